This design comes from an exercise in tuning for small area, a short achievable clock period and few clock cycles per item on the open sky130 flow, not from production work. Only simulation tests tie the RTL to the original design; equivalence was not proved. Runs are listed by start time; runs that overlapped did not see each other's results, and the first one shown may already differ from the original design. Not every run is shown, and edits may drop behaviour that the tests do not exercise.

### design.v
module law_unit (
    input  wire        clk,
    input  wire        rst,           
    input  wire        in_valid,
    output wire        in_ready,
    input  wire [15:0] qa,            
    input  wire [15:0] qb,
    input  wire [15:0] qc,
    input  wire [15:0] qd,
    input  wire        is_x,          
    input  wire [15:0] target,        
    input  wire [15:0] kp,            
    input  wire [15:0] ki,
    input  wire [15:0] a,
    input  wire [15:0] b,
    input  wire [15:0] krep,
    input  wire [15:0] shifts,        
    input  wire [15:0] ilim,          
    input  wire [15:0] u_min,         
    input  wire [15:0] u_max,         
    input  wire [15:0] rep_ahead,     
    input  wire [15:0] rep_now,       
    input  wire [15:0] rep_f,         
    input  wire [15:0] rep_l,         
    input  wire [15:0] ff,            
    input  wire [15:0] dith,          
    input  wire [39:0] i_in,          
    input  wire [31:0] d_in,          
    input  wire [15:0] e_prev_in,     
    input  wire        out_now_in,    
    output reg         out_valid,
    output reg  [15:0] m,             
    output reg  [15:0] e,             
    output reg  [15:0] u,             
    output reg  [39:0] i_out,         
    output reg  [31:0] d_out,         
    output reg  [15:0] rep_new,       
    output reg  [3:0]  flags          
);
    localparam ST_IDLE = 2'd0;
    localparam ST_DIV  = 2'd1;
    localparam ST_CALC = 2'd2;
    localparam signed [47:0] ACC_MAX = 48'sh00_7F_FFFF_FFFF;    
    localparam signed [47:0] ACC_MIN = -48'sh00_80_0000_0000;   
    reg [1:0] state;
    reg [4:0] count;
    reg [15:0] r_target, r_kp, r_ki, r_a, r_b, r_krep, r_shifts, r_ilim;
    reg [15:0] r_u_min, r_u_max, r_rep_ahead, r_rep_now, r_rep_f, r_rep_l;
    reg [15:0] r_ff, r_dith, r_e_prev;
    reg [39:0] r_i;
    reg [31:0] r_d;
    reg        r_out_now;
    reg [17:0] r_s;
    reg        r_neg;
    reg [16:0] r_low;       
    reg [18:0] r_rem;       
    reg [16:0] r_quo;       
    assign in_ready = (state == ST_IDLE);
    wire [17:0] s_w   = {2'b00, qa} + {2'b00, qb} + {2'b00, qc} + {2'b00, qd};
    wire [17:0] pos_w = is_x ? ({2'b00, qa} + {2'b00, qd}) : ({2'b00, qa} + {2'b00, qb});
    wire [17:0] neg_w = is_x ? ({2'b00, qb} + {2'b00, qc}) : ({2'b00, qc} + {2'b00, qd});
    wire        sign_w = pos_w < neg_w;
    wire [17:0] mag_w  = sign_w ? (neg_w - pos_w) : (pos_w - neg_w);
    wire [33:0] dvd_w = {mag_w, 16'd0};
    wire [18:0] trial = {r_rem[17:0], r_low[16]};
    wire        fits  = trial >= {1'b0, r_s};
    function signed [39:0] clamp40;
        input signed [47:0] x;
        begin
            if (x > ACC_MAX)      clamp40 = ACC_MAX[39:0];
            else if (x < ACC_MIN) clamp40 = ACC_MIN[39:0];
            else                  clamp40 = x[39:0];
        end
    endfunction
    function ovf40;
        input signed [47:0] x;
        begin
            ovf40 = (x > ACC_MAX) || (x < ACC_MIN);
        end
    endfunction
    function signed [15:0] sat16;
        input signed [24:0] x;
        begin
            if (x > 25'sd32767)       sat16 = 16'sh7FFF;
            else if (x < -25'sd32768) sat16 = 16'sh8000;
            else                      sat16 = x[15:0];
        end
    endfunction
    wire [3:0] s_kp  = r_shifts[3:0];
    wire [3:0] s_ki  = r_shifts[7:4];
    wire [3:0] s_b   = r_shifts[11:8];
    wire [3:0] s_rep = r_shifts[15:12];
    wire signed [18:0] q_mag   = {2'b00, r_quo};
    wire               q_inex  = (r_rem != 19'd0);
    wire signed [18:0] q_floor = r_neg ? -(q_mag + {18'd0, q_inex}) : q_mag;
    wire signed [18:0] q_rnd   = (q_floor + 19'sd1) >>> 1;
    wire signed [15:0] m_w     = (r_s == 18'd0) ? 16'sd0 : sat16({{6{q_rnd[18]}}, q_rnd});
    wire signed [16:0] e_raw = $signed({r_target[15], r_target}) - $signed({m_w[15], m_w});
    wire               e_sat = (e_raw > 17'sd32767) || (e_raw < -17'sd32768);
    wire signed [15:0] e_w   = sat16({{8{e_raw[16]}}, e_raw});
    wire signed [31:0] ki_e     = $signed(r_ki) * e_w;
    wire signed [47:0] ki_sh    = $signed({{16{ki_e[31]}}, ki_e}) <<< s_ki;
    wire signed [39:0] ki_term  = clamp40(ki_sh);
    wire               ki_ovf   = ovf40(ki_sh);
    wire signed [40:0] i_sum    = $signed(r_i) + ki_term;
    wire signed [40:0] i_lim    = r_ilim[15] ? 41'sd0 : $signed({11'd0, r_ilim[14:0], 15'd0});
    wire signed [40:0] i_clmp   = (i_sum > i_lim) ? i_lim : (i_sum < -i_lim) ? -i_lim : i_sum;
    wire               i_clamped = (i_clmp != i_sum);
    wire signed [39:0] i_w      = r_out_now ? $signed(r_i) : i_clmp[39:0];
    wire               int_sat  = !r_out_now && i_clamped;
    wire signed [16:0] de       = $signed({e_w[15], e_w}) - $signed({r_e_prev[15], r_e_prev});
    wire signed [32:0] b_de     = $signed(r_b) * de;
    wire signed [47:0] b_sh     = $signed({{15{b_de[32]}}, b_de}) <<< s_b;
    wire signed [39:0] b_term   = clamp40(b_sh);
    wire               b_ovf    = ovf40(b_sh);
    wire signed [33:0] d_q30    = $signed({r_d, 2'b00});
    wire signed [49:0] a_d      = $signed(r_a) * d_q30;
    wire signed [49:0] a_d_r    = (a_d + 50'sd16384) >>> 15;
    wire signed [40:0] d_raw    = b_term + $signed(a_d_r[40:0]);
    wire signed [40:0] D_LIM    = 41'sh002_0000_0000;      
    wire signed [40:0] d_w      = (d_raw > D_LIM) ? D_LIM : (d_raw < -D_LIM) ? -D_LIM : d_raw;
    wire               d_clamped = (d_w != d_raw);
    wire signed [31:0] kp_e     = $signed(r_kp) * e_w;
    wire signed [47:0] kp_sh    = $signed({{16{kp_e[31]}}, kp_e}) <<< s_kp;
    wire signed [39:0] kp_term  = clamp40(kp_sh);
    wire               kp_ovf   = ovf40(kp_sh);
    wire signed [31:0] kr_r     = $signed(r_krep) * $signed(r_rep_ahead);
    wire signed [47:0] kr_sh    = $signed({{16{kr_r[31]}}, kr_r}) <<< s_rep;
    wire signed [39:0] kr_term  = clamp40(kr_sh);
    wire               kr_ovf   = ovf40(kr_sh);
    wire signed [47:0] ff_term  = $signed({{17{r_ff[15]}}, r_ff, 15'd0});
    wire signed [47:0] dt_term  = $signed({{17{r_dith[15]}}, r_dith, 15'd0});
    wire signed [47:0] acc_raw  = $signed({{8{kp_term[39]}}, kp_term})
                                + $signed({{8{i_w[39]}}, i_w})
                                + $signed({{7{d_w[40]}}, d_w})
                                + $signed({{8{kr_term[39]}}, kr_term})
                                + ff_term + dt_term;
    wire signed [39:0] acc_w    = clamp40(acc_raw);
    wire               acc_ovf  = ovf40(acc_raw);
    wire signed [40:0] acc_rnd  = ($signed({acc_w[39], acc_w}) + 41'sd16384) >>> 15;
    wire signed [25:0] u_raw    = acc_rnd[25:0];
    wire signed [25:0] u_lo     = $signed({{10{r_u_min[15]}}, r_u_min});
    wire signed [25:0] u_hi     = $signed({{10{r_u_max[15]}}, r_u_max});
    wire signed [25:0] u_clmp   = (u_raw < u_lo) ? u_lo : (u_raw > u_hi) ? u_hi : u_raw;
    wire               out_sat  = (u_clmp != u_raw);
    wire signed [40:0] d_rnd    = (d_w + 41'sd2) >>> 2;
    wire signed [31:0] d_st     = (d_rnd > 41'sh000_7FFF_FFFF) ? 32'sh7FFF_FFFF
                                : (d_rnd < -41'sh000_8000_0000) ? 32'sh8000_0000
                                : d_rnd[31:0];
    wire signed [31:0] rf_r     = $signed(r_rep_f) * $signed(r_rep_now);
    wire signed [31:0] rl_e     = $signed(r_rep_l) * e_w;
    wire signed [32:0] rep_sum  = $signed({rf_r[31], rf_r}) + $signed({rl_e[31], rl_e});
    wire signed [32:0] rep_rnd  = (rep_sum + 33'sd16384) >>> 15;
    wire signed [15:0] rep_w    = sat16(rep_rnd[24:0]);
    wire               rep_sat  = ($signed({{9{rep_w[15]}}, rep_w}) != rep_rnd[24:0]);
    wire acc_sat = e_sat || (!r_out_now && ki_ovf) || b_ovf || d_clamped
                 || kp_ovf || kr_ovf || acc_ovf;
    always @(posedge clk) begin
        if (rst) begin
            state     <= ST_IDLE;
            count     <= 5'd0;
            out_valid <= 1'b0;
        end else begin
            out_valid <= 1'b0;
            case (state)
                ST_IDLE: begin
                    if (in_valid) begin
                        r_target    <= target;
                        r_kp        <= kp;
                        r_ki        <= ki;
                        r_a         <= a;
                        r_b         <= b;
                        r_krep      <= krep;
                        r_shifts    <= shifts;
                        r_ilim      <= ilim;
                        r_u_min     <= u_min;
                        r_u_max     <= u_max;
                        r_rep_ahead <= rep_ahead;
                        r_rep_now   <= rep_now;
                        r_rep_f     <= rep_f;
                        r_rep_l     <= rep_l;
                        r_ff        <= ff;
                        r_dith      <= dith;
                        r_i         <= i_in;
                        r_d         <= d_in;
                        r_e_prev    <= e_prev_in;
                        r_out_now   <= out_now_in;
                        r_s         <= s_w;
                        r_neg       <= sign_w;
                        r_rem       <= {2'b00, dvd_w[33:17]};
                        r_low       <= dvd_w[16:0];
                        r_quo       <= 17'd0;
                        count       <= 5'd0;
                        state       <= ST_DIV;
                    end
                end
                ST_DIV: begin
                    r_rem <= fits ? (trial - {1'b0, r_s}) : trial;
                    r_quo <= {r_quo[15:0], fits};
                    r_low <= {r_low[15:0], 1'b0};
                    count <= count + 5'd1;
                    if (count == 5'd16)
                        state <= ST_CALC;
                end
                ST_CALC: begin
                    m         <= m_w;
                    e         <= e_w;
                    u         <= u_clmp[15:0];
                    i_out     <= i_w;
                    d_out     <= d_st;
                    rep_new   <= rep_w;
                    flags     <= {rep_sat, acc_sat, int_sat, out_sat};
                    out_valid <= 1'b1;
                    state     <= ST_IDLE;
                end
                default: state <= ST_IDLE;
            endcase
        end
    end
endmodule
### run.sh
#!/bin/bash
# synth_recipe.tcl (not shown) runs the flow's synth.tcl, then flattens the netlist and writes it again
# the make line also repeats each setting of config.mk as NAME=value (left out here)
make -C /OpenROAD-flow-scripts/flow DESIGN_CONFIG=/design/flow/config.mk WORK_HOME=/design/flow/orfs CLKGATE_MAP_FILE= SYNTH_SCRIPT=/design/flow/synth_recipe.tcl finish
### config.mk
export PLATFORM = sky130hd
export DESIGN_NAME = law_unit
export DESIGN_NICKNAME = law_unit
export VERILOG_FILES = /design/flow/design.v
export SDC_FILE = /design/flow/constraint.sdc
export NUM_CORES = 4
export LEC_CHECK = 0
export CAP_MARGIN = 20
export CORE_MARGIN = 2
export CORE_UTILIZATION = 35
export SLEW_MARGIN = 20
### constraint.sdc
create_clock -name core_clock -period 40.0 [get_ports {clk}]
set_input_delay 8.0000 -clock core_clock [delete_from_list [all_inputs] [get_ports {clk}]]
set_output_delay 8.0000 -clock core_clock [all_outputs]
set_load 0.01 [all_outputs]
==> run_results.csv, run 1 <==
group,metric,value,unit
clock_network,cts.sinks,549,
min_path,holdCritPathClass,"reg -> reg",
critical_path,cp_data_required_time,40.59,ns
cells_and_area,layout_commonest_cell,"inv_1",
cells_and_area,seq_area,16400,um^2
min_path,hold_path_end,"count[4]",
cells_and_area,multi_input_area,99900,um^2
min_path,whs_path_depth,2,
detailed_routing,drt-total-wl,425000,um
synthesis,synth_fp_nets,18000,
global_route,grt_pass1_vias,103000,
synthesis,synth_edf_count,541,
clock_network,clk_pin_slew,0.07,ns
timing,rsz0062_at_grt,"no",
global_route,antenna_found_initial,21,
status,status,"finished clean",
timing,setup-tns-final,0,ns
detailed_routing,vias_per_cell,5.14,
critical_path,start_kind,"register",
clock_network,cts_tree,"built",
critical_path,end_kind,"register",
placed_design,gp_congestion,0.987,
floorplan,fp.dieW,611,um
synthesis,yosys_register_bits,549,
clock_network,clk_latency,0.83,ns
synthesis,synth.largest_area_cell,"fa_1",
global_route,grt_usage,23.1,%
synthesis,synth_cell_types,117,
floorplan,coreArea,366000,um^2
cells_and_area,area_growth,10.5,%
cells_and_area,fin_nets,18100,
timing,worst_pin_slew,1.22,ns
detailed_routing,drt-pass1-iter-count,5,
clock_network,root_buffer,"clkbuf_16",
min_path,hold_start,"count[4]",
cells_and_area,fillers,36700,
floorplan,dieHeight,611,um
global_route,grt_max_degree,66,
critical_path,timing.reg2reg.setup_slack,2.74,ns
floorplan,die_area,373000,um^2
synthesis,synth_top_flop_cell,"edfxtp_1",
placed_design,dp.cells,19200,
critical_path,r2r_end,"flags[0]",
detailed_routing,num_vias,99300,
clock_network,cts_hold_buf,0,
timing,finalCritPeriodShare,93.1,%
global_route,grt_pass1_wl,652000,um
synthesis,ys_top_cells_by_area,"fa_1 (36%), edfxtp_1 (13%), ha_1 (9.6%)",
synthesis,netlist_instances,14300,
clock_network,cts_made_buffers,78,
timing,maxSlewHeadroom,17.8,%
detailed_routing,drc_errors,0,
critical_path,crit_type,"reg -> reg",
critical_path,cpPeakStageDelay,0.69,ns
timing,hold_violations,0,
placed_design,dp.final_hpwl,353000,um
floorplan,io_pins,555,
clock_network,htreeDepth,3,
cells_and_area,stdcell_count,19300,
run,cap_viol_max_count,0,
timing,clock.fmax,0.0268,GHz
detailed_routing,post_drt_wl_per_cell,22.0,um
timing,setup_viol,0,
synthesis,netlist_area,129000,um^2
placed_design,io_buffers,554,
floorplan,start_util,35.2,%
critical_path,arrival,37.84,ns
critical_path,reg2reg_depth,135,
detailed_routing,postRouteAntennaNets,0,
synthesis,synth.avg_cell_area,9.03,um^2
global_route,grt-ovfl-total,0,
timing,drv_slew,0,
synthesis,synth_warnings,1,
critical_path,cp_max_fo,33,
synthesis,synth_sequential_area_ratio,12.7,%
clock_network,clk_path_buf_depth,4,
critical_path,regToRegStartpoint,"r_rem[14]",
cells_and_area,mostFrequentLayoutCells,"inv_1 (2765), fa_1 (2290), nand2_1 (1685)",
synthesis,async_flop_share,0,%
synthesis,synth_top_area_share,35.6,%
detailed_routing,drt_iter0_drc,7029,
timing,post-route-min-period,37.26,ns
floorplan,rows,222,
cells_and_area,drive_gt1_share,3.57,%
timing,finClkSkew,0.102,ns
critical_path,crit_slowest_cell,"o21ai_0",
critical_path,crit_top_cell,"o21ai_0",
-- per-layer routing --
metal | track usage [%] | vias up | routed length, um
met5 | 0 | - | 42
met4 | 9.56 | 6 | 21500
met3 | 2.91 | 502 | 23600
met2 | 37.4 | 2891 | 196000
met1 | 31.1 | 50200 | 185000
li1 | - | 45700 | -
-- worst max path at each step --
| stage | startpoint | end | depth (start not counted) |
|---|---|---|---|
| floorplan | r_rem[7] | flags[0] | 138 |
| global placement | r_rem[15] | flags[0] | 135 |
| detailed placement | r_rem[14] | flags[0] | 135 |
| CTS | r_rem[14] | flags[0] | 135 |
| global route | r_rem[14] | flags[0] | 139 |
| finish | r_rem[14] | flags[0] | 135 |
-- worst max-delay path, delay by kind of cell (launching register included) --
family	cells	cell delay, ns
AOI/OAI and AO/OA	58	13.25
xor gates and xnor gates	2	0.70
adders and majority gates	20	8.47
buffers and inverters	15	2.56
DFF	1	0.43
muxes	1	0.33
and+or+nand+nor	39	11.16
-- synth_stat cells, drive strengths merged (60+ instances only) --
library cell  instances
fa                 2290
ha                  990
mux2i               223
nand2b              158
nand4                92
or3                  72
a211oi               80
nor2b               135
xnor2               398
o21bai               90
inv                2767
nor2                578
nand3               176
clkbuf              558
nor3                126
o21ai               521
and2                751
mux2                 74
a21oi               592
edfxtp              541
xor2                168
nand2              1690
a21o                276
a31oi                71
buf                  60
o21a                 89
-- repair_timing --
| item | in CTS | in global routing |
|---|---|---|
| resized for setup | 0 | 3 |
| setup buffers | 0 | 3 |
| endpoints found under the setup margin | 0 | 1 |
-- cell families after synthesis --
logic type	after synthesis	synth area share (%)
AOI/OAI and AO/OA	2120	10.6
adders and majority gates	3283	45.2
DFF	549	12.7
xor gates and xnor gates	566	3.87
buffers and inverters	3391	9.92
and+or+nand+nor	4048	15.2
muxes	301	2.45
-- final cells by class --
| class | instances | share of cell area, % |
|---|---|---|
| Inverter | 2773 | 7.32 |
| Tap cell | 4816 | 4.24 |
| Multi-Input combinational cell | 10300 | 70.2 |
| Sequential cell | 549 | 11.5 |
| Clock buffer | 86 | 1.40 |
| Timing Repair Buffer | 735 | 4.88 |
| Clock inverter | 48 | 0.395 |
| Antenna cell | 14 | 0.0246 |
-- registers in the layout, summed over array words and instances, names as in the netlist, 17 cells and up --
signal and count:
r_d 32, i_out 40, d_out 32, r_i 40, r_quo 17, r_rem 19
r_s 18
-- per-stage QoR --
step | cell area (um^2) | setup slack (ns) | hold slack [ns] | util, %
global placement | 140000 | 3.28 | 0.464 | 38.2
floorplan | 129000 | 8.75 | 0.452 | -
CTS | 142000 | 2.54 | 0.493 | 38.9
detailed placement | 140000 | 2.66 | 0.486 | 38.2
global route | 142000 | 0.131 | 0.523 | 38.9
finish | 142000 | 2.74 | 0.488 | 38.9
Testbench counts, summed over its fixed seeds: cycles 91,200, items 4,800.
Power of run 1 is left out: the tool's default activity adds up to more than one toggle a clock period on the data nets, which glitch-free logic cannot reach.
==> run 2: too many edits to list; what changed since run 1 <==
design.v: 220 -> 4538 lines; modules unchanged: 0
  law_unit: edited, 220 -> 274 lines
  lu_mul16: new, 685 lines, not shown
  lu_mul16x17: new, 731 lines, not shown
  lu_mul_ad: new, 1393 lines, not shown
  lu_mac_rep: new, 1455 lines, shown in part
==> module law_unit as of run 2 <==
module law_unit (
    input  wire        clk,
    input  wire        rst,           
    input  wire        in_valid,
    output wire        in_ready,
    input  wire [15:0] qa,            
    input  wire [15:0] qb,
    input  wire [15:0] qc,
    input  wire [15:0] qd,
    input  wire        is_x,          
    input  wire [15:0] target,        
    input  wire [15:0] kp,            
    input  wire [15:0] ki,
    input  wire [15:0] a,
    input  wire [15:0] b,
    input  wire [15:0] krep,
    input  wire [15:0] shifts,        
    input  wire [15:0] ilim,          
    input  wire [15:0] u_min,         
    input  wire [15:0] u_max,         
    input  wire [15:0] rep_ahead,     
    input  wire [15:0] rep_now,       
    input  wire [15:0] rep_f,         
    input  wire [15:0] rep_l,         
    input  wire [15:0] ff,            
    input  wire [15:0] dith,          
    input  wire [39:0] i_in,          
    input  wire [31:0] d_in,          
    input  wire [15:0] e_prev_in,     
    input  wire        out_now_in,    
    output reg         out_valid,
    output reg  [15:0] m,             
    output reg  [15:0] e,             
    output reg  [15:0] u,             
    output reg  [39:0] i_out,         
    output reg  [31:0] d_out,         
    output reg  [15:0] rep_new,       
    output reg  [3:0]  flags          
);
    function [40:0] shc;              
        input signed [32:0] p;
        input [3:0] k;
        reg signed [47:0] x;
        begin
            x = $signed({{15{p[32]}}, p}) <<< k;
            if (x[47:39] == 9'h000 || x[47:39] == 9'h1FF)
                shc = {1'b0, x[39:0]};
            else
                shc = {1'b1, x[47], {39{~x[47]}}};
        end
    endfunction
    reg rdy;
    assign in_ready = rdy;
    reg        v0;
    reg [15:0] s0_qa, s0_qb, s0_qc, s0_qd;
    reg        s0_is_x;
    reg [15:0] s0_target, s0_kp, s0_ki, s0_a, s0_b, s0_krep, s0_shifts, s0_ilim;
    reg [15:0] s0_u_min, s0_u_max, s0_rep_ahead, s0_rep_now, s0_rep_f, s0_rep_l;
    reg [15:0] s0_ff, s0_dith, s0_e_prev;
    reg [39:0] s0_i;
    reg [31:0] s0_d;
    reg        s0_out_now;
    always @(posedge clk) begin
        rdy <= ~rst;
        v0  <= in_valid & rdy & ~rst;
        s0_qa <= qa; s0_qb <= qb; s0_qc <= qc; s0_qd <= qd; s0_is_x <= is_x;
        s0_target <= target; s0_kp <= kp; s0_ki <= ki; s0_a <= a; s0_b <= b;
        s0_krep <= krep; s0_shifts <= shifts; s0_ilim <= ilim;
        s0_u_min <= u_min; s0_u_max <= u_max;
        s0_rep_ahead <= rep_ahead; s0_rep_now <= rep_now;
        s0_rep_f <= rep_f; s0_rep_l <= rep_l; s0_ff <= ff; s0_dith <= dith;
        s0_e_prev <= e_prev_in; s0_i <= i_in; s0_d <= d_in; s0_out_now <= out_now_in;
    end
    wire [16:0] pos1 = {1'b0, s0_qa} + {1'b0, (s0_is_x ? s0_qd : s0_qb)};
    wire [16:0] neg1 = {1'b0, s0_qc} + {1'b0, (s0_is_x ? s0_qb : s0_qd)};
    wire [17:0] s1   = {1'b0, pos1} + {1'b0, neg1};
    wire [31:0] kr1;
    lu_mul16 u_kr (.x(s0_krep), .y(s0_rep_ahead), .p(kr1));
    wire [47:0] ad1;                                           
    lu_mul_ad u_ad (.x(s0_a), .y(s0_d), .p(ad1));
    wire [34:0] adr1 = ad1[47:13];                             
    wire [16:0] fd1 = {s0_ff[15], s0_ff} + {s0_dith[15], s0_dith};
    reg        v1;
    reg [17:0] r1_s;
    reg [19:0] r1_s3;
    reg [16:0] r1_pos;
    reg        r1_sz, r1_nz;
    reg [31:0] r1_kr;
    reg [15:0] r1_rep_f, r1_rep_now;
    reg [34:0] r1_adr;
    reg [16:0] r1_fd;
    reg [3:0]  r1_srep;
    reg [15:0] r1_target, r1_kp, r1_ki, r1_b, r1_rep_l, r1_u_min, r1_u_max, r1_e_prev;
    reg [11:0] r1_sh;
    reg [14:0] r1_lim;
    reg [39:0] r1_i;
    reg        r1_out_now;
    always @(posedge clk) begin
        v1 <= v0 & ~rst;
        r1_s <= s1; r1_s3 <= {2'b00, s1} + {1'b0, s1, 1'b0}; r1_pos <= pos1;
        r1_sz <= (s1 == 18'd0); r1_nz <= (neg1 == 17'd0);
        r1_kr <= kr1; r1_rep_f <= s0_rep_f; r1_rep_now <= s0_rep_now; r1_adr <= adr1; r1_fd <= fd1;
        r1_srep <= s0_shifts[15:12]; r1_sh <= s0_shifts[11:0];
        r1_target <= s0_target; r1_kp <= s0_kp; r1_ki <= s0_ki; r1_b <= s0_b;
        r1_rep_l <= s0_rep_l; r1_u_min <= s0_u_min; r1_u_max <= s0_u_max;
        r1_e_prev <= s0_e_prev; r1_i <= s0_i; r1_out_now <= s0_out_now;
        r1_lim <= s0_ilim[15] ? 15'd0 : s0_ilim[14:0];
    end
    localparam [7:0] DIV_CUT = 8'b1010_1010;
    localparam SW = 1+1+1 + 32 + 35 + 43 + 16*8 + 12 + 15 + 40 + 1;
    wire [40:0] krs  = shc({r1_kr[31], r1_kr}, r1_srep);
    wire signed [42:0] pre_w = $signed({{3{krs[39]}}, krs[39:0]}) + $signed({{11{r1_fd[16]}}, r1_fd, 15'd0});
    wire [SW-1:0] side_in = {r1_sz, r1_nz, krs[40], r1_rep_f, r1_rep_now, r1_adr, pre_w,
                             r1_target, r1_kp, r1_ki, r1_b, r1_rep_l, r1_u_min, r1_u_max, r1_e_prev,
                             r1_sh, r1_lim, r1_i, r1_out_now};
    wire [18:0] t0   = {r1_pos, 1'b0};
    wire [19:0] df0  = {1'b0, t0} - {2'b00, r1_s};
    wire        c0   = ~df0[19];
    wire [17:0] w0   = c0 ? df0[17:0] : t0[17:0];
    wire [17:0] dv_s  [0:8];
    wire [19:0] dv_s3 [0:8];
    wire [17:0] dv_w  [0:8];
    wire [16:0] dv_q  [0:8];
    wire        dv_v  [0:8];
    wire [SW-1:0] dv_x [0:8];
    assign dv_s[0] = r1_s;
    assign dv_s3[0] = r1_s3;
    assign dv_w[0] = w0;
    assign dv_q[0] = {16'd0, c0};
    assign dv_v[0] = v1;
    assign dv_x[0] = side_in;
    genvar gi;
    generate
        for (gi = 0; gi < 8; gi = gi + 1) begin : g_div
            wire [19:0] t4 = {dv_w[gi], 2'b00};
            wire [20:0] d1 = {1'b0, t4} - {3'b000, dv_s[gi]};
            wire [20:0] d2 = {1'b0, t4} - {2'b00, dv_s[gi], 1'b0};
            wire [20:0] d3 = {1'b0, t4} - {1'b0, dv_s3[gi]};
            wire c1 = ~d1[20], c2 = ~d2[20], c3 = ~d3[20];
            wire [17:0] wn = c3 ? d3[17:0] : c2 ? d2[17:0] : c1 ? d1[17:0] : t4[17:0];
            wire [16:0] qn = {dv_q[gi][14:0], c2, c3 | (c1 & ~c2)};
            if (DIV_CUT[gi]) begin : g_reg
                reg [17:0] s_q, w_q;
                reg [19:0] s3_q;
                reg [16:0] q_q;
                reg        v_q;
                reg [SW-1:0] x_q;
                always @(posedge clk) begin
                    s_q <= dv_s[gi]; s3_q <= dv_s3[gi]; w_q <= wn; q_q <= qn; x_q <= dv_x[gi];
                    v_q <= dv_v[gi] & ~rst;
                end
                assign dv_s[gi+1] = s_q; assign dv_s3[gi+1] = s3_q; assign dv_w[gi+1] = w_q;
                assign dv_q[gi+1] = q_q; assign dv_v[gi+1] = v_q;
                assign dv_x[gi+1] = x_q;
            end else begin : g_comb
                assign dv_s[gi+1] = dv_s[gi]; assign dv_s3[gi+1] = dv_s3[gi]; assign dv_w[gi+1] = wn;
                assign dv_q[gi+1] = qn; assign dv_v[gi+1] = dv_v[gi];
                assign dv_x[gi+1] = dv_x[gi];
            end
        end
    endgenerate
    wire [16:0] Q  = dv_q[8];
    wire        vd = dv_v[8];
    wire        d_sz, d_nz, d_krovf, d_out_now;
    wire [15:0] d_rep_f, d_rep_now;
    wire [34:0] d_adr;
    wire [42:0] d_pre;
    wire [15:0] d_target, d_kp, d_ki, d_b, d_rep_l, d_u_min, d_u_max, d_e_prev;
    wire [11:0] d_sh;
    wire [14:0] d_lim;
    wire [39:0] d_i;
    assign {d_sz, d_nz, d_krovf, d_rep_f, d_rep_now, d_adr, d_pre,
            d_target, d_kp, d_ki, d_b, d_rep_l, d_u_min, d_u_max, d_e_prev,
            d_sh, d_lim, d_i, d_out_now} = dv_x[8];
    wire [16:0] V   = {1'b0, Q[16:1]} + {16'd0, Q[0]};       
    wire [15:0] m_w = d_sz ? 16'd0 : (d_nz | V[16]) ? 16'h7FFF : {~V[15], V[14:0]};
    wire signed [16:0] e_raw = $signed({d_target[15], d_target}) - $signed({m_w[15], m_w});
    wire        e_sat = (e_raw[16] != e_raw[15]);
    wire [15:0] e_w   = e_sat ? {e_raw[16], {15{~e_raw[16]}}} : e_raw[15:0];
    wire signed [16:0] de = $signed({e_w[15], e_w}) - $signed({d_e_prev[15], d_e_prev});
    reg        ve;
    reg [15:0] re_m, re_e, re_kp, re_ki, re_b, re_rep_l, re_rep_f, re_rep_now;
    reg [16:0] re_de;
    reg        re_esat, re_krovf, re_out_now;
    reg [34:0] re_adr;
    reg [42:0] re_pre;
    reg [15:0] re_u_min, re_u_max;
    reg [11:0] re_sh;
    reg [14:0] re_lim;
    reg [39:0] re_i;
    always @(posedge clk) begin
        ve <= vd & ~rst;
        re_m <= m_w; re_e <= e_w; re_de <= de; re_esat <= e_sat; re_krovf <= d_krovf;
        re_out_now <= d_out_now; re_kp <= d_kp; re_ki <= d_ki; re_b <= d_b; re_rep_l <= d_rep_l;
        re_rep_f <= d_rep_f; re_rep_now <= d_rep_now;
        re_adr <= d_adr; re_pre <= d_pre; re_u_min <= d_u_min; re_u_max <= d_u_max;
        re_sh <= d_sh; re_lim <= d_lim; re_i <= d_i;
    end
    wire [31:0] kpe, kie;
    wire [32:0] bde, repm;
    lu_mul16    u_kp (.x(re_kp), .y(re_e), .p(kpe));
    lu_mul16    u_ki (.x(re_ki), .y(re_e), .p(kie));
    lu_mul16x17 u_b  (.x(re_b), .y(re_de), .p(bde));
    lu_mac_rep  u_rp (.x1(re_rep_f), .y1(re_rep_now), .x2(re_rep_l), .y2(re_e), .p(repm));
    reg        va;
    reg [15:0] ra_m, ra_e;
    reg        ra_esat, ra_krovf, ra_out_now;
    reg [31:0] ra_kpe, ra_kie;
    reg [32:0] ra_bde;
    reg [17:0] ra_rep;
    reg [34:0] ra_adr;
    reg [42:0] ra_pre;
    reg [15:0] ra_u_min, ra_u_max;
    reg [11:0] ra_sh;
    reg [14:0] ra_lim;
    reg [39:0] ra_i;
    always @(posedge clk) begin
        va <= ve & ~rst;
        ra_m <= re_m; ra_e <= re_e; ra_esat <= re_esat; ra_krovf <= re_krovf; ra_out_now <= re_out_now;
        ra_kpe <= kpe; ra_kie <= kie; ra_bde <= bde; ra_rep <= repm[32:15];
        ra_adr <= re_adr; ra_pre <= re_pre; ra_u_min <= re_u_min; ra_u_max <= re_u_max;
        ra_sh <= re_sh; ra_lim <= re_lim; ra_i <= re_i;
    end
    wire [40:0] kps = shc({ra_kpe[31], ra_kpe}, ra_sh[3:0]);
    wire [40:0] kis = shc({ra_kie[31], ra_kie}, ra_sh[7:4]);
    wire [40:0] bs  = shc(ra_bde, ra_sh[11:8]);
    wire signed [40:0] i_sum  = $signed({ra_i[39], ra_i}) + $signed({kis[39], kis[39:0]});
    wire signed [40:0] i_lim  = {11'd0, ra_lim, 15'd0};
    wire        i_hi   = i_sum > i_lim;
    wire        i_lo   = i_sum < -i_lim;
    wire signed [40:0] i_cl = i_hi ? i_lim : i_lo ? -i_lim : i_sum;
    wire [39:0] i_w    = ra_out_now ? ra_i : i_cl[39:0];
    wire        int_sat = ~ra_out_now & (i_hi | i_lo);
    wire signed [40:0] d_raw = $signed({bs[39], bs[39:0]}) + $signed({{6{ra_adr[34]}}, ra_adr});
    wire signed [40:0] D_LIM = 41'sh002_0000_0000;
    wire        d_hi  = d_raw > D_LIM;
    wire        d_lo  = d_raw < -D_LIM;
    wire signed [34:0] dd = d_hi ? 35'sh2_0000_0000 : d_lo ? -35'sh2_0000_0000 : d_raw[34:0];
    wire [17:0] rep_rnd = ra_rep;                             
    wire        rep_sat = (rep_rnd[17:15] != 3'b000) && (rep_rnd[17:15] != 3'b111);
    wire [15:0] rep_w   = rep_sat ? {rep_rnd[17], {15{~rep_rnd[17]}}} : rep_rnd[15:0];
    wire acc_sat_b = ra_esat | (~ra_out_now & kis[40]) | bs[40] | d_hi | d_lo | kps[40] | ra_krovf;
    reg        vb;
    reg [15:0] rb_m, rb_e, rb_rep, rb_u_min, rb_u_max;
    reg        rb_rep_sat, rb_int_sat, rb_acc_sat;
    reg [39:0] rb_kps, rb_i;
    reg [34:0] rb_dd;
    reg [42:0] rb_pre;
    always @(posedge clk) begin
        vb <= va & ~rst;
        rb_m <= ra_m; rb_e <= ra_e; rb_rep <= rep_w; rb_u_min <= ra_u_min; rb_u_max <= ra_u_max;
        rb_rep_sat <= rep_sat; rb_int_sat <= int_sat; rb_acc_sat <= acc_sat_b;
        rb_kps <= kps[39:0]; rb_i <= i_w; rb_dd <= dd; rb_pre <= ra_pre;
    end
    wire signed [44:0] acc_raw = $signed({{5{rb_kps[39]}}, rb_kps}) + $signed({{5{rb_i[39]}}, rb_i})
                               + $signed({{10{rb_dd[34]}}, rb_dd}) + $signed({{2{rb_pre[42]}}, rb_pre});
    wire        acc_hi = (acc_raw[44:39] != 6'd0) && !acc_raw[44];
    wire        acc_lo = acc_raw[44] && (acc_raw[44:39] != 6'h3F);
    wire signed [39:0] acc_w = acc_hi ? 40'sh7F_FFFF_FFFF : acc_lo ? -40'sh80_0000_0000 : acc_raw[39:0];
    wire signed [25:0] u_raw = ($signed({acc_w[39], acc_w}) + 41'sd16384) >>> 15;
    wire signed [25:0] u_lo  = {{10{rb_u_min[15]}}, rb_u_min};
    wire signed [25:0] u_hi  = {{10{rb_u_max[15]}}, rb_u_max};
    wire        below  = u_raw < u_lo;
    wire        above  = u_raw > u_hi;
    wire [15:0] u_w    = below ? rb_u_min : above ? rb_u_max : u_raw[15:0];
    wire        out_sat = below | above;
    wire signed [34:0] d_rnd = ($signed(rb_dd) + 35'sd2) >>> 2;
    wire [31:0] d_st = (!d_rnd[34] && d_rnd[31]) ? 32'h7FFF_FFFF : d_rnd[31:0];
    always @(posedge clk) begin
        out_valid <= vb & ~rst;
        m <= rb_m; e <= rb_e; u <= u_w; i_out <= rb_i; d_out <= d_st; rep_new <= rb_rep;
        flags <= {rb_rep_sat, rb_acc_sat | acc_hi | acc_lo, rb_int_sat, out_sat};
    end
endmodule
==> module lu_mac_rep as of run 2, first 61 of 1455 lines <==
module lu_mac_rep (
    input wire [15:0] x1,
    input wire [15:0] y1,
    input wire [15:0] x2,
    input wire [15:0] y2,
    output wire [32:0] p
);
    wire n0 = x1[0] & y1[0];
    wire n1 = x1[0] & y1[1];
    wire n2 = x1[0] & y1[2];
    wire n3 = x1[0] & y1[3];
    wire n4 = x1[0] & y1[4];
    wire n5 = x1[0] & y1[5];
    wire n6 = x1[0] & y1[6];
    wire n7 = x1[0] & y1[7];
    wire n8 = x1[0] & y1[8];
    wire n9 = x1[0] & y1[9];
    wire n10 = x1[0] & y1[10];
    wire n11 = x1[0] & y1[11];
    wire n12 = x1[0] & y1[12];
    wire n13 = x1[0] & y1[13];
    wire n14 = x1[0] & y1[14];
    wire n15 = ~(x1[0] & y1[15]);
    wire n16 = x1[1] & y1[0];
    wire n17 = x1[1] & y1[1];
    wire n18 = x1[1] & y1[2];
    wire n19 = x1[1] & y1[3];
    wire n20 = x1[1] & y1[4];
    wire n21 = x1[1] & y1[5];
    wire n22 = x1[1] & y1[6];
    wire n23 = x1[1] & y1[7];
    wire n24 = x1[1] & y1[8];
    wire n25 = x1[1] & y1[9];
    wire n26 = x1[1] & y1[10];
    wire n27 = x1[1] & y1[11];
    wire n28 = x1[1] & y1[12];
    wire n29 = x1[1] & y1[13];
    wire n30 = x1[1] & y1[14];
    wire n31 = ~(x1[1] & y1[15]);
    wire n32 = x1[2] & y1[0];
    wire n33 = x1[2] & y1[1];
    wire n34 = x1[2] & y1[2];
    wire n35 = x1[2] & y1[3];
    wire n36 = x1[2] & y1[4];
    wire n37 = x1[2] & y1[5];
    wire n38 = x1[2] & y1[6];
    wire n39 = x1[2] & y1[7];
    wire n40 = x1[2] & y1[8];
    wire n41 = x1[2] & y1[9];
    wire n42 = x1[2] & y1[10];
    wire n43 = x1[2] & y1[11];
    wire n44 = x1[2] & y1[12];
    wire n45 = x1[2] & y1[13];
    wire n46 = x1[2] & y1[14];
    wire n47 = ~(x1[2] & y1[15]);
    wire n48 = x1[3] & y1[0];
    wire n49 = x1[3] & y1[1];
    wire n50 = x1[3] & y1[2];
    wire n51 = x1[3] & y1[3];
    wire n52 = x1[3] & y1[4];
    wire n53 = x1[3] & y1[5];
==> run_results.csv, run 2 <==
group,metric,value,unit
min_path,holdCritPathClass,"reg -> reg",
global_route,grt-ovfl-total,0,
critical_path,r2r_end,"g_div[1].g_reg.w_q[17]",
critical_path,start_kind,"register",
clock_network,cts_made_buffers,343,
global_route,grt_max_degree,76,
clock_network,htreeDepth,5,
critical_path,startpoint,"r1_s3[0]",
critical_path,cp_max_fo,20,
placed_design,dp.final_hpwl,364000,um
synthesis,netlist_area,176000,um^2
global_route,grt_pass1_wl,722000,um
clock_network,cts_resized,0,
cells_and_area,regMostFlops,"g_div.g_reg.x_q",
floorplan,coreArea,501000,um^2
critical_path,crit_slowest_cell,"nor3_2",
timing,post-route-min-period,12.24,ns
global_route,grt_usage,18.3,%
critical_path,regToRegStartpoint,"r1_s3[0]",
detailed_routing,num_vias,118000,
clock_network,clk_pin_slew,0.06,ns
cells_and_area,fillers,48600,
detailed_routing,drt-pass1-iter-count,6,
placed_design,gp_congestion,0.909,
floorplan,rows,260,
cells_and_area,fin_nets,21000,
timing,clock.fmax,0.0817,GHz
run,cap_viol_max_count,0,
detailed_routing,drt_iter0_drc,7031,
floorplan,dieHeight,713,um
timing,drv_slew,0,
clock_network,clk_latency,0.99,ns
synthesis,ys_top_cells_by_area,"dfxtp_1 (37%), fa_1 (20%), ha_1 (7.8%)",
global_route,grt_pass1_vias,120000,
floorplan,fp.dieW,713,um
clock_network,cts_hold_buf,0,
clock_network,cts_setup_buffers,0,
critical_path,cp_data_required_time,40.77,ns
timing,maxSlewHeadroom,19.8,%
timing,worst_pin_slew,1.19,ns
synthesis,synth_top_area_share,37.1,%
timing,finalCritPeriodShare,30.6,%
detailed_routing,vias_per_cell,4.78,
critical_path,timing.reg2reg.setup_slack,27.76,ns
clock_network,root_buffer,"clkbuf_16",
clock_network,cts.sinks,3257,
clock_network,cts_tree,"built",
synthesis,netlist_instances,17300,
synthesis,synth.avg_cell_area,10.2,um^2
timing,hold_violations,0,
synthesis,synth_warnings,1,
detailed_routing,drc_errors,0,
critical_path,arrival,13.01,ns
floorplan,io_pins,555,
cells_and_area,mostFrequentLayoutCells,"dfxtp_1 (3217), inv_1 (2533), fa_1 (1759)",
detailed_routing,drt-total-wl,473000,um
status,status,"finished clean",
synthesis,synth_edf_count,0,
floorplan,die_area,508000,um^2
floorplan,start_util,35.1,%
synthesis,yosys_register_bits,3257,
synthesis,synth_sequential_area_ratio,37.1,%
timing,setup_viol,0,
timing,finClkSkew,0.111,ns
cells_and_area,layout_commonest_cell,"dfxtp_1",
timing,rsz0062_at_grt,"no",
synthesis,synth_most_common_cell,"dfxtp_1",
timing,setup-tns-final,0,ns
cells_and_area,area_growth,14.4,%
synthesis,synth_top_flop_cell,"dfxtp_1",
critical_path,end_kind,"register",
cells_and_area,drive_gt1_share,5.62,%
synthesis,synth_cell_types,114,
synthesis,synth_fp_nets,20500,
global_route,antenna_found_initial,46,
detailed_routing,post_drt_wl_per_cell,19.1,um
cells_and_area,largest_register_ffs,1228,
min_path,whs_path_depth,0,
critical_path,reg2reg_depth,37,
cells_and_area,top_regs,"g_div.g_reg.x_q (1228), g_div.g_reg.s3_q (60), g_div.g_reg.w_q (54)",
synthesis,synth.largest_area_cell,"dfxtp_1",
critical_path,crit_type,"reg -> reg",
clock_network,clk_path_buf_depth,4,
critical_path,cpPeakStageDelay,0.81,ns
placed_design,io_buffers,554,
synthesis,synth_common_cells,"dfxtp_1 (3257), inv_1 (2533), fa_1 (1759)",
detailed_routing,postRouteAntennaNets,0,
critical_path,timing.critical_path.to,"g_div[1].g_reg.w_q[17]",
synthesis,async_flop_share,0,%
-- run 2: cell types whose count changed after synthesis, sizes merged, moves of 63 or more --
cell / previous run / this run
clkbuf: 558 / 495
xor2: 168 / 232
dfxtp: 8 / 3257
inv: 2767 / 2533
nor3: 126 / 200
and2: 751 / 1633
fa: 2290 / 1759
o21a: 89 / 165
a21oi: 592 / 832
ha: 990 / 1093
nor2: 578 / 665
edfxtp: 541 / 0
nand2: 1690 / 1097
-- run 2: metrics by stage --
step | cell area, um^2 | util [%] | instances | setup slack (ns) | hold WS (ns)
global route | 201000 | 40.1 | 24700 | 26.89 | 0.237
detailed placement | 189000 | 37.7 | 24100 | 27.86 | 0.312
global placement | 188000 | 37.6 | 24100 | 27.83 | 0.310
CTS | 201000 | 40.1 | 24700 | 27.82 | 0.243
floorplan | 176000 | - | 17300 | 31.24 | 0.310
finish | 201000 | 40.1 | 24700 | 27.76 | 0.247
-- run 2: kinds of logic (layout without fill, tap and decap cells) --
logic type | count (synthesis) | in the layout | share of synthesized area (%)
AOI/OAI and AO/OA | 2696 | 2696 | 9.84
xor gates and xnor gates | 675 | 675 | 3.37
adders and majority gates | 2852 | 2852 | 27.8
buffers and inverters | 3102 | 3843 | 6.66
DFF | 3257 | 3257 | 37.1
muxes | 312 | 312 | 2.24
other | 0 | 12 | 0
and+or+nand+nor | 4384 | 4384 | 13.0
-- run 2: how the worst min path moves through the flow --
stage	startpoint	endpoint	slack [ns]
after floorplan	dv_q[2][0]	dv_q[4][4]	0.31
after global placement	g_div[7].g_reg.x_q[215]	re_pre[19]	0.31
after detailed placement	r1_b[3]	g_div[1].g_reg.x_q[135]	0.31
after CTS	g_div[3].g_reg.x_q[205]	g_div[5].g_reg.x_q[205]	0.24
after global routing	r1_i[37]	g_div[1].g_reg.x_q[38]	0.24
final	g_div[3].g_reg.x_q[205]	g_div[5].g_reg.x_q[205]	0.25
-- run 2: layout make-up --
cell class | count | area [um^2] | share of cell area (%)
Multi-Input combinational cell | 10900 | 98900 | 49.2
Tap cell | 6681 | 8360 | 4.16
Inverter | 2537 | 9520 | 4.74
Clock inverter | 183 | 2800 | 1.39
Antenna cell | 12 | 30.0 | 0.0149
Timing Repair Buffer | 671 | 6430 | 3.20
Sequential cell | 3257 | 65300 | 32.5
Clock buffer | 452 | 9660 | 4.80
-- run 2: metal layers --
layer	GRT usage [%]	up-vias	part of all wire, %
met5	0	-	0.0017
met4	5.40	2	2.9
met3	2.50	637	5.2
met2	29.4	2882	45
met1	25.7	58200	47
li1	-	56400	-
-- run 2: worst max-delay path: cells and delay by family (launching register included) --
| kind | cells | cell delay [ns] |
|---|---|---|
| buffers and inverters | 4 | 1.53 |
| AND/OR/NAND/NOR | 7 | 2.59 |
| adder cells (fa/ha/maj) | 3 | 1.21 |
| flip-flops | 1 | 0.77 |
| AO/OA/AOI/OAI | 23 | 5.95 |
Testbench counts for the RTL of run 2, summed over its fixed seeds: cycles 4,880, items 4,800.
Power of run 2 is left out for the same reason.
==> run 3, diff against run 2 <==
--- a/design.v
+++ b/design.v
@@ -74,6 +74,9 @@
     wire [16:0] pos1 = {1'b0, s0_qa} + {1'b0, (s0_is_x ? s0_qd : s0_qb)};
     wire [16:0] neg1 = {1'b0, s0_qc} + {1'b0, (s0_is_x ? s0_qb : s0_qd)};
     wire [17:0] s1   = {1'b0, pos1} + {1'b0, neg1};
+    wire [17:0] pmn1 = {1'b0, pos1} - {1'b0, neg1};
+    wire        c0_1 = ~pmn1[17];
+    wire [17:0] w0_1 = c0_1 ? {1'b0, pmn1[16:0]} : {pos1, 1'b0};
     wire [31:0] kr1;
     lu_mul16 u_kr (.x(s0_krep), .y(s0_rep_ahead), .p(kr1));
     wire [47:0] ad1;                                           
@@ -83,7 +86,8 @@
     reg        v1;
     reg [17:0] r1_s;
     reg [19:0] r1_s3;
-    reg [16:0] r1_pos;
+    reg [17:0] r1_w0;
+    reg        r1_c0;
     reg        r1_sz, r1_nz;
     reg [31:0] r1_kr;
     reg [15:0] r1_rep_f, r1_rep_now;
@@ -97,7 +101,7 @@
     reg        r1_out_now;
     always @(posedge clk) begin
         v1 <= v0 & ~rst;
-        r1_s <= s1; r1_s3 <= {2'b00, s1} + {1'b0, s1, 1'b0}; r1_pos <= pos1;
+        r1_s <= s1; r1_s3 <= {2'b00, s1} + {1'b0, s1, 1'b0}; r1_w0 <= w0_1; r1_c0 <= c0_1;
         r1_sz <= (s1 == 18'd0); r1_nz <= (neg1 == 17'd0);
         r1_kr <= kr1; r1_rep_f <= s0_rep_f; r1_rep_now <= s0_rep_now; r1_adr <= adr1; r1_fd <= fd1;
         r1_srep <= s0_shifts[15:12]; r1_sh <= s0_shifts[11:0];
@@ -113,10 +117,6 @@
     wire [SW-1:0] side_in = {r1_sz, r1_nz, krs[40], r1_rep_f, r1_rep_now, r1_adr, pre_w,
                              r1_target, r1_kp, r1_ki, r1_b, r1_rep_l, r1_u_min, r1_u_max, r1_e_prev,
                              r1_sh, r1_lim, r1_i, r1_out_now};
-    wire [18:0] t0   = {r1_pos, 1'b0};
-    wire [19:0] df0  = {1'b0, t0} - {2'b00, r1_s};
-    wire        c0   = ~df0[19];
-    wire [17:0] w0   = c0 ? df0[17:0] : t0[17:0];
     wire [17:0] dv_s  [0:8];
     wire [19:0] dv_s3 [0:8];
     wire [17:0] dv_w  [0:8];
@@ -125,8 +125,8 @@
     wire [SW-1:0] dv_x [0:8];
     assign dv_s[0] = r1_s;
     assign dv_s3[0] = r1_s3;
-    assign dv_w[0] = w0;
-    assign dv_q[0] = {16'd0, c0};
+    assign dv_w[0] = r1_w0;
+    assign dv_q[0] = {16'd0, r1_c0};
     assign dv_v[0] = v1;
     assign dv_x[0] = side_in;
     genvar gi;
@@ -137,7 +137,9 @@
             wire [20:0] d2 = {1'b0, t4} - {2'b00, dv_s[gi], 1'b0};
             wire [20:0] d3 = {1'b0, t4} - {1'b0, dv_s3[gi]};
             wire c1 = ~d1[20], c2 = ~d2[20], c3 = ~d3[20];
-            wire [17:0] wn = c3 ? d3[17:0] : c2 ? d2[17:0] : c1 ? d1[17:0] : t4[17:0];
+            wire k3 = c3, k2 = c2 & ~c3, k1 = c1 & ~c2, k0 = ~c1;
+            wire [17:0] wn = ({18{k3}} & d3[17:0]) | ({18{k2}} & d2[17:0])
+                           | ({18{k1}} & d1[17:0]) | ({18{k0}} & t4[17:0]);
             wire [16:0] qn = {dv_q[gi][14:0], c2, c3 | (c1 & ~c2)};
             if (DIV_CUT[gi]) begin : g_reg
                 reg [17:0] s_q, w_q;
@@ -174,10 +176,15 @@
             d_sh, d_lim, d_i, d_out_now} = dv_x[8];
     wire [16:0] V   = {1'b0, Q[16:1]} + {16'd0, Q[0]};       
     wire [15:0] m_w = d_sz ? 16'd0 : (d_nz | V[16]) ? 16'h7FFF : {~V[15], V[14:0]};
-    wire signed [16:0] e_raw = $signed({d_target[15], d_target}) - $signed({m_w[15], m_w});
+    wire [16:0] tq  = {1'b0, ~d_target[15], d_target[14:0]};
+    wire [17:0] e_n = {1'b0, tq} + {1'b1, ~{1'b0, Q[16:1]}} + {17'd0, ~Q[0]};
+    wire signed [16:0] e_t1 = $signed({d_target[15], d_target}) - 17'sd32767;
+    wire        q_all = &Q;
+    wire signed [16:0] e_raw = d_sz ? $signed({d_target[15], d_target})
+                             : (d_nz | q_all) ? e_t1 : $signed(e_n[16:0]);
     wire        e_sat = (e_raw[16] != e_raw[15]);
     wire [15:0] e_w   = e_sat ? {e_raw[16], {15{~e_raw[16]}}} : e_raw[15:0];
-    wire signed [16:0] de = $signed({e_w[15], e_w}) - $signed({d_e_prev[15], d_e_prev});
+    wire signed [16:0] de_w = $signed({e_w[15], e_w}) - $signed({d_e_prev[15], d_e_prev});
     reg        ve;
     reg [15:0] re_m, re_e, re_kp, re_ki, re_b, re_rep_l, re_rep_f, re_rep_now;
     reg [16:0] re_de;
@@ -190,7 +197,7 @@
     reg [39:0] re_i;
     always @(posedge clk) begin
         ve <= vd & ~rst;
-        re_m <= m_w; re_e <= e_w; re_de <= de; re_esat <= e_sat; re_krovf <= d_krovf;
+        re_m <= m_w; re_e <= e_w; re_de <= de_w; re_esat <= e_sat; re_krovf <= d_krovf;
         re_out_now <= d_out_now; re_kp <= d_kp; re_ki <= d_ki; re_b <= d_b; re_rep_l <= d_rep_l;
         re_rep_f <= d_rep_f; re_rep_now <= d_rep_now;
         re_adr <= d_adr; re_pre <= d_pre; re_u_min <= d_u_min; re_u_max <= d_u_max;
@@ -226,8 +233,10 @@
     wire [40:0] bs  = shc(ra_bde, ra_sh[11:8]);
     wire signed [40:0] i_sum  = $signed({ra_i[39], ra_i}) + $signed({kis[39], kis[39:0]});
     wire signed [40:0] i_lim  = {11'd0, ra_lim, 15'd0};
-    wire        i_hi   = i_sum > i_lim;
-    wire        i_lo   = i_sum < -i_lim;
+    wire signed [42:0] i_ht = $signed({3'b000, ra_lim, 15'd0}) - $signed({{3{ra_i[39]}}, ra_i}) - $signed({{3{kis[39]}}, kis[39:0]});
+    wire signed [42:0] i_lt = $signed({3'b000, ra_lim, 15'd0}) + $signed({{3{ra_i[39]}}, ra_i}) + $signed({{3{kis[39]}}, kis[39:0]});
+    wire        i_hi   = i_ht[42];                              
+    wire        i_lo   = i_lt[42];                              
     wire signed [40:0] i_cl = i_hi ? i_lim : i_lo ? -i_lim : i_sum;
     wire [39:0] i_w    = ra_out_now ? ra_i : i_cl[39:0];
     wire        int_sat = ~ra_out_now & (i_hi | i_lo);
@@ -258,18 +267,30 @@
     wire        acc_lo = acc_raw[44] && (acc_raw[44:39] != 6'h3F);
     wire signed [39:0] acc_w = acc_hi ? 40'sh7F_FFFF_FFFF : acc_lo ? -40'sh80_0000_0000 : acc_raw[39:0];
     wire signed [25:0] u_raw = ($signed({acc_w[39], acc_w}) + 41'sd16384) >>> 15;
-    wire signed [25:0] u_lo  = {{10{rb_u_min[15]}}, rb_u_min};
-    wire signed [25:0] u_hi  = {{10{rb_u_max[15]}}, rb_u_max};
-    wire        below  = u_raw < u_lo;
-    wire        above  = u_raw > u_hi;
-    wire [15:0] u_w    = below ? rb_u_min : above ? rb_u_max : u_raw[15:0];
-    wire        out_sat = below | above;
     wire signed [34:0] d_rnd = ($signed(rb_dd) + 35'sd2) >>> 2;
     wire [31:0] d_st = (!d_rnd[34] && d_rnd[31]) ? 32'h7FFF_FFFF : d_rnd[31:0];
+    reg        vc;
+    reg [15:0] rc_m, rc_e, rc_rep, rc_u_min, rc_u_max;
+    reg [25:0] rc_u_raw;
+    reg [39:0] rc_i;
+    reg [31:0] rc_d;
+    reg [2:0]  rc_flags;
+    always @(posedge clk) begin
+        vc <= vb & ~rst;
+        rc_m <= rb_m; rc_e <= rb_e; rc_rep <= rb_rep; rc_u_min <= rb_u_min; rc_u_max <= rb_u_max;
+        rc_u_raw <= u_raw; rc_i <= rb_i; rc_d <= d_st;
+        rc_flags <= {rb_rep_sat, rb_acc_sat | acc_hi | acc_lo, rb_int_sat};
+    end
+    wire signed [25:0] u_lo  = {{10{rc_u_min[15]}}, rc_u_min};
+    wire signed [25:0] u_hi  = {{10{rc_u_max[15]}}, rc_u_max};
+    wire        below  = $signed(rc_u_raw) < u_lo;
+    wire        above  = $signed(rc_u_raw) > u_hi;
+    wire [15:0] u_w    = below ? rc_u_min : above ? rc_u_max : rc_u_raw[15:0];
+    wire        out_sat = below | above;
     always @(posedge clk) begin
-        out_valid <= vb & ~rst;
-        m <= rb_m; e <= rb_e; u <= u_w; i_out <= rb_i; d_out <= d_st; rep_new <= rb_rep;
-        flags <= {rb_rep_sat, rb_acc_sat | acc_hi | acc_lo, rb_int_sat, out_sat};
+        out_valid <= vc & ~rst;
+        m <= rc_m; e <= rc_e; u <= u_w; i_out <= rc_i; d_out <= rc_d; rep_new <= rc_rep;
+        flags <= {rc_flags, out_sat};
     end
 endmodule
 module lu_mul16 (
--- a/config.mk
+++ b/config.mk
@@ -5,7 +5,7 @@
 export SDC_FILE = /design/flow/constraint.sdc
 export NUM_CORES = 4
 export LEC_CHECK = 0
-export CAP_MARGIN = 20
+export CAP_MARGIN = 70
 export CORE_MARGIN = 2
-export CORE_UTILIZATION = 35
-export SLEW_MARGIN = 20
+export CORE_UTILIZATION = 45
+export SLEW_MARGIN = 70
==> run_results.csv, run 3 <==
group,metric,value,unit
critical_path,regToRegStartpoint,"re_rep_f[0]",
synthesis,synth_cell_types,108,
detailed_routing,drt-total-wl,455000,um
synthesis,synth_top_flop_cell,"dfxtp_1",
floorplan,io_pins,555,
global_route,grt_max_degree,70,
floorplan,die_area,405000,um^2
critical_path,end_kind,"output pin",
timing,finClkSkew,0.134,ns
critical_path,cp_data_required_time,32.00,ns
global_route,antenna_found_initial,32,
clock_network,cts_made_buffers,346,
synthesis,synth_common_cells,"dfxtp_1 (3441), inv_1 (2340), fa_1 (1812)",
critical_path,cp_max_fo,1,
synthesis,synth_most_common_cell,"dfxtp_1",
synthesis,netlist_area,180000,um^2
cells_and_area,drive_gt1_share,7.75,%
global_route,met2_usage,37.5,%
floorplan,coreArea,399000,um^2
cells_and_area,largest_register_ffs,1228,
timing,hold_violations,0,
timing,finalCritPeriodShare,24.6,%
placed_design,io_buffers,554,
critical_path,crit_family,"buffers and inverters",
clock_network,clk_latency,0.98,ns
timing,setup_viol,0,
timing,rsz0062_at_grt,"no",
clock_network,cts_resized,0,
timing,setup-tns-final,0,ns
detailed_routing,drc_errors,0,
critical_path,startpoint,"d_out[31]",
critical_path,cpPeakStageDelay,0.55,ns
detailed_routing,postRouteAntennaNets,0,
placed_design,dp.final_hpwl,351000,um
timing,maxSlewHeadroom,67.5,%
status,status,"finished clean",
timing,post-route-min-period,9.84,ns
clock_network,htreeDepth,5,
synthesis,synth_warnings,1,
cells_and_area,top_regs,"g_div.g_reg.x_q (1228), g_div.g_reg.s3_q (60), g_div.g_reg.w_q (54)",
clock_network,cts_tree,"built",
min_path,holdCritPathClass,"reg -> reg",
synthesis,ys_top_cells_by_area,"dfxtp_1 (38%), fa_1 (20%), ha_1 (8.1%)",
synthesis,async_flop_share,0,%
detailed_routing,post_drt_wl_per_cell,19.4,um
run,cap_viol_max_count,0,
synthesis,synth_fp_nets,20700,
placed_design,gp_congestion,0.926,
clock_network,clk_pin_slew,0.06,ns
synthesis,netlist_instances,17300,
floorplan,start_util,45.1,%
critical_path,arrival,1.84,ns
floorplan,fp.dieW,636,um
timing,worst_pin_slew,0.486,ns
synthesis,synth_sequential_area_ratio,38.3,%
timing,clock.fmax,0.102,GHz
critical_path,crit_type,"reg -> out",
cells_and_area,area_growth,14.4,%
global_route,grt-ovfl-total,0,
clock_network,cts_hold_buf,0,
detailed_routing,drt_iter0_drc,6850,
synthesis,synth.avg_cell_area,10.4,um^2
critical_path,crit_slowest_cell,"clkdlybuf4s50_1",
cells_and_area,mostFrequentLayoutCells,"dfxtp_1 (3221), inv_1 (2332), fa_1 (1812)",
global_route,met3_usage,2.84,%
critical_path,crit_chain,"clkdlybuf4s50_1",
clock_network,root_buffer,"clkbuf_16",
floorplan,rows,232,
clock_network,clk_path_buf_depth,4,
critical_path,path_buf_inv,1,
synthesis,synth.largest_area_cell,"dfxtp_1",
clock_network,cts.sinks,3441,
cells_and_area,fin_nets,21200,
cells_and_area,layout_commonest_cell,"dfxtp_1",
cells_and_area,regMostFlops,"g_div.g_reg.x_q",
global_route,grt_usage,22.4,%
floorplan,dieHeight,636,um
global_route,grt_use_met1,30.2,%
detailed_routing,drt-pass1-iter-count,7,
detailed_routing,num_vias,118000,
synthesis,yosys_register_bits,3441,
min_path,hold_start,"ra_pre[10]",
critical_path,start_kind,"register",
global_route,grt_pass1_vias,122000,
global_route,grt-busiest-layer,"met2",
detailed_routing,vias_per_cell,5.05,
synthesis,synth_top_area_share,38.3,%
clock_network,cts_setup_buffers,0,
synthesis,synth_edf_count,0,
timing,drv_slew,0,
global_route,grt_pass1_wl,709000,um
-- run 3: final timing paths --
check / end / slack [ns] / depth (start not counted)
worst max-delay path: d_out[31] / 30.16 / 1
worst min-delay path: rb_pre[10] / 0.21 / 0
worst max register to register: ra_rep[15] / 31.44 / 31
worst min register to register: rb_pre[10] / 0.21 / 0
-- run 3: stage by stage --
stage	hold WS (ns)	cell area [um^2]	utilization (%)	setup slack, ns	instances
2_1_floorplan	0.310	180000	-	31.56	17300
3_3_place_gp	0.310	191000	47.9	30.95	22700
3_5_place_dp	0.312	193000	48.4	30.91	22800
4_1_cts	0.209	205000	51.5	30.04	23400
5_1_grt	0.199	206000	51.6	30.03	23400
6_report	0.206	206000	51.6	30.16	23400
-- run 3: area by class of cell --
type	count	area, um^2
fillers	35700	193000
multi-input cells	11000	101000
flip-flops and latches	3441	69300
clock buffers	461	9840
inverters	2351	8830
repair buffers	750	7470
well taps	5265	6590
clock inverters	171	2290
diodes	24	60.1
-- run 3: per-layer routing --
layer  wire length (um)  vias to the layer above
met3              24000                      690
met1             202000                    58000
li1                   -                    56700
met2             214000                     2814
met4              15100                        0
met5                  0                        -
-- run 3: kinds of logic (layout without fill, tap and decap cells) --
kind of cell	Yosys count	count (layout)	share of synthesized area, %
buffers and inverters	2905	3733	6.08
AND/OR/NAND/NOR	4489	4489	12.8
XOR/XNOR	646	646	3.15
adder cells (fa/ha/maj)	2983	2983	28.3
AO/OA/AOI/OAI	2555	2555	9.15
multiplexers	290	290	2.22
flip-flops	3441	3441	38.3
other	0	24	0
-- run 3: worst reg2reg max path, delay by kind of cell, from the launching register on --
family	cells	cell delay, ns
buf+inv	8	0.71
flops	1	0.43
fa+ha+maj	8	3.56
simple gates	5	0.94
compound gates	10	2.81
Testbench counts for the RTL of run 3, summed over its fixed seeds: cycles 4,888, items 4,800.
Power of run 3 is left out for the same reason.
==> run 4, diff against run 3 <==
--- a/design.v
+++ b/design.v
@@ -261,36 +261,29 @@
         rb_rep_sat <= rep_sat; rb_int_sat <= int_sat; rb_acc_sat <= acc_sat_b;
         rb_kps <= kps[39:0]; rb_i <= i_w; rb_dd <= dd; rb_pre <= ra_pre;
     end
-    wire signed [44:0] acc_raw = $signed({{5{rb_kps[39]}}, rb_kps}) + $signed({{5{rb_i[39]}}, rb_i})
-                               + $signed({{10{rb_dd[34]}}, rb_dd}) + $signed({{2{rb_pre[42]}}, rb_pre});
-    wire        acc_hi = (acc_raw[44:39] != 6'd0) && !acc_raw[44];
-    wire        acc_lo = acc_raw[44] && (acc_raw[44:39] != 6'h3F);
-    wire signed [39:0] acc_w = acc_hi ? 40'sh7F_FFFF_FFFF : acc_lo ? -40'sh80_0000_0000 : acc_raw[39:0];
-    wire signed [25:0] u_raw = ($signed({acc_w[39], acc_w}) + 41'sd16384) >>> 15;
+    wire signed [44:0] accR = $signed({{5{rb_kps[39]}}, rb_kps}) + $signed({{5{rb_i[39]}}, rb_i})
+                            + $signed({{10{rb_dd[34]}}, rb_dd}) + $signed({{2{rb_pre[42]}}, rb_pre})
+                            + 45'sd16384;
+    wire        r_top0 = (accR[44:39] == 6'h00), r_top1 = (accR[44:39] == 6'h01);
+    wire        r_topm = (accR[44:39] == 6'h3F);
+    wire        r_low0 = (accR[38:14] == 25'd0);
+    wire        acc_hi = ~accR[44] & ~r_top0 & ~(r_top1 & r_low0);    
+    wire        acc_lo = accR[44] & (~r_topm | r_low0);               
+    wire signed [25:0] ur = accR[40:15];
     wire signed [34:0] d_rnd = ($signed(rb_dd) + 35'sd2) >>> 2;
     wire [31:0] d_st = (!d_rnd[34] && d_rnd[31]) ? 32'h7FFF_FFFF : d_rnd[31:0];
-    reg        vc;
-    reg [15:0] rc_m, rc_e, rc_rep, rc_u_min, rc_u_max;
-    reg [25:0] rc_u_raw;
-    reg [39:0] rc_i;
-    reg [31:0] rc_d;
-    reg [2:0]  rc_flags;
-    always @(posedge clk) begin
-        vc <= vb & ~rst;
-        rc_m <= rb_m; rc_e <= rb_e; rc_rep <= rb_rep; rc_u_min <= rb_u_min; rc_u_max <= rb_u_max;
-        rc_u_raw <= u_raw; rc_i <= rb_i; rc_d <= d_st;
-        rc_flags <= {rb_rep_sat, rb_acc_sat | acc_hi | acc_lo, rb_int_sat};
-    end
-    wire signed [25:0] u_lo  = {{10{rc_u_min[15]}}, rc_u_min};
-    wire signed [25:0] u_hi  = {{10{rc_u_max[15]}}, rc_u_max};
-    wire        below  = $signed(rc_u_raw) < u_lo;
-    wire        above  = $signed(rc_u_raw) > u_hi;
-    wire [15:0] u_w    = below ? rc_u_min : above ? rc_u_max : rc_u_raw[15:0];
+    wire signed [25:0] u_lo  = {{10{rb_u_min[15]}}, rb_u_min};
+    wire signed [25:0] u_hi  = {{10{rb_u_max[15]}}, rb_u_max};
+    wire        b_n    = ur < u_lo;
+    wire        a_n    = ur > u_hi;
+    wire        below  = acc_lo | (~acc_hi & b_n);
+    wire        above  = ~below & (acc_hi | a_n);
+    wire [15:0] u_w    = below ? rb_u_min : above ? rb_u_max : ur[15:0];
     wire        out_sat = below | above;
     always @(posedge clk) begin
-        out_valid <= vc & ~rst;
-        m <= rc_m; e <= rc_e; u <= u_w; i_out <= rc_i; d_out <= rc_d; rep_new <= rc_rep;
-        flags <= {rc_flags, out_sat};
+        out_valid <= vb & ~rst;
+        m <= rb_m; e <= rb_e; u <= u_w; i_out <= rb_i; d_out <= d_st; rep_new <= rb_rep;
+        flags <= {rb_rep_sat, rb_acc_sat | acc_hi | acc_lo, rb_int_sat, out_sat};
     end
 endmodule
 module lu_mul16 (
--- a/config.mk
+++ b/config.mk
@@ -5,7 +5,9 @@
 export SDC_FILE = /design/flow/constraint.sdc
 export NUM_CORES = 4
 export LEC_CHECK = 0
-export CAP_MARGIN = 70
+export CAP_MARGIN = 20
 export CORE_MARGIN = 2
 export CORE_UTILIZATION = 45
-export SLEW_MARGIN = 70
+export CTS_BUF_LIST = sky130_fd_sc_hd__clkbuf_16
+export CTS_CLUSTER_SIZE = 30
+export SLEW_MARGIN = 20
==> run_results.csv, run 4 <==
group,metric,value,unit
placed_design,gp_congestion,0.923,
global_route,grt_max_degree,59,
clock_network,cts_made_buffers,335,
floorplan,io_pins,555,
floorplan,rows,229,
cells_and_area,largest_register_ffs,1228,
floorplan,start_util,45.3,%
synthesis,synth_fp_nets,20600,
timing,finalCritPeriodShare,24.5,%
min_path,hold_start,"g_div[1].g_reg.x_q[269]",
critical_path,r2r_end,"rb_i[27]",
detailed_routing,drt-total-wl,449000,um
cells_and_area,drive_gt1_share,5.25,%
timing,hold_violations,0,
synthesis,synth.largest_area_cell,"dfxtp_1",
detailed_routing,drt-pass1-iter-count,7,
placed_design,io_buffers,554,
clock_network,root_buffer,"clkbuf_16",
floorplan,dieHeight,630,um
synthesis,async_flop_share,0,%
critical_path,reg2reg_depth,27,
synthesis,synth_warnings,1,
floorplan,die_area,397000,um^2
synthesis,ys_top_cells_by_area,"dfxtp_1 (37%), fa_1 (21%), ha_1 (8.5%)",
timing,clock.fmax,0.102,GHz
synthesis,yosys_register_bits,3259,
synthesis,synth.avg_cell_area,10.3,um^2
critical_path,path_buf_inv,1,
floorplan,fp.dieW,630,um
cells_and_area,mostFrequentLayoutCells,"dfxtp_1 (3228), inv_1 (2598), fa_1 (1812)",
clock_network,cts_setup_buffers,0,
critical_path,cp_max_fo,1,
global_route,grt_pass1_wl,701000,um
critical_path,start_kind,"register",
critical_path,crit_family,"buffers and inverters",
timing,drv_slew,0,
synthesis,synth_top_area_share,37.0,%
critical_path,cp_data_required_time,32.00,ns
cells_and_area,fin_nets,21100,
clock_network,cts_resized,0,
detailed_routing,drt_iter0_drc,7293,
run,cap_viol_max_count,0,
synthesis,synth_edf_count,0,
cells_and_area,regMostFlops,"g_div.g_reg.x_q",
min_path,hold_path_end,"g_div[3].g_reg.x_q[269]",
clock_network,cts_tree,"built",
detailed_routing,vias_per_cell,5.05,
timing,rsz0062_at_grt,"no",
synthesis,synth_top_flop_cell,"dfxtp_1",
synthesis,synth_common_cells,"dfxtp_1 (3259), inv_1 (2542), fa_1 (1812)",
cells_and_area,top_regs,"g_div.g_reg.x_q (1228), g_div.g_reg.s3_q (60), g_div.g_reg.w_q (54)",
global_route,grt-ovfl-total,0,
critical_path,arrival,1.81,ns
min_path,whs_path_depth,0,
timing,finClkSkew,0.123,ns
synthesis,synth_sequential_area_ratio,37.0,%
timing,setup_viol,0,
min_path,holdCritPathClass,"reg -> reg",
clock_network,cts_hold_buf,0,
critical_path,cpPeakStageDelay,0.53,ns
cells_and_area,area_growth,12.7,%
detailed_routing,postRouteAntennaNets,0,
cells_and_area,layout_commonest_cell,"dfxtp_1",
detailed_routing,drc_errors,0,
status,status,"finished clean",
clock_network,clk_latency,0.97,ns
timing,post-route-min-period,9.81,ns
global_route,antenna_found_initial,33,
global_route,grt_usage,22.6,%
clock_network,cts.sinks,3259,
synthesis,netlist_instances,17200,
critical_path,crit_chain,"clkdlybuf4s50_1",
critical_path,timing.reg2reg.setup_slack,31.46,ns
critical_path,regToRegStartpoint,"ra_sh[4]",
detailed_routing,post_drt_wl_per_cell,19.4,um
timing,setup-tns-final,0,ns
synthesis,netlist_area,176000,um^2
timing,maxSlewHeadroom,23.5,%
critical_path,end_kind,"output pin",
clock_network,clk_path_buf_depth,4,
critical_path,crit_type,"reg -> out",
placed_design,dp.final_hpwl,345000,um
clock_network,htreeDepth,5,
synthesis,synth_cell_types,93,
floorplan,coreArea,390000,um^2
synthesis,synth_most_common_cell,"dfxtp_1",
global_route,grt_pass1_vias,120000,
timing,worst_pin_slew,1.13,ns
clock_network,clk_pin_slew,0.06,ns
critical_path,crit_slowest_cell,"clkdlybuf4s50_1",
detailed_routing,num_vias,117000,
## run 4: final cells by class
class | count | area (um^2)
fillers | 35500 | 191000
multi-input cells | 10800 | 99700
flip-flops and latches | 3259 | 65300
inverters | 2549 | 9570
clock buffers | 339 | 8480
repair buffers | 694 | 6600
well taps | 5197 | 6500
clock inverters | 270 | 2650
diodes | 10 | 25.0
## run 4: per-layer routing
metal	global-route usage [%]	share of wire [%]	vias to the layer above
met1	30.7	45	57700
met2	37.7	47	2664
met5	0	0.0060	-
met3	2.80	5.0	654
met4	6.85	3.1	4
li1	-	-	56100
## run 4: through the flow
stage	instances	utilization, %	hold slack, ns	worst slack, ns	area, um^2
after global routing	23200	51.0	0.241	30.09	199000
after CTS	23200	51.0	0.244	30.06	199000
after detailed placement	22500	48.1	0.312	30.99	188000
final	23200	51.0	0.226	30.19	199000
after global placement	22500	48.1	0.310	30.97	188000
after floorplan	17200	-	0.310	31.66	176000
## run 4: kinds of logic (layout without fill, tap and decap cells)
family	after synthesis	after routing	synth area share [%]
XOR/XNOR	619	619	3.07
buffers and inverters	3086	3852	6.57
other	0	10	0
AND/OR/NAND/NOR	4409	4409	12.9
adder cells (fa/ha/maj)	3026	3026	29.2
AO/OA/AOI/OAI	2511	2511	9.18
flip-flops	3259	3259	37.0
multiplexers	282	282	2.16
## run 4: how the worst max path moves through the flow
stage	from	end	slack (ns)	cells past startpoint
after floorplan	rdy	in_ready	31.66	0
after global placement	rst	v0	30.97	3
after detailed placement	rst	v0	30.99	3
after CTS	u[14]	u[14]	30.06	1
after global routing	u[11]	u[11]	30.09	1
final	u[14]	u[14]	30.19	1
Testbench counts for the RTL of run 4, summed over its fixed seeds: cycles 4,880, items 4,800.
Power of run 4 is left out for the same reason.
==> run 5, diff against run 4 <==
--- a/design.v
+++ b/design.v
@@ -52,8 +52,7 @@
     reg rdy;
     assign in_ready = rdy;
     reg        v0;
-    reg [15:0] s0_qa, s0_qb, s0_qc, s0_qd;
-    reg        s0_is_x;
+    reg [15:0] s0_qa, s0_qc, s0_qx, s0_qy;      
     reg [15:0] s0_target, s0_kp, s0_ki, s0_a, s0_b, s0_krep, s0_shifts, s0_ilim;
     reg [15:0] s0_u_min, s0_u_max, s0_rep_ahead, s0_rep_now, s0_rep_f, s0_rep_l;
     reg [15:0] s0_ff, s0_dith, s0_e_prev;
@@ -63,7 +62,7 @@
     always @(posedge clk) begin
         rdy <= ~rst;
         v0  <= in_valid & rdy & ~rst;
-        s0_qa <= qa; s0_qb <= qb; s0_qc <= qc; s0_qd <= qd; s0_is_x <= is_x;
+        s0_qa <= qa; s0_qc <= qc; s0_qx <= is_x ? qd : qb; s0_qy <= is_x ? qb : qd;
         s0_target <= target; s0_kp <= kp; s0_ki <= ki; s0_a <= a; s0_b <= b;
         s0_krep <= krep; s0_shifts <= shifts; s0_ilim <= ilim;
         s0_u_min <= u_min; s0_u_max <= u_max;
@@ -71,63 +70,57 @@
         s0_rep_f <= rep_f; s0_rep_l <= rep_l; s0_ff <= ff; s0_dith <= dith;
         s0_e_prev <= e_prev_in; s0_i <= i_in; s0_d <= d_in; s0_out_now <= out_now_in;
     end
-    wire [16:0] pos1 = {1'b0, s0_qa} + {1'b0, (s0_is_x ? s0_qd : s0_qb)};
-    wire [16:0] neg1 = {1'b0, s0_qc} + {1'b0, (s0_is_x ? s0_qb : s0_qd)};
+    wire [15:0] xsel = s0_qx;
+    wire [15:0] ysel = s0_qy;
+    wire [16:0] pos1 = {1'b0, s0_qa} + {1'b0, xsel};
+    wire [16:0] neg1 = {1'b0, s0_qc} + {1'b0, ysel};
     wire [17:0] s1   = {1'b0, pos1} + {1'b0, neg1};
+    wire [19:0] s3_1 = {2'b00, s1} + {1'b0, s1, 1'b0};
     wire [17:0] pmn1 = {1'b0, pos1} - {1'b0, neg1};
     wire        c0_1 = ~pmn1[17];
     wire [17:0] w0_1 = c0_1 ? {1'b0, pmn1[16:0]} : {pos1, 1'b0};
+    wire        sz1  = ~|{s0_qa, s0_qc, s0_qx, s0_qy};
+    wire        nz1  = ~|neg1;
     wire [31:0] kr1;
     lu_mul16 u_kr (.x(s0_krep), .y(s0_rep_ahead), .p(kr1));
     wire [47:0] ad1;                                           
     lu_mul_ad u_ad (.x(s0_a), .y(s0_d), .p(ad1));
     wire [34:0] adr1 = ad1[47:13];                             
     wire [16:0] fd1 = {s0_ff[15], s0_ff} + {s0_dith[15], s0_dith};
-    reg        v1;
-    reg [17:0] r1_s;
-    reg [19:0] r1_s3;
-    reg [17:0] r1_w0;
-    reg        r1_c0;
-    reg        r1_sz, r1_nz;
-    reg [31:0] r1_kr;
-    reg [15:0] r1_rep_f, r1_rep_now;
-    reg [34:0] r1_adr;
-    reg [16:0] r1_fd;
-    reg [3:0]  r1_srep;
-    reg [15:0] r1_target, r1_kp, r1_ki, r1_b, r1_rep_l, r1_u_min, r1_u_max, r1_e_prev;
-    reg [11:0] r1_sh;
-    reg [14:0] r1_lim;
-    reg [39:0] r1_i;
-    reg        r1_out_now;
-    always @(posedge clk) begin
-        v1 <= v0 & ~rst;
-        r1_s <= s1; r1_s3 <= {2'b00, s1} + {1'b0, s1, 1'b0}; r1_w0 <= w0_1; r1_c0 <= c0_1;
-        r1_sz <= (s1 == 18'd0); r1_nz <= (neg1 == 17'd0);
-        r1_kr <= kr1; r1_rep_f <= s0_rep_f; r1_rep_now <= s0_rep_now; r1_adr <= adr1; r1_fd <= fd1;
-        r1_srep <= s0_shifts[15:12]; r1_sh <= s0_shifts[11:0];
-        r1_target <= s0_target; r1_kp <= s0_kp; r1_ki <= s0_ki; r1_b <= s0_b;
-        r1_rep_l <= s0_rep_l; r1_u_min <= s0_u_min; r1_u_max <= s0_u_max;
-        r1_e_prev <= s0_e_prev; r1_i <= s0_i; r1_out_now <= s0_out_now;
-        r1_lim <= s0_ilim[15] ? 15'd0 : s0_ilim[14:0];
-    end
-    localparam [7:0] DIV_CUT = 8'b1010_1010;
-    localparam SW = 1+1+1 + 32 + 35 + 43 + 16*8 + 12 + 15 + 40 + 1;
-    wire [40:0] krs  = shc({r1_kr[31], r1_kr}, r1_srep);
-    wire signed [42:0] pre_w = $signed({{3{krs[39]}}, krs[39:0]}) + $signed({{11{r1_fd[16]}}, r1_fd, 15'd0});
-    wire [SW-1:0] side_in = {r1_sz, r1_nz, krs[40], r1_rep_f, r1_rep_now, r1_adr, pre_w,
-                             r1_target, r1_kp, r1_ki, r1_b, r1_rep_l, r1_u_min, r1_u_max, r1_e_prev,
-                             r1_sh, r1_lim, r1_i, r1_out_now};
+    wire [14:0] lim1 = s0_ilim[15] ? 15'd0 : s0_ilim[14:0];
+    localparam [7:0] DIV_CUT = 8'b0101_0101;
+    localparam SW = 2 + 32 + 35 + 53 + 16*8 + 12 + 15 + 40 + 1;
+    wire [SW-1:0] side_in = {sz1, nz1, s0_rep_f, s0_rep_now, adr1,
+                             kr1, fd1, s0_shifts[15:12],
+                             s0_target, s0_kp, s0_ki, s0_b, s0_rep_l, s0_u_min, s0_u_max, s0_e_prev,
+                             s0_shifts[11:0], lim1, s0_i, s0_out_now};
+    localparam PF = SW - 2 - 32 - 35;           
+    function [SW-1:0] side_pre;
+        input [SW-1:0] x;
+        reg [31:0] kr;
+        reg [16:0] fd;
+        reg [3:0]  sr;
+        reg [40:0] krs;
+        reg signed [42:0] pre;
+        begin
+            {kr, fd, sr} = x[PF-1 -: 53];
+            krs = shc({kr[31], kr}, sr);
+            pre = $signed({{3{krs[39]}}, krs[39:0]}) + $signed({{11{fd[16]}}, fd, 15'd0});
+            side_pre = x;
+            side_pre[PF-1 -: 53] = {krs[40], pre, 9'd0};
+        end
+    endfunction
     wire [17:0] dv_s  [0:8];
     wire [19:0] dv_s3 [0:8];
     wire [17:0] dv_w  [0:8];
     wire [16:0] dv_q  [0:8];
     wire        dv_v  [0:8];
     wire [SW-1:0] dv_x [0:8];
-    assign dv_s[0] = r1_s;
-    assign dv_s3[0] = r1_s3;
-    assign dv_w[0] = r1_w0;
-    assign dv_q[0] = {16'd0, r1_c0};
-    assign dv_v[0] = v1;
+    assign dv_s[0] = s1;
+    assign dv_s3[0] = s3_1;
+    assign dv_w[0] = w0_1;
+    assign dv_q[0] = {16'd0, c0_1};
+    assign dv_v[0] = v0;
     assign dv_x[0] = side_in;
     genvar gi;
     generate
@@ -151,9 +144,13 @@
                     s_q <= dv_s[gi]; s3_q <= dv_s3[gi]; w_q <= wn; q_q <= qn; x_q <= dv_x[gi];
                     v_q <= dv_v[gi] & ~rst;
                 end
+                if (gi == 0) begin : g_x0
+                    assign dv_x[gi+1] = side_pre(x_q);
+                end else begin : g_xn
+                    assign dv_x[gi+1] = x_q;
+                end
                 assign dv_s[gi+1] = s_q; assign dv_s3[gi+1] = s3_q; assign dv_w[gi+1] = w_q;
                 assign dv_q[gi+1] = q_q; assign dv_v[gi+1] = v_q;
-                assign dv_x[gi+1] = x_q;
             end else begin : g_comb
                 assign dv_s[gi+1] = dv_s[gi]; assign dv_s3[gi+1] = dv_s3[gi]; assign dv_w[gi+1] = wn;
                 assign dv_q[gi+1] = qn; assign dv_v[gi+1] = dv_v[gi];
@@ -171,7 +168,8 @@
     wire [11:0] d_sh;
     wire [14:0] d_lim;
     wire [39:0] d_i;
-    assign {d_sz, d_nz, d_krovf, d_rep_f, d_rep_now, d_adr, d_pre,
+    wire [8:0] d_pad;
+    assign {d_sz, d_nz, d_rep_f, d_rep_now, d_adr, d_krovf, d_pre, d_pad,
             d_target, d_kp, d_ki, d_b, d_rep_l, d_u_min, d_u_max, d_e_prev,
             d_sh, d_lim, d_i, d_out_now} = dv_x[8];
     wire [16:0] V   = {1'b0, Q[16:1]} + {16'd0, Q[0]};       
@@ -184,7 +182,15 @@
                              : (d_nz | q_all) ? e_t1 : $signed(e_n[16:0]);
     wire        e_sat = (e_raw[16] != e_raw[15]);
     wire [15:0] e_w   = e_sat ? {e_raw[16], {15{~e_raw[16]}}} : e_raw[15:0];
-    wire signed [16:0] de_w = $signed({e_w[15], e_w}) - $signed({d_e_prev[15], d_e_prev});
+    wire signed [18:0] ep   = {{3{d_e_prev[15]}}, d_e_prev};
+    wire signed [18:0] de_n = $signed({2'b00, tq}) - $signed({3'b000, Q[16:1]}) - $signed({18'd0, Q[0]}) - ep;
+    wire signed [18:0] de_0 = $signed({{3{d_target[15]}}, d_target}) - ep;
+    wire signed [18:0] de_1 = $signed({{2{e_t1[16]}}, e_t1}) - ep;
+    wire signed [18:0] de_p = 19'sd32767 - ep;
+    wire signed [18:0] de_m = -19'sd32768 - ep;
+    wire signed [18:0] de_r = d_sz ? de_0 : (d_nz | q_all) ? de_1 : de_n;
+    wire signed [18:0] de_x = e_sat ? (e_raw[16] ? de_m : de_p) : de_r;
+    wire signed [16:0] de_w = de_x[16:0];
     reg        ve;
     reg [15:0] re_m, re_e, re_kp, re_ki, re_b, re_rep_l, re_rep_f, re_rep_now;
     reg [16:0] re_de;
--- a/config.mk
+++ b/config.mk
@@ -7,7 +7,7 @@
 export LEC_CHECK = 0
 export CAP_MARGIN = 20
 export CORE_MARGIN = 2
-export CORE_UTILIZATION = 45
+export CORE_UTILIZATION = 44
 export CTS_BUF_LIST = sky130_fd_sc_hd__clkbuf_16
 export CTS_CLUSTER_SIZE = 30
 export SLEW_MARGIN = 20
==> run_results.csv, run 5 <==
group,metric,value,unit
timing,worst_pin_slew,1.06,ns
floorplan,die_area,399000,um^2
clock_network,root_buffer,"clkbuf_16",
cells_and_area,regMostFlops,"g_div.g_reg.x_q",
detailed_routing,post_drt_wl_per_cell,19.9,um
clock_network,clk_pin_slew,0.07,ns
critical_path,crit_slowest_cell,"clkdlybuf4s50_1",
detailed_routing,vias_per_cell,5.11,
critical_path,end_kind,"output pin",
detailed_routing,drt-total-wl,460000,um
status,status,"finished clean",
synthesis,synth.largest_area_cell,"dfxtp_1",
clock_network,cts_made_buffers,313,
cells_and_area,area_growth,12.3,%
synthesis,async_flop_share,0,%
synthesis,synth_top_area_share,34.0,%
critical_path,timing.reg2reg.setup_slack,30.41,ns
synthesis,synth_cell_types,91,
critical_path,arrival,1.86,ns
timing,setup-tns-final,0,ns
timing,drv_slew,0,
timing,clock.fmax,0.101,GHz
synthesis,synth_warnings,1,
detailed_routing,drt-pass1-iter-count,6,
global_route,grt_max_degree,53,
min_path,holdCritPathClass,"reg -> reg",
run,cap_viol_max_count,0,
clock_network,cts_setup_buffers,0,
min_path,hold_start,"g_div[6].g_reg.x_q[213]",
detailed_routing,num_vias,118000,
critical_path,crit_type,"reg -> out",
cells_and_area,top_regs,"g_div.g_reg.x_q (1239), g_div.g_reg.s3_q (80), g_div.g_reg.w_q (72)",
placed_design,gp_congestion,0.936,
cells_and_area,layout_commonest_cell,"dfxtp_1",
critical_path,cpPeakStageDelay,0.56,ns
critical_path,regToRegStartpoint,"s0_qc[0]",
critical_path,crit_family,"buffers and inverters",
global_route,grt_pass1_vias,123000,
global_route,antenna_found_initial,33,
global_route,grt_usage,23.2,%
cells_and_area,largest_register_ffs,1239,
clock_network,cts_tree,"built",
detailed_routing,postRouteAntennaNets,0,
detailed_routing,drc_errors,0,
floorplan,start_util,44.2,%
synthesis,synth_top_flop_cell,"dfxtp_1",
synthesis,synth_sequential_area_ratio,34.0,%
timing,setup_viol,0,
synthesis,netlist_instances,17300,
detailed_routing,drt_iter0_drc,7140,
critical_path,cp_max_fo,1,
clock_network,cts.sinks,2941,
placed_design,io_buffers,554,
global_route,grt-ovfl-total,0,
cells_and_area,mostFrequentLayoutCells,"dfxtp_1 (2908), inv_1 (2694), fa_1 (1830)",
cells_and_area,fin_nets,21200,
critical_path,cp_data_required_time,32.00,ns
min_path,whs_path_depth,0,
timing,maxSlewHeadroom,29.3,%
synthesis,synth_most_common_cell,"dfxtp_1",
floorplan,dieHeight,631,um
synthesis,synth_common_cells,"dfxtp_1 (2941), inv_1 (2639), fa_1 (1830)",
floorplan,io_pins,555,
timing,holdWs,0.247,ns
clock_network,clk_latency,0.97,ns
clock_network,htreeDepth,5,
synthesis,synth_fp_nets,20700,
timing,post-route-min-period,9.86,ns
timing,finalCritPeriodShare,24.7,%
synthesis,ys_top_cells_by_area,"dfxtp_1 (34%), fa_1 (21%), ha_1 (8.9%)",
cells_and_area,drive_gt1_share,4.87,%
min_path,hold_path_end,"re_pre[8]",
floorplan,fp.dieW,631,um
floorplan,coreArea,392000,um^2
critical_path,reg2reg_depth,38,
synthesis,yosys_register_bits,2941,
critical_path,r2r_end,"g_div[0].g_reg.w_q[16]",
timing,hold_violations,0,
clock_network,clk_path_buf_depth,4,
timing,finClkSkew,0.0902,ns
clock_network,cts_hold_buf,0,
global_route,grt_pass1_wl,718000,um
critical_path,path_buf_inv,1,
floorplan,rows,230,
clock_network,cts_resized,0,
synthesis,synth_edf_count,0,
synthesis,netlist_area,173000,um^2
placed_design,dp.final_hpwl,349000,um
critical_path,start_kind,"register",
synthesis,synth.avg_cell_area,10.0,um^2
critical_path,crit_chain,"clkdlybuf4s50_1",
timing,rsz0062_at_grt,"no",
[run 5: changes by cell type after synthesis, moves of 34 or more]
cell | previous run | this run
xnor2_1 | 437 | 475
nor2_1 | 690 | 596
xor2_1 | 182 | 245
a21o_1 | 241 | 282
mux2i_1 | 119 | 154
dfxtp_1 | 3259 | 2941
inv_1 | 2542 | 2639
nand3_1 | 198 | 164
o211ai_1 | 55 | 98
and2_1 | 1537 | 1631
nand2_1 | 1147 | 1100
a211oi_1 | 69 | 105
[run 5: through the flow]
step | instances | util (%) | area (um^2) | worst slack, ns
floorplan | 17300 | - | 173000 | 31.01
global placement | 22600 | 47.0 | 184000 | 30.43
detailed placement | 22600 | 47.0 | 184000 | 30.46
CTS | 23200 | 49.6 | 194000 | 30.04
global route | 23200 | 49.6 | 195000 | 29.41
finish | 23200 | 49.6 | 195000 | 30.14
[run 5: kinds of logic (layout without fill, tap and decap cells)]
kind of cell             after synthesis  in the layout  share of synthesized area (%)
multiplexers                         283            283                           2.13
adder cells (fa/ha/maj)             3073           3073                           30.1
buffers and inverters               3211           3901                           6.97
XOR/XNOR                             720            720                           3.64
AND/OR/NAND/NOR                     4387           4387                           13.3
other                                  0             12                              0
flip-flops                          2941           2941                           34.0
AO/OA/AOI/OAI                       2649           2649                           9.88
[run 5: how the worst max path moves through the flow]
stage	startpoint	slack, ns	cells past startpoint	endpoint
final	i_out[12]	30.14	1	i_out[12]
after global routing	s0_qc[0]	29.41	38	g_div[0].g_reg.w_q[7]
after CTS	i_out[13]	30.04	1	i_out[13]
after detailed placement	s0_qc[0]	30.46	38	g_div[0].g_reg.w_q[12]
after global placement	s0_qc[0]	30.43	39	g_div[0].g_reg.w_q[17]
after floorplan	is_x	31.01	3	s0_qx[0]
[run 5: layer usage]
metal,vias to the layer above,wire length [um],share of wire [%],global-route usage [%]
met2,2905,220000,48,39.4
li1,56300,-,-,-
met5,-,8,0.0017,0
met3,800,22300,4.8,2.54
met1,58400,201000,44,30.5
met4,2,16600,3.6,8.09
[run 5: area by class of cell]
class | count | area [um^2]
Clock inverter | 247 | 2280
Tap cell | 5220 | 6530
Antenna cell | 12 | 30.0
Sequential cell | 2941 | 58900
Timing Repair Buffer | 690 | 6570
Fill cell | 36200 | 198000
Multi-Input combinational cell | 11100 | 102000
Inverter | 2648 | 9940
Clock buffer | 316 | 7910
Testbench counts for the RTL of run 5, summed over its fixed seeds: cycles 4,872, items 4,800.
Power of run 5 is left out for the same reason.
==> run 6, diff against run 5 <==
--- a/config.mk
+++ b/config.mk
@@ -9,5 +9,6 @@
 export CORE_MARGIN = 2
 export CORE_UTILIZATION = 44
 export CTS_BUF_LIST = sky130_fd_sc_hd__clkbuf_16
-export CTS_CLUSTER_SIZE = 30
+export CTS_CLUSTER_DIAMETER = 100
+export CTS_CLUSTER_SIZE = 20
 export SLEW_MARGIN = 20
==> run_results.csv, run 6 <==
group,metric,value,unit
status,status,"finished clean",
timing,rsz0062_at_grt,"no",
critical_path,cpPeakStageDelay,0.56,ns
synthesis,synth_common_cells,"dfxtp_1 (2941), inv_1 (2639), fa_1 (1830)",
cells_and_area,layout_commonest_cell,"dfxtp_1",
synthesis,synth_comb_area_leader,"adder cells",
critical_path,crit_chain,"clkdlybuf4s50_1",
detailed_routing,vias_per_cell,5.12,
clock_network,cts.sinks,2941,
timing,hold_violations,0,
synthesis,synth_fa_ha_area_share,30.1,%
critical_path,r2r_end,"g_div[0].g_reg.w_q[16]",
global_route,grt_max_degree,53,
clock_network,root_buffer,"clkbuf_16",
detailed_routing,postRouteAntennaNets,0,
synthesis,yosys_register_bits,2941,
synthesis,synthSimpleGateAreaFrac,13.3,%
clock_network,cts_made_buffers,189,
floorplan,io_pins,555,
clock_network,clk_latency,0.99,ns
critical_path,end_kind,"output pin",
synthesis,synth-compound-area-share,9.88,%
placed_design,io_buffers,554,
global_route,met3_usage,2.28,%
floorplan,coreArea,392000,um^2
detailed_routing,num_vias,117000,
synthesis,synth_cell_types,91,
cells_and_area,top_regs,"g_div.g_reg.x_q (1239), g_div.g_reg.s3_q (80), g_div.g_reg.w_q (72)",
cells_and_area,mostFrequentLayoutCells,"dfxtp_1 (2908), inv_1 (2645), fa_1 (1830)",
synthesis,synth_mux_area_share,2.13,%
critical_path,timing.critical_path.to,"i_out[12]",
critical_path,start_kind,"register",
timing,maxSlewHeadroom,23.0,%
clock_network,cts_resized,0,
cells_and_area,drive_gt1_share,3.68,%
critical_path,path_depth,1,
critical_path,regToRegStartpoint,"s0_qc[0]",
synthesis,async_flop_share,0,%
detailed_routing,drt-pass1-iter-count,7,
clock_network,clk_path_buf_depth,4,
synthesis,synth_sequential_area_ratio,34.0,%
global_route,grt_use_met1,30.4,%
synthesis,synth_top_area_share,34.0,%
synthesis,netlist_instances,17300,
global_route,grt_usage,22.9,%
floorplan,fp.dieW,631,um
placed_design,dp.final_hpwl,349000,um
floorplan,die_area,399000,um^2
clock_network,cts_hold_buf,0,
detailed_routing,drc_errors,0,
timing,finalCritPeriodShare,24.7,%
critical_path,crit_slowest_cell,"clkdlybuf4s50_1",
synthesis,synth.largest_area_cell,"dfxtp_1",
critical_path,path_buf_inv,1,
timing,post-route-min-period,9.86,ns
synthesis,synth_fp_nets,20700,
placed_design,gp_congestion,0.936,
cells_and_area,regMostFlops,"g_div.g_reg.x_q",
timing,worst_pin_slew,1.15,ns
critical_path,cp_max_fo,1,
critical_path,crit_type,"reg -> out",
synthesis,synth_edf_count,0,
floorplan,rows,230,
critical_path,crit_family,"buffers and inverters",
critical_path,timing.reg2reg.setup_slack,30.41,ns
synthesis,ys_top_cells_by_area,"dfxtp_1 (34%), fa_1 (21%), ha_1 (8.9%)",
floorplan,start_util,44.2,%
synthesis,synth_most_common_cell,"dfxtp_1",
cells_and_area,largest_register_ffs,1239,
timing,setup-tns-final,0,ns
timing,setup_viol,0,
clock_network,cts_setup_buffers,0,
synthesis,synth_xor_area_share,3.64,%
global_route,grt-busiest-layer,"met2",
global_route,grt-ovfl-total,0,
critical_path,cp_data_required_time,32.00,ns
floorplan,dieHeight,631,um
detailed_routing,drt-total-wl,457000,um
detailed_routing,drt_iter0_drc,7040,
min_path,holdCritPathClass,"reg -> reg",
global_route,grt_pass1_vias,121000,
timing,drv_slew,0,
critical_path,reg2reg_depth,38,
timing,clock.fmax,0.101,GHz
global_route,antenna_found_initial,31,
run,cap_viol_max_count,0,
detailed_routing,post_drt_wl_per_cell,20.0,um
synthesis,synth_top_flop_cell,"dfxtp_1",
clock_network,clk_pin_slew,0.08,ns
clock_network,cts_tree,"built",
cells_and_area,fin_nets,21100,
synthesis,synth.avg_cell_area,10.0,um^2
critical_path,startpoint,"i_out[12]",
cells_and_area,area_growth,9.68,%
global_route,grt_pass1_wl,711000,um
global_route,met2_usage,39.2,%
synthesis,netlist_area,173000,um^2
clock_network,htreeDepth,4,
synthesis,synth_warnings,1,
critical_path,arrival,1.86,ns
timing,finClkSkew,0.135,ns
==> run 6: logic make-up (layout without fill, tap and decap cells) <==
| group | count (synthesis) | count (layout) |
|---|---|---|
| buffers and inverters | 3211 | 3590 |
| flip-flops | 2941 | 2941 |
| AO/OA/AOI/OAI | 2649 | 2649 |
| AND/OR/NAND/NOR | 4387 | 4387 |
| XOR/XNOR | 720 | 720 |
| adder cells (fa/ha/maj) | 3073 | 3073 |
| other | 0 | 14 |
| multiplexers | 283 | 283 |
==> run 6: metal layers <==
metal | part of all wire, % | vias to the layer above | wire (um)
li1 | - | 55900 | -
met1 | 44 | 57700 | 201000
met2 | 48 | 2786 | 218000
met3 | 4.6 | 719 | 20900
met4 | 3.7 | 2 | 16900
met5 | 0.0026 | - | 12
==> run 6: how the worst min path moves through the flow <==
stage	end	start	slack (ns)	cells past startpoint
CTS	ra_adr[20]	re_adr[20]	0.21	0
finish	ra_adr[20]	re_adr[20]	0.21	0
global placement	g_div[6].g_reg.x_q[81]	g_div[4].g_reg.x_q[81]	0.31	0
detailed placement	g_div[0].g_reg.x_q[109]	s0_u_min[9]	0.31	0
global route	ra_adr[20]	re_adr[20]	0.21	0
floorplan	dv_q[3][4]	dv_q[1][0]	0.31	0
==> run 6: layout make-up <==
cell class / instances / area, um^2
clock inverters: 62 / 862
inverters: 2648 / 9940
flip-flops and latches: 2941 / 58900
repair buffers: 690 / 6570
multi-input cells: 11100 / 102000
diodes: 14 / 35.0
well taps: 5220 / 6530
clock buffers: 190 / 4750
fillers: 36400 / 202000
==> run 6: per-stage QoR <==
step / instances / cell area, um^2 / util, % / hold slack, ns / worst slack, ns
6_report: 22900 / 190000 / 48.4 / 0.206 / 30.14
4_1_cts: 22900 / 190000 / 48.4 / 0.209 / 30.04
3_5_place_dp: 22600 / 184000 / 47.0 / 0.312 / 30.46
2_1_floorplan: 17300 / 173000 / - / 0.310 / 31.01
3_3_place_gp: 22600 / 184000 / 47.0 / 0.310 / 30.43
5_1_grt: 22900 / 190000 / 48.4 / 0.211 / 29.41
Power of run 6 is left out for the same reason.
==> run 7, diff against run 6 <==
--- a/config.mk
+++ b/config.mk
@@ -10,5 +10,5 @@
 export CORE_UTILIZATION = 44
 export CTS_BUF_LIST = sky130_fd_sc_hd__clkbuf_16
 export CTS_CLUSTER_DIAMETER = 100
-export CTS_CLUSTER_SIZE = 20
+export CTS_CLUSTER_SIZE = 26
 export SLEW_MARGIN = 20
==> run_results.csv, run 7 <==
group,metric,value,unit
timing,drv_slew,0,
synthesis,synth_top_area_share,34.0,%
synthesis,netlist_instances,17300,
synthesis,synth.avg_cell_area,10.0,um^2
cells_and_area,largest_register_ffs,1239,
critical_path,crit_slowest_cell,"clkdlybuf4s50_1",
detailed_routing,vias_per_cell,5.11,
timing,rsz0062_at_grt,"no",
timing,hold_violations,0,
clock_network,cts_resized,0,
synthesis,async_flop_share,0,%
cells_and_area,mostFrequentLayoutCells,"dfxtp_1 (2908), inv_1 (2645), fa_1 (1830)",
synthesis,ys_top_cells_by_area,"dfxtp_1 (34%), fa_1 (21%), ha_1 (8.9%)",
detailed_routing,post_drt_wl_per_cell,20.0,um
cells_and_area,regMostFlops,"g_div.g_reg.x_q",
global_route,grt-ovfl-total,0,
global_route,grt_max_degree,53,
placed_design,io_buffers,554,
timing,maxSlewHeadroom,27.7,%
clock_network,clk_pin_slew,0.10,ns
synthesis,netlist_area,173000,um^2
critical_path,cpPeakStageDelay,0.56,ns
detailed_routing,drc_errors,0,
timing,setup-tns-final,0,ns
min_path,holdCritPathClass,"reg -> reg",
global_route,grt_pass1_vias,121000,
cells_and_area,fillers,36500,
synthesis,synth_sequential_area_ratio,34.0,%
floorplan,die_area,399000,um^2
synthesis,synth_most_common_cell,"dfxtp_1",
placed_design,gp_congestion,0.936,
critical_path,path_buf_inv,1,
synthesis,synth_top_flop_cell,"dfxtp_1",
timing,worst_pin_slew,1.08,ns
clock_network,clk_path_buf_depth,4,
global_route,grt_pass1_wl,710000,um
detailed_routing,drt_iter0_drc,6880,
timing,finClkSkew,0.141,ns
global_route,antenna_found_initial,30,
timing,post-route-min-period,9.85,ns
critical_path,end_kind,"output pin",
global_route,grt_usage,22.9,%
clock_network,cts_setup_buffers,0,
critical_path,reg2reg_depth,38,
floorplan,io_pins,555,
cells_and_area,fin_nets,21000,
clock_network,cts.sinks,2941,
clock_network,root_buffer,"clkbuf_16",
min_path,whs_path_depth,0,
synthesis,synth_edf_count,0,
clock_network,cts_hold_buf,0,
clock_network,cts_made_buffers,159,
cells_and_area,layout_commonest_cell,"dfxtp_1",
floorplan,dieHeight,631,um
run,cap_viol_max_count,0,
status,status,"finished clean",
clock_network,clk_latency,0.99,ns
synthesis,synth.largest_area_cell,"dfxtp_1",
critical_path,start_kind,"register",
detailed_routing,postRouteAntennaNets,0,
timing,setup_viol,0,
placed_design,dp.final_hpwl,349000,um
floorplan,coreArea,392000,um^2
detailed_routing,drt-pass1-iter-count,6,
cells_and_area,area_growth,9.38,%
timing,finalCritPeriodShare,24.6,%
floorplan,rows,230,
clock_network,cts_tree,"built",
critical_path,crit_chain,"clkdlybuf4s50_1",
synthesis,synth_cell_types,91,
critical_path,cp_max_fo,1,
detailed_routing,num_vias,117000,
detailed_routing,drt-total-wl,456000,um
synthesis,synth_warnings,1,
floorplan,fp.dieW,631,um
synthesis,yosys_register_bits,2941,
critical_path,arrival,1.85,ns
synthesis,synth_common_cells,"dfxtp_1 (2941), inv_1 (2639), fa_1 (1830)",
critical_path,cp_data_required_time,32.00,ns
critical_path,crit_family,"buffers and inverters",
critical_path,crit_type,"reg -> out",
floorplan,start_util,44.2,%
critical_path,path_depth,1,
synthesis,synth_fp_nets,20700,
clock_network,htreeDepth,4,
cells_and_area,top_regs,"g_div.g_reg.x_q (1239), g_div.g_reg.s3_q (80), g_div.g_reg.w_q (72)",
timing,clock.fmax,0.102,GHz
cells_and_area,drive_gt1_share,3.56,%
[run 7: cell counts after synthesis]
Identical to the previous run, type by type.
[run 7: kinds of logic (layout without fill, tap and decap cells)]
logic type	count (synthesis)	in the layout	share of synthesized area (%)
muxes	283	283	2.13
DFF	2941	2941	34.0
xor gates and xnor gates	720	720	3.64
AOI/OAI and AO/OA	2649	2649	9.88
and+or+nand+nor	4387	4387	13.3
other	0	13	0
buffers and inverters	3211	3567	6.97
adders and majority gates	3073	3073	30.1
[run 7: metal layers]
| metal | GRT usage, % | vias to the layer above | wire length, um |
|---|---|---|---|
| li1 | - | 55800 | - |
| met1 | 30.4 | 57500 | 200000 |
| met2 | 39.1 | 2762 | 217000 |
| met3 | 2.40 | 715 | 22100 |
| met4 | 7.56 | 2 | 16600 |
| met5 | 0 | - | 15 |
[run 7: final timing paths]
path                                         startpoint                endpoint  slack, ns
worst max-delay path                          i_out[12]               i_out[12]      30.15
worst min-delay path            g_div[6].g_reg.x_q[213]               re_pre[8]       0.22
worst max register to register                 s0_qc[0]  g_div[0].g_reg.w_q[16]      30.45
worst min register to register  g_div[6].g_reg.x_q[213]               re_pre[8]       0.22
[run 7: area by class of cell]
type	count	area (um^2)	share of cell area [%]
Sequential cell	2941	58900	31.1
Timing Repair Buffer	690	6570	3.47
Multi-Input combinational cell	11100	102000	54.0
Antenna cell	13	32.5	0.0172
Inverter	2648	9940	5.25
Clock inverter	67	1040	0.549
Tap cell	5220	6530	3.45
Clock buffer	162	4050	2.14
[run 7: stage by stage]
step / worst slack [ns] / utilization [%] / area, um^2 / cells / hold WS (ns)
after floorplan: 31.01 / - / 173000 / 17300 / 0.310
after global placement: 30.43 / 47.0 / 184000 / 22600 / 0.310
after detailed placement: 30.46 / 47.0 / 184000 / 22600 / 0.312
after CTS: 30.05 / 48.3 / 189000 / 22800 / 0.228
after global routing: 29.42 / 48.3 / 189000 / 22800 / 0.223
final: 30.15 / 48.3 / 189000 / 22900 / 0.219
Power of run 7 is left out for the same reason.
==> run 8, diff against run 7 <==
--- a/config.mk
+++ b/config.mk
@@ -7,8 +7,8 @@
 export LEC_CHECK = 0
 export CAP_MARGIN = 20
 export CORE_MARGIN = 2
-export CORE_UTILIZATION = 44
+export CORE_UTILIZATION = 55
 export CTS_BUF_LIST = sky130_fd_sc_hd__clkbuf_16
 export CTS_CLUSTER_DIAMETER = 100
-export CTS_CLUSTER_SIZE = 26
+export CTS_CLUSTER_SIZE = 20
 export SLEW_MARGIN = 20
==> run_results.csv, run 8 <==
group,metric,value,unit
status,status,"finished clean",
clock_network,clk_pin_slew,0.08,ns
timing,maxSlewHeadroom,27.0,%
clock_network,cts_made_buffers,189,
cells_and_area,layout_commonest_cell,"dfxtp_1",
detailed_routing,post_drt_wl_per_cell,20.4,um
synthesis,synth_mux_area_share,2.13,%
placed_design,gp_congestion,0.941,
cells_and_area,stdcell_count,21800,
critical_path,start_kind,"register",
cells_and_area,area_growth,8.89,%
floorplan,rows,206,
synthesis,synth_top_flop_cell,"dfxtp_1",
timing,finClkSkew,0.102,ns
synthesis,synth_fp_nets,20700,
timing,post-route-min-period,9.82,ns
clock_network,cts_tree,"built",
min_path,holdCritPathClass,"reg -> reg",
placed_design,dp_slack,30.48,ns
floorplan,fp.dieW,565,um
cells_and_area,mostFrequentLayoutCells,"dfxtp_1 (2910), inv_1 (2643), fa_1 (1830)",
synthesis,synthSimpleGateAreaFrac,13.3,%
synthesis,synth_common_cells,"dfxtp_1 (2941), inv_1 (2639), fa_1 (1830)",
synthesis,netlist_area,173000,um^2
critical_path,crit_family,"buffers and inverters",
clock_network,cts_setup_buffers,0,
critical_path,timing.reg2reg.setup_slack,30.47,ns
floorplan,start_util,55.1,%
detailed_routing,drt-total-wl,445000,um
global_route,grt_max_degree,53,
synthesis,ys_top_cells_by_area,"dfxtp_1 (34%), fa_1 (21%), ha_1 (8.9%)",
floorplan,die_area,319000,um^2
clock_network,clk_latency,0.98,ns
critical_path,path_buf_inv,1,
min_path,hold_path_end,"g_div[2].g_reg.x_q[15]",
floorplan,io_pins,555,
timing,finalCritPeriodShare,24.5,%
critical_path,end_kind,"output pin",
cells_and_area,fin_nets,21000,
floorplan,dieHeight,565,um
detailed_routing,drt_iter0_drc,7411,
placed_design,dp.cells,21500,
placed_design,dp.final_hpwl,341000,um
synthesis,synth_fa_ha_area_share,30.1,%
critical_path,crit_type,"reg -> out",
synthesis,synth.largest_area_cell,"dfxtp_1",
synthesis,synth_edf_count,0,
synthesis,synth_sequential_area_ratio,34.0,%
cells_and_area,top_regs,"g_div.g_reg.x_q (1239), g_div.g_reg.s3_q (80), g_div.g_reg.w_q (72)",
placed_design,place_area,183000,um^2
cells_and_area,regMostFlops,"g_div.g_reg.x_q",
timing,setup-tns-final,0,ns
global_route,grt_pass1_wl,691000,um
global_route,grt_usage,28.0,%
min_path,whs_path_depth,0,
synthesis,synth_most_common_cell,"dfxtp_1",
clock_network,htreeDepth,4,
timing,clock.fmax,0.102,GHz
timing,rsz0062_at_grt,"no",
cells_and_area,drive_gt1_share,3.65,%
detailed_routing,vias_per_cell,5.36,
timing,hold_violations,0,
critical_path,r2r_end,"g_div[0].g_reg.w_q[0]",
synthesis,yosys_register_bits,2941,
critical_path,crit_slowest_cell,"clkdlybuf4s50_1",
floorplan,coreArea,314000,um^2
min_path,hold_start,"g_div[0].g_reg.x_q[15]",
global_route,antenna_found_initial,44,
clock_network,cts_hold_buf,0,
synthesis,synth-compound-area-share,9.88,%
global_route,grt-ovfl-total,0,
detailed_routing,postRouteAntennaNets,0,
critical_path,cp_max_fo,1,
global_route,grt_pass1_vias,119000,
clock_network,clk_path_buf_depth,4,
critical_path,regToRegStartpoint,"s0_qc[0]",
synthesis,netlist_instances,17300,
timing,final.setup.worst_slack,30.18,ns
run,cap_viol_max_count,0,
synthesis,synth.avg_cell_area,10.0,um^2
detailed_routing,drt-pass1-iter-count,6,
critical_path,reg2reg_depth,38,
cells_and_area,largest_register_ffs,1239,
synthesis,synth_xor_area_share,3.64,%
critical_path,crit_chain,"clkdlybuf4s50_1",
detailed_routing,num_vias,117000,
clock_network,cts_resized,0,
placed_design,io_buffers,554,
cells_and_area,stdcell_area,189000,um^2
timing,worst_pin_slew,1.09,ns
timing,drv_slew,0,
synthesis,async_flop_share,0,%
detailed_routing,drc_errors,0,
clock_network,cts.sinks,2941,
clock_network,root_buffer,"clkbuf_16",
synthesis,synth_cell_types,91,
timing,setup_viol,0,
synthesis,synth_warnings,1,
synthesis,synth_comb_area_leader,"adder cells",
critical_path,cp_data_required_time,32.00,ns
critical_path,cpPeakStageDelay,0.55,ns
critical_path,arrival,1.82,ns
synthesis,synth_top_area_share,34.0,%
run 8: cell types whose count changed in the layout (fill, tap and decap cells not counted), sizes merged:
cell,change
clkinvlp,+3
inv,-5
clkbuf,+28
diode,-3
clkinv,-10
buf,-7
bufinv,+3
run 8: final cells by class:
| cell class | count | area (um^2) |
|---|---|---|
| antenna | 10 | 25.0 |
| tap | 4160 | 5200 |
| sequential | 2941 | 58900 |
| clock buffer | 190 | 4750 |
| multi-input combinational | 11100 | 102000 |
| inverter | 2648 | 9940 |
| clock inverter | 58 | 881 |
| timing repair buffer | 683 | 6520 |
| fill | 27300 | 126000 |
run 8: how the worst max path moves through the flow:
stage	startpoint	to	slack, ns	depth (start not counted)
floorplan	is_x	s0_qx[0]	31.01	3
global placement	s0_qc[0]	g_div[0].g_reg.w_q[17]	30.65	39
detailed placement	s0_qc[0]	g_div[0].g_reg.w_q[12]	30.48	38
CTS	i_out[8]	i_out[8]	30.10	1
global route	s0_qc[1]	g_div[0].g_reg.w_q[15]	29.62	36
finish	i_out[8]	i_out[8]	30.18	1
run 8: logic make-up after synthesis:
group,Yosys count
buf+inv,3211
xor+xnor,720
simple gates,4387
flops,2941
fa+ha+maj,3073
mux,283
compound gates,2649
run 8: per-stage QoR:
stage               hold slack, ns  utilization [%]
CTS                          0.269             60.0
global route                 0.290             60.0
global placement             0.310             58.2
detailed placement           0.312             58.2
floorplan                    0.310                -
finish                       0.258             60.0
run 8: per-layer routing:
layer	track usage [%]	wire (um)
met3	3.16	23200
met1	38.8	201000
met2	46.4	207000
met4	8.08	14000
met5	0	0
run 8: worst register-to-register path, delay by kind of cell (launching register included):
family / cells / cell delay (ns)
AO/OA/AOI/OAI: 21 / 4.44
AND/OR/NAND/NOR: 8 / 2.18
buffers and inverters: 4 / 0.83
XOR/XNOR: 1 / 0.23
flip-flops: 1 / 0.39
adder cells (fa/ha/maj): 4 / 1.40
Power of run 8 is left out for the same reason.
==> run 9, diff against run 8 <==
--- a/config.mk
+++ b/config.mk
@@ -10,5 +10,5 @@
 export CORE_UTILIZATION = 55
 export CTS_BUF_LIST = sky130_fd_sc_hd__clkbuf_16
 export CTS_CLUSTER_DIAMETER = 100
-export CTS_CLUSTER_SIZE = 20
+export CTS_CLUSTER_SIZE = 26
 export SLEW_MARGIN = 20
==> run_results.csv, run 9 <==
group,metric,value,unit
timing,rsz0062_at_grt,"no",
clock_network,clk_pin_slew,0.09,ns
synthesis,netlist_area,173000,um^2
synthesis,synth_top_flop_cell,"dfxtp_1",
cells_and_area,multi_input_area,102000,um^2
clock_network,cts_setup_buffers,0,
synthesis,synth_comb_area_leader,"adder cells",
synthesis,ys_top_cells_by_area,"dfxtp_1 (34%), fa_1 (21%), ha_1 (8.9%)",
synthesis,synthSimpleGateAreaFrac,13.3,%
floorplan,dieHeight,565,um
critical_path,crit_chain,"clkdlybuf4s50_1",
global_route,met2_usage,46.3,%
synthesis,synth_fp_nets,20700,
synthesis,netlist_instances,17300,
timing,post-route-min-period,9.80,ns
floorplan,start_util,55.1,%
synthesis,synth_cell_types,91,
cells_and_area,fillers,27300,
synthesis,synth_mux_area_share,2.13,%
clock_network,cts_tree,"built",
timing,hold_violations,0,
detailed_routing,drt-pass1-iter-count,6,
clock_network,cts.sinks,2941,
floorplan,fp.dieW,565,um
synthesis,synth.largest_area_cell,"dfxtp_1",
cells_and_area,stdcell_count,21800,
min_path,holdCritPathClass,"reg -> reg",
detailed_routing,post_drt_wl_per_cell,20.4,um
clock_network,htreeDepth,4,
critical_path,path_buf_inv,1,
cells_and_area,layout_commonest_cell,"dfxtp_1",
critical_path,cp_data_required_time,32.00,ns
placed_design,dp.final_hpwl,341000,um
timing,finClkSkew,0.0779,ns
critical_path,cpPeakStageDelay,0.56,ns
cells_and_area,area_growth,8.60,%
floorplan,io_pins,555,
detailed_routing,num_vias,117000,
timing,drv_slew,0,
detailed_routing,vias_per_cell,5.36,
clock_network,clk_path_buf_depth,4,
global_route,antenna_found_initial,35,
cells_and_area,seq_area,58900,um^2
synthesis,synth.avg_cell_area,10.0,um^2
timing,setup_viol,0,
global_route,grt-busiest-layer,"met2",
placed_design,dp.cells,21500,
placed_design,io_buffers,554,
cells_and_area,top_regs,"g_div.g_reg.x_q (1239), g_div.g_reg.s3_q (80), g_div.g_reg.w_q (72)",
critical_path,crit_slowest_cell,"clkdlybuf4s50_1",
synthesis,synth_edf_count,0,
global_route,grt_use_met1,38.8,%
detailed_routing,postRouteAntennaNets,0,
cells_and_area,largest_register_ffs,1239,
cells_and_area,regMostFlops,"g_div.g_reg.x_q",
critical_path,start_kind,"register",
synthesis,synth_sequential_area_ratio,34.0,%
timing,finalCritPeriodShare,24.5,%
timing,setup-tns-final,0,ns
synthesis,synth_fa_ha_area_share,30.1,%
cells_and_area,fin_nets,21000,
timing,worst_pin_slew,1.07,ns
floorplan,rows,206,
global_route,grt_pass1_wl,690000,um
synthesis,synth_common_cells,"dfxtp_1 (2941), inv_1 (2639), fa_1 (1830)",
critical_path,cp_max_fo,1,
timing,holdWs,0.295,ns
detailed_routing,drt_iter0_drc,7544,
timing,clock.fmax,0.102,GHz
synthesis,synth-compound-area-share,9.88,%
synthesis,synth_most_common_cell,"dfxtp_1",
critical_path,crit_family,"buffers and inverters",
synthesis,synth_xor_area_share,3.64,%
clock_network,cts_resized,0,
synthesis,async_flop_share,0,%
critical_path,crit_type,"reg -> out",
global_route,grt_pass1_vias,119000,
detailed_routing,drc_errors,0,
timing,maxSlewHeadroom,28.5,%
clock_network,root_buffer,"clkbuf_16",
placed_design,gp_congestion,0.941,
status,status,"finished clean",
run,cap_viol_max_count,0,
critical_path,end_kind,"output pin",
critical_path,arrival,1.80,ns
synthesis,synth_top_area_share,34.0,%
synthesis,yosys_register_bits,2941,
global_route,grt_usage,27.9,%
clock_network,cts_made_buffers,159,
synthesis,synth_warnings,1,
clock_network,clk_latency,0.93,ns
global_route,grt-ovfl-total,0,
clock_network,cts_hold_buf,0,
global_route,grt_max_degree,53,
floorplan,coreArea,314000,um^2
global_route,met3_usage,3.01,%
cells_and_area,mostFrequentLayoutCells,"dfxtp_1 (2910), inv_1 (2642), fa_1 (1830)",
cells_and_area,drive_gt1_share,3.52,%
detailed_routing,drt-total-wl,444000,um
floorplan,die_area,319000,um^2
## run 9: cell counts after synthesis
Identical to the previous run, type by type.
## run 9: layout make-up
type | instances | share of cell area, %
multi-input combinational | 11100 | 54.4
sequential | 2941 | 31.3
inverter | 2648 | 5.28
timing repair buffer | 683 | 3.46
tap | 4160 | 2.77
clock buffer | 160 | 2.13
clock inverter | 65 | 0.595
antenna | 10 | 0.0133
## run 9: path summary, 6_finish.rpt
path / startpoint / to / slack, ns / cells after the start
worst min-delay path: g_div[0].g_reg.x_q[15] / g_div[2].g_reg.x_q[15] / 0.29 / 0
worst max register to register: s0_qc[0] / g_div[0].g_reg.w_q[16] / 30.49 / 38
worst max-delay path: d_out[19] / d_out[19] / 30.20 / 1
worst min register to register: g_div[0].g_reg.x_q[15] / g_div[2].g_reg.x_q[15] / 0.29 / 0
## run 9: cells by family (layout without fill, tap and decap cells)
| family | after synthesis | in the layout |
|---|---|---|
| compound gates | 2649 | 2649 |
| xor+xnor | 720 | 720 |
| fa+ha+maj | 3073 | 3073 |
| buf+inv | 3211 | 3556 |
| flops | 2941 | 2941 |
| mux | 283 | 283 |
| other cells | 0 | 10 |
| simple gates | 4387 | 4387 |
## run 9: per-layer routing
metal  routed length, um  up-vias
li1                    -    55800
met1              201000    57600
met2              207000     2733
met3               22200      572
met4               13800        0
met5                   0        -
## run 9: per-stage QoR
stage               utilization (%)  instance area [um^2]  setup WS (ns)
floorplan                         -                173000          31.01
global placement               58.2                183000          30.65
detailed placement             58.2                183000          30.48
CTS                            59.9                188000          30.10
global route                   59.9                188000          29.56
finish                         59.9                188000          30.20
Power of run 9 is left out for the same reason.

## re-timing with driven ports
Ports are ideal in the flow. The routed layouts listed here were re-timed in OpenROAD.
Step 1 sets driving cells, clkbuf_16 on the clock port and buf_2 on the other inputs (assumed; they add their load-dependent delay and slew).
Step 2, shift: input delay + t, output delay - t, t = (earliest + latest rising clock arrival at the registers) / 2. This alone moves slack from input paths to output paths.
Slacks: ideal ports / drivers / drivers and shift; pairs: ideal ports / drivers.
| run | t, ns | slack for setup (ns) | cell pins on the clock port's net |
|---|---|---|---|
| run 1 | 0.902 | 2.745 / 2.745 / 2.745 | 1 |
| run 2 | 1.050 | 27.759 / 27.759 / 27.759 | 1 |
| run 3 | 1.011 | 30.161 / 30.063 / 30.914 | 1 |
| run 4 | 1.002 | 30.185 / 30.085 / 30.959 | 1 |
| run 5 | 1.035 | 30.137 / 30.029 / 30.412 | 1 |
| run 6 | 1.036 | 30.136 / 30.029 / 30.415 | 1 |
| run 7 | 1.027 | 30.150 / 30.045 / 30.448 | 1 |
| run 8 | 1.025 | 30.184 / 30.079 / 30.472 | 1 |
| run 9 | 0.997 | 30.201 / 30.100 / 30.491 | 1 |
After both steps setup and hold are still met in every run listed.
